From an optimization exercise on the open Yosys and OpenROAD flow, aimed at small area, a short achievable clock period and few clock cycles per item; shortcuts taken in it are not production practice.
Only simulation tests tie the RTL to the original design; equivalence was not proved.
The runs stand in the order in which they began. Some may have run side by side, so a run need not build on the results above it, and the first need not be the original design.
Some runs may be left out. An edit can pass the tests and still lose a function that they never use.
Power and IR drop assume default switching activity.

### flow/run.sh
#!/bin/bash
# synth_recipe.tcl (not shown) runs the flow's synth.tcl, then flattens the netlist and writes it again
# the make line also repeats each setting of config.mk as NAME=value (left out here)
make -C /OpenROAD-flow-scripts/flow DESIGN_CONFIG=/design/flow/config.mk WORK_HOME=/design/flow/orfs CLKGATE_MAP_FILE= SYNTH_SCRIPT=/design/flow/synth_recipe.tcl finish
### flow/config.mk
export PLATFORM = sky130hd
export DESIGN_NAME = edge_predict
export DESIGN_NICKNAME = edge_predict
export VERILOG_FILES = /design/flow/design.v
export SDC_FILE = /design/flow/constraint.sdc
export NUM_CORES = 4
export LEC_CHECK = 0
export CAP_MARGIN = 20
export CORE_MARGIN = 2
export CORE_UTILIZATION = 40
export SLEW_MARGIN = 20
### flow/constraint.sdc
create_clock -name core_clock -period 50.0 [get_ports {clk}]
set_input_delay 10.0000 -clock core_clock [delete_from_list [all_inputs] [get_ports {clk}]]
set_output_delay 10.0000 -clock core_clock [all_outputs]
set_load 0.01 [all_outputs]
### flow/design.v
module edge_predict (
  input  wire        clk,
  input  wire        rst,       
  input  wire        start,     
  input  wire [63:0] t_a,       
  input  wire [63:0] t_b,       
  input  wire [63:0] w_a,       
  input  wire [63:0] w_b,       
  input  wire [63:0] x,         
  output wire        busy,
  output reg         done,      
  output reg  [63:0] result     
);
  localparam [1:0] S_IDLE = 2'd0, S_MUL = 2'd1, S_DIV = 2'd2, S_FIN = 2'd3;
  reg [1:0]  state;
  reg [6:0]  count;
  reg [63:0] ta_r;
  reg        neg;         
  reg [87:0] mcand;       
  reg [31:0] mplier;      
  reg [87:0] prod;        
  reg [48:0] dvs;         
  reg [89:0] num;         
  reg [48:0] rem;         
  reg [89:0] quo;
  assign busy = (state != S_IDLE);
  wire [63:0] dx  = x - w_a;
  wire [63:0] dt  = t_a - t_b;
  wire [63:0] dw  = w_a - w_b;
  wire [63:0] adx = dx[63] ? (~dx + 64'd1) : dx;
  wire [49:0] trial = {rem, num[89]} - {1'b0, dvs};
  wire        fits  = ~trial[49];
  always @(posedge clk) begin
    if (rst) begin
      state <= S_IDLE;
      done  <= 1'b0;
    end else begin
      done <= 1'b0;
      case (state)
        S_IDLE: begin
          if (start) begin
            ta_r   <= t_a;
            neg    <= dx[63];
            mcand  <= {32'd0, adx[55:0]};
            mplier <= dt[31:0];
            dvs    <= {dw[47:0], 1'b0};
            prod   <= 88'd0;
            count  <= 7'd0;
            state  <= S_MUL;
          end
        end
        S_MUL: begin
          if (mplier[0])
            prod <= prod + mcand;
          mcand  <= mcand << 1;
          mplier <= mplier >> 1;
          count  <= count + 7'd1;
          if (count == 7'd31) begin
            state <= S_DIV;
          end
        end
        S_DIV: begin
          if (count == 7'd32) begin
            num   <= neg ? ({1'b0, prod, 1'b0} + {41'd0, dvs} - 90'd1 - {41'd0, dvs[48:1]})
                         : ({1'b0, prod, 1'b0} + {41'd0, dvs[48:1]});
            rem   <= 49'd0;
            quo   <= 90'd0;
            count <= count + 7'd1;
          end else begin
            rem   <= fits ? trial[48:0] : {rem[47:0], num[89]};
            quo   <= {quo[88:0], fits};
            num   <= {num[88:0], 1'b0};
            count <= count + 7'd1;
            if (count == 7'd122)
              state <= S_FIN;
          end
        end
        S_FIN: begin
          result <= neg ? (ta_r - quo[63:0]) : (ta_r + quo[63:0]);
          done   <= 1'b1;
          state  <= S_IDLE;
        end
      endcase
    end
  end
endmodule
==> results of run 1 <==
flip-flops by register name, summed over array words and instances, names as in the netlist:
register	cells
num	90
result	64
mcand	88
neg	1
count	7
state	2
done	1
quo	64
prod	88
ta_r	64
rem	49
dvs	48
mplier	32
cell families (layout without fill, tap and decap cells):
logic type	count (synthesis)	in the layout
AO/OA/AOI/OAI	1918	1918
XOR/XNOR	575	575
adder cells (fa/ha/maj)	624	624
buffers and inverters	783	1041
flip-flops	598	598
multiplexers	64	64
other	0	1
AND/OR/NAND/NOR	1846	1846
worst paths after layout:
check / startpoint / endpoint / slack [ps] / depth (start not counted)
min: num[62]$_DFFE_PP_ / num[63]$_DFFE_PP_ / 510 / 2
min reg2reg: num[62]$_DFFE_PP_ / num[63]$_DFFE_PP_ / 510 / 2
max: w_a[16] / mcand[44]$_DFFE_PP_ / 35080 / 17
max reg2reg: quo[21]$_SDFFCE_PN0P_ / result[63]$_DFFE_PP_ / 43270 / 19
synth_stat cells, types with 13 or more instances:
cell type,instances,area (um^2)
a211oi_1,49,368
a21boi_0,24,180
a21o_1,244,1830
a21oi_1,593,2970
a221o_1,14,140
a221oi_1,22,193
a311oi_1,13,114
a31o_2,13,114
a31oi_1,75,469
a41oi_1,13,114
and2_1,128,801
and3_1,61,382
and4_1,13,114
clkbuf_1,221,830
edfxtp_1,595,17900
fa_1,55,1100
ha_1,569,7120
inv_1,542,2030
mux2i_1,55,551
nand2_1,503,1890
nand2b_1,62,388
nand3_1,87,435
nand4_1,102,638
nor2_1,531,1990
nor2b_1,81,507
nor3_1,112,561
nor4_1,41,257
o211ai_1,42,315
o21a_1,71,533
o21ai_0,448,2240
o21ai_1,27,135
o21bai_1,79,593
o221ai_1,16,140
o31a_1,14,123
o31ai_1,43,323
or2_2,23,144
or3_1,39,244
xnor2_1,405,3550
xor2_1,169,1480
layout make-up:
class | count | area share, %
inverter | 543 | 3.23
multi-input combinational | 5027 | 55.3
antenna | 1 | 0.00396
clock inverter | 45 | 0.725
clock buffer | 86 | 3.10
sequential | 598 | 28.4
tap | 1794 | 3.55
timing repair buffer | 367 | 5.71
power breakdown:
group / internal (uW) / switching, uW
logic: 663 / 998
clock network: 322 / 222
registers: 703 / 81.9
total: 1690 / 1300
routing by layer:
layer / part of all wire (%) / up-vias / global-route usage, % / routed length (um)
met5: 0 / - / 0 / 0
met3: 5.5 / 152 / 2.15 / 8670
met2: 44 / 1321 / 33.9 / 69400
met4: 2.0 / 0 / 5.52 / 3120
li1: - / 23427 / - / -
met1: 49 / 22048 / 31.8 / 77500
cells in the final DEF (no fill, tap or decap), types with 55 or more instances in the layout:
cell type	n
a31oi_1	75
and3_1	61
nor2b_1	79
fa_1	55
nor2_1	530
a21o_1	244
clkdlybuf4s50_1	340
xor2_1	168
o21a_1	70
a21oi_1	592
xnor2_1	405
edfxtp_1	595
nand2b_1	62
o21bai_1	79
nand2_1	503
clkbuf_16	77
nand3_1	87
ha_1	568
o21ai_0	448
mux2i_1	55
nor3_1	112
inv_1	541
nand4_1	102
and2_1	128
worst max-delay path, cell delays in order:
cell	delay (ps)
clkdlybuf4s50_1	550
inv_1	60
ha_1	410
a21o_1	210
a32oi_1	370
nor3_1	120
o21ai_1	480
nand3b_1	410
a31oi_1	490
o31ai_1	230
a221oi_1	430
xor2_2	160
buf_4	360
inv_2	310
o41a_1	220
xor2_1	160
mux2_2	280
through the flow:
| step | std cells | hold WS, ps | cell area, um^2 | worst slack (ps) | total power [uW] |
|---|---|---|---|---|---|
| 2_1_floorplan | 6408 | 484 | 55700 | 30220 | 2020 |
| 3_3_place_gp | 8329 | 501 | 60700 | 34420 | 2420 |
| 3_5_place_dp | 8329 | 505 | 60700 | 34360 | 2430 |
| 4_1_cts | 8460 | 524 | 63200 | 35100 | 2990 |
| 5_1_grt | 8460 | 539 | 63200 | 34820 | 3230 |
| 6_report | 8461 | 511 | 63200 | 35080 | 2990 |
==> flow_summary.toml, run 1 <==
[synth]
synth_comb_area_leader = "compound AO/OA/AOI/OAI gates"
yosysSeqAreaShare_pct = 32.2
synth_fa_ha_area_share_pct = 14.8
post_synth_xor_area_fraction_pct = 9.05
synthFlopType = "edfxtp_1"
yosys.area_share.simple_pct = 16.0
synth-edff-count = 595
syn_area_um2 = 55700
synth_area_per_cell_um2 = 8.70
synth_cell_types = 98
synthArstFlopShare_pct = 0
syn-num-nets = 7355
synth_cells = 6408
yosysWarnings = 1
synth-compound-area-share_pct = 21.5
ys_ff_latch = 598
synthMuxAreaShare_pct = 1.17

[detailed_routing]
drtPass1Iterations = 7
drc = 0
wl_um = 159000
drt_iter0_drc = 3295
vias = 46948
vias_per_cell = 5.55
ant_nets = 0
wire_per_inst_um = 18.8

[finish]
fillers = 13353
seqCellArea_um2 = 17900
nNetsFinal = 7557
areaGrowthSynthToFinish_pct = 13.4
multiInputGateArea_um2 = 34900
layout-drive-gt1-share_pct = 3.41
finalCoreUtilization_pct = 45.8

[cts]
cts_tree = "built"
cts_setup_buffers = 0
cts-htree-levels = 3
clk_pin_slew_ps = 60
cts_root_buf = "clkbuf_16"
clk_latency_ps = 680
cts_resized = 0
cts_buffers = 73
cts.path.max_buffers = 3
cts_sinks = 598
cts_hold_buf = 0

[timing]
rsz0062_at_grt = "no"
slew_viol_final = 0
tns_ps = 0
hold_viol_final = 0
max_freq_mhz = 67.0
min_period_ps = 14920
relSlewSlack_pct = 15.3
period_share_pct = 29.8
finalSetupViolCount = 0
tightest_slew_ps = 1240
skew_ps = 33.0

[flow_run]
max_cap_violations = 0

[floorplanning]
start_util_pct = 40.4
pin_count = 389
die_w_um = 377
die_h_um = 377
dieArea_um2 = 142000
core_area_um2 = 138000
rows = 136

[global_route]
grt_antenna_before_repair = 2
grt_pass1_vias = 44626
grt_first_pass_wirelength_um = 247000
overflow = 0
grt_usage_pct = 21.7
grt_max_degree = 99

[critical_path]
arrival_ps = 15350
worstSetupPathType = "in2reg"
crit_path_max_fanout = 31
worstPathRequired_ps = 50430
cp-end-kind = "flip-flop"
cp-start-kind = "input pin"

[worst_hold_path]
hp-class = "reg2reg"

[power]
power_density_nw_per_um2 = 47.3
irDropWorstVdd_mv = 0.0250
p_leak_uw = 0.0260

[placement]
finalWeightedCongestion = 0.921
io_buffers = 340
dp_hpwl_um = 126000

[status]
status = "timing/DRC/antenna clean"
Testbench counts, summed over its fixed seeds: cycles 64,000, items 512.
==> run 2: changes to the inputs <==
==> flow/design.v (replaced) <==
module edge_predict (
  input  wire        clk,
  input  wire        rst,       
  input  wire        start,     
  input  wire [63:0] t_a,       
  input  wire [63:0] t_b,       
  input  wire [63:0] w_a,       
  input  wire [63:0] w_b,       
  input  wire [63:0] x,         
  output reg         busy,
  output reg         done,      
  output wire [63:0] result     
);
  localparam KD  = 3;                        
  localparam KM  = 6;                        
  localparam NG  = (32 + KM - 1) / KM;       
  localparam WM  = NG * KM;                  
  localparam PAD = (KD - (9 % KD)) % KD;
  localparam B   = 8 + WM + KD + PAD;        
  localparam WE  = KD + PAD;                 
  localparam WV  = WE + 57 + WM;             
  localparam C0  = (9 + KD + PAD) / KD;      
  localparam WS  = 57 + KM;                  
  localparam [2:0] S_IDLE = 3'd0, S_PREP = 3'd1, S_MUL = 3'd2, S_NORM = 3'd3,
                   S_DIV = 3'd4, S_FIN = 3'd5;
  reg  [2:0]    state;
  reg  [63:0]   T;         
  reg  [63:0]   A;         
  reg  [WV-1:0] V;         
  reg  [47:0]   D;         
  reg  [NG-1:0] TH;        
  reg  [5:0]    cnt;       
  reg           first;     
  assign result = T;
  wire [56:0] acc  = V[56+WM:WM];
  wire [WM-1:0] mq = V[WM-1:0];
  wire        prep = (state == S_PREP);
  reg  [WS-1:0] cs_s, cs_c, pp, t_s;
  integer j;
  always @* begin
    cs_s = {{KM{acc[56]}}, acc};
    cs_c = {{(WS-1){1'b0}}, prep};
    for (j = 0; j < KM; j = j + 1) begin
      if (prep)
        pp = (j == 0) ? {{KM{A[56]}}, A[56:0]} : {WS{1'b0}};
      else
        pp = mq[j] ? ({{KM{A[56]}}, A[56:0]} << j) : {WS{1'b0}};
      t_s  = cs_s ^ cs_c ^ pp;
      cs_c = ((cs_s & cs_c) | (cs_s & pp) | (cs_c & pp)) << 1;
      cs_s = t_s;
    end
  end
  wire [WS-1:0] msum = cs_s + cs_c;
  wire [WM-1:0] m_next = {msum[KM-1:0], mq[WM-1:KM]};
  reg  [NG-1:0] grp_nz;
  integer g;
  always @* begin
    for (g = 0; g < NG; g = g + 1)
      grp_nz[g] = |m_next[g*KM +: KM];
  end
  wire mul_more = |(grp_nz & (TH >> 1));
  wire norm_shift = (D[47:48-KD] == {KD{1'b0}}) && (D[47-KD:0] != {(48-KD){1'b0}});
  wire [47:0] D_sh = norm_shift ? {D[47-KD:0], {KD{1'b0}}} : D;
  wire norm_more = (D_sh[47:48-KD] == {KD{1'b0}}) && (D_sh[47-KD:0] != {(48-KD){1'b0}});
  reg [48:0] r;
  reg [49:0] ds;
  reg [KD-1:0] dig;
  integer k;
  always @* begin
    r = V[WV-1:B];
    for (k = 0; k < KD; k = k + 1) begin
      dig[KD-1-k] = ~r[48];
      ds = {r, V[B-1-k]} + (r[48] ? {2'b00, D} : ~{2'b00, D}) + {49'd0, ~r[48]};
      r  = ds[48:0];
    end
  end
  wire s0 = V[WV-1];
  wire [63:0] q_next = first ? {{(64-KD+1){s0}}, dig[KD-2:0]}
                             : {A[63-KD:0], dig};
  wire [31:0] dt  = T[31:0] - V[31:0];
  wire [47:0] dwn = A[47:0] + D;             
  wire [63:0] fin_sum = T + A + {63'd0, ~V[WV-1]};
  always @(posedge clk) begin
    if (rst) begin
      state <= S_IDLE;
      busy  <= 1'b0;
      done  <= 1'b0;
    end else begin
      done <= 1'b0;
      case (state)
        S_IDLE: if (start) begin
          state <= S_PREP;
          busy  <= 1'b1;
        end
        S_PREP: state <= S_MUL;
        S_MUL:  if (!mul_more) state <= norm_more ? S_NORM : S_DIV;
        S_NORM: if (!norm_more) state <= S_DIV;
        S_DIV:  if (cnt == 6'd1) state <= S_FIN;
        S_FIN: begin
          state <= S_IDLE;
          busy  <= 1'b0;
          done  <= 1'b1;
        end
        default: state <= S_IDLE;
      endcase
    end
  end
  always @(posedge clk) begin
    first <= 1'b0;
    case (state)
      S_IDLE: begin              
        T <= t_a;
        A <= {7'd0, ~w_a[56:0]};
        V <= {{WE{1'b0}}, x[56:0], {(WM-32){1'b0}}, t_b[31:0]};
        D <= w_b[47:0];
      end
      S_PREP: begin
        A   <= {{7{msum[56]}}, msum[56:0]};
        V   <= {{(WE+57){1'b0}}, {(WM-32){1'b0}}, dt};
        D   <= ~dwn;
        TH  <= {NG{1'b1}};
        cnt <= C0;
      end
      S_MUL: begin
        V   <= {{WE{msum[WS-1]}}, msum[WS-1:KM], m_next};
        TH  <= TH >> 1;
        D   <= D_sh;
        cnt <= cnt + KM/KD + {5'd0, norm_shift};
        first <= 1'b1;
      end
      S_NORM: begin
        D   <= D_sh;
        cnt <= cnt + {5'd0, norm_shift};
        first <= 1'b1;
      end
      S_DIV: begin
        V   <= {r, V[B-1:0] << KD};
        A   <= q_next;
        cnt <= cnt - 6'd1;
      end
      S_FIN: T <= fin_sum;
      default: ;
    endcase
  end
endmodule
==> flow_summary.toml, run 2 <==
[critical_path]
worstPathRequired_ps = 50400
crit_path_max_fanout = 50
crit_top_cell = "a21o_1"
cp_slowest_cell = "edfxtp_1"
arrival_ps = 12960
r2r-end = "V[91]$_DFFE_PP_"
r2r_setup_slack_ps = 37440
crit_start = "D[0]$_DFFE_PP_"
cp-start-kind = "flip-flop"
crit_path_end = "V[91]$_DFFE_PP_"
cp-end-kind = "flip-flop"
critPathMaxStageDelay_ps = 1000
worstSetupPathType = "reg2reg"
rr_startpoint = "D[0]$_DFFE_PP_"
ff2ff_path_depth = 43

[floorplanning]
dieArea_um2 = 109000
rows = 119
core_area_um2 = 106000
die_w_um = 331
pin_count = 389
start_util_pct = 40.4
die_h_um = 331

[synth]
synthArstFlopShare_pct = 0
yosys.area.top_type = "edfxtp_1"
synth-edff-count = 283
syn-num-nets = 6072
yosysMostFrequentCell = "nand2_1"
synth.area.top_cells = "edfxtp_1 (20%), fa_1 (14%), ha_1 (12%), xnor2_1 (5.7%), a21oi_1 (5.3%)"
yosysWarnings = 1
yosysSeqAreaShare_pct = 20.2
synthFlopType = "edfxtp_1"
synth_cell_types = 95
synth_top_area_share_pct = 19.9
synth_area_per_cell_um2 = 8.44
synth_cells = 5056
syn_area_um2 = 42700
ys_ff_latch = 289
synth_common_cells = "nand2_1 (600), a21oi_1 (453), ha_1 (401), inv_1 (384), o21ai_0 (334)"

[cts]
cts-htree-levels = 2
cts_hold_buf = 0
clk_latency_ps = 600
clk_pin_slew_ps = 60
cts_setup_buffers = 0
cts.path.max_buffers = 3
cts_sinks = 289
cts_tree = "built"
cts_resized = 0
cts_root_buf = "clkbuf_16"
cts_buffers = 37

[timing]
tns_ps = 0
rsz0062_at_grt = "no"
hold_viol_final = 0
min_period_ps = 12560
relSlewSlack_pct = 30.0
period_share_pct = 25.1
hold-worst-slack_ps = 559
max_freq_mhz = 79.6
skew_ps = 31.4
slew_viol_final = 0
finalSetupViolCount = 0
tightest_slew_ps = 1040

[detailed_routing]
vias = 39670
drt_iter0_drc = 3818
wl_um = 162000
ant_nets = 0
wire_per_inst_um = 24.5
drtPass1Iterations = 6
vias_per_cell = 5.99
drc = 0

[global_route]
grt_max_degree = 82
grt_antenna_before_repair = 5
top_usage_layer = "met2"
use_met3_pct = 3.64
grtUsageMet1_pct = 41.0
grt_util_met2_pct = 46.2
grt_usage_pct = 29.2
grt_pass1_vias = 38094
overflow = 0
grt_first_pass_wirelength_um = 241000

[finish]
nNetsFinal = 6224
largest_register_ff_count = 96
layout-drive-gt1-share_pct = 3.59
areaGrowthSynthToFinish_pct = 13.5
mostFrequentLayoutCell = "nand2_1"
final_cell_mix = "nand2_1 (594), a21oi_1 (450), ha_1 (401), inv_1 (382), o21ai_0 (334)"
top_register = "V"
largestRegisters = "V: 96 flops, A: 64 flops, T: 64 flops"

[flow_run]
max_cap_violations = 0

[placement]
dp_hpwl_um = 128000
finalWeightedCongestion = 0.965
io_buffers = 326

[worst_hold_path]
hp-class = "reg2reg"

[status]
status = "timing/DRC/antenna clean"
## run 2: cell count changes after synthesis, sizes merged, moves of 127 or more
cell    change
edfxtp    -312
nor2      -251
fa        +237
ha        -168
inv       -159
a21oi     -141
o21ai     -128
xnor2     -127
## run 2: worst max-delay path, delay by kind of cell, from the launching register on
| kind | cells | cell delay, ps |
|---|---|---|
| AO/OA/AOI/OAI | 27 | 7170 |
| adder cells (fa/ha/maj) | 3 | 1250 |
| XOR/XNOR | 5 | 740 |
| flip-flops | 1 | 1000 |
| buffers and inverters | 1 | 690 |
| AND/OR/NAND/NOR | 7 | 1480 |
## run 2: cell type report
class                      instances  area, um^2
clock buffer                      46         960
multi-input combinational       4123       31800
clock inverter                    17         240
timing repair buffer             371        3600
sequential                       289        8620
antenna                            4        10.0
tap                             1391        1740
inverter                         386        1450
fill                           10349       57100
## run 2: metrics by stage
step                      setup WS (ps)  cells  util, %  cell area (um^2)
after floorplan                   39360   5056        -             42700
after global placement            37530   6560     44.7             47200
after detailed placement          37470   6560     44.7             47200
after CTS                         37390   6623     45.9             48400
after global routing              36600   6623     45.9             48400
final                             37440   6627     45.9             48400
## run 2: worst min-delay path by stage
| stage | start | end | slack (ps) | cells past startpoint |
|---|---|---|---|---|
| after floorplan | TH[2]$_SDFFCE_PN1P_ | TH[1]$_SDFFCE_PN1P_ | 510 | 1 |
| after global placement | TH[5]$_DFFE_PP_ | TH[4]$_SDFFCE_PN1P_ | 550 | 1 |
| after detailed placement | TH[5]$_DFFE_PP_ | TH[4]$_SDFFCE_PN1P_ | 540 | 1 |
| after CTS | TH[5]$_DFFE_PP_ | TH[4]$_SDFFCE_PN1P_ | 560 | 1 |
| after global routing | TH[5]$_DFFE_PP_ | TH[4]$_SDFFCE_PN1P_ | 570 | 1 |
| final | TH[5]$_DFFE_PP_ | TH[4]$_SDFFCE_PN1P_ | 560 | 1 |
## run 2: cell families after synthesis
| family | Yosys count | synth area share (%) |
|---|---|---|
| compound gates | 1550 | 23.4 |
| simple gates | 1377 | 14.8 |
| fa+ha+maj | 694 | 25.5 |
| buf+inv | 644 | 5.70 |
| xor+xnor | 449 | 9.21 |
| flops | 289 | 20.2 |
| mux | 53 | 1.28 |
## run 2: routing by layer
| metal | up-vias | part of all wire, % |
|---|---|---|
| li1 | 18304 | - |
| met1 | 19436 | 43 |
| met2 | 1672 | 45 |
| met3 | 258 | 7.9 |
| met4 | 0 | 3.8 |
| met5 | - | 0 |
Testbench counts for the RTL of run 2, summed over its fixed seeds: cycles 10,842, items 512.
Power of run 2 is left out: the tool's default activity adds up to more than one toggle a clock period on the data nets, which glitch-free logic cannot reach.
==> run 3: changes to the inputs <==
--- a/flow/design.v
+++ b/flow/design.v
@@ -81,2 +81,10 @@
   wire [47:0] dwn = A[47:0] + D;             
+  wire [56:0] dx0 = msum[56:0];
+  wire        za  = (dx0[56:50] == {7{dx0[56]}});
+  wire [56:0] dx1 = za ? {dx0[50:0], 6'd0} : dx0;
+  wire        zb  = (dx1[56:50] == {7{dx1[56]}});
+  wire [56:0] dx2 = zb ? {dx1[50:0], 6'd0} : dx1;
+  wire        zc  = (dx2[56:53] == {4{dx2[56]}});
+  wire [56:0] dx3 = zc ? {dx2[53:0], 3'd0} : dx2;
+  wire [5:0]  c0z = C0 - {4'd0, za, 1'b0} - {4'd0, zb, 1'b0} - {5'd0, zc};
   wire [63:0] fin_sum = T + A + {63'd0, ~V[WV-1]};
@@ -117,3 +125,3 @@
       S_PREP: begin
-        A   <= {{7{msum[56]}}, msum[56:0]};
+        A   <= {{7{dx3[56]}}, dx3};
         V   <= {{(WE+57){1'b0}}, {(WM-32){1'b0}}, dt};
@@ -121,3 +129,3 @@
         TH  <= {NG{1'b1}};
-        cnt <= C0;
+        cnt <= c0z;
       end
==> flow_summary.toml, run 3 <==
[timing]
tightest_slew_ps = 1190
min_period_ps = 13910
slew_viol_final = 0
period_share_pct = 27.8
rsz0062_at_grt = "no"
finalSetupViolCount = 0
tns_ps = 0
max_freq_mhz = 71.9
relSlewSlack_pct = 20.1
skew_ps = 45.6
hold_viol_final = 0

[cts]
cts_resized = 0
cts_sinks = 289
cts.path.max_buffers = 3
cts_tree = "built"
clk_latency_ps = 640
cts-htree-levels = 2
cts_buffers = 42
cts_setup_buffers = 0
cts_root_buf = "clkbuf_16"
clk_pin_slew_ps = 60
cts_hold_buf = 0

[placement]
dp_hpwl_um = 137000
io_buffers = 326
finalWeightedCongestion = 1.00

[synth]
yosysSeqAreaShare_pct = 19.2
synthArstFlopShare_pct = 0
ys_ff_latch = 289
synth_cells = 5437
syn-num-nets = 6457
synth-edff-count = 283
synthFlopType = "edfxtp_1"
yosysWarnings = 1
yosys.area.top_type = "edfxtp_1"
yosysMostFrequentCell = "nand2_1"
synth_area_per_cell_um2 = 8.26
syn_area_um2 = 44900
synth_cell_types = 94
synth.area.top_cells = "edfxtp_1 (19%), fa_1 (13%), ha_1 (11%), xnor2_1 (6.6%), a21oi_1 (5.4%)"
synth_top_area_share_pct = 18.9
synth_common_cells = "nand2_1 (592), a21oi_1 (487), ha_1 (403), inv_1 (402), nor2_1 (374)"

[global_route]
grt_pass1_vias = 41258
grt_usage_pct = 29.3
grt_first_pass_wirelength_um = 258000
grt_max_degree = 94
overflow = 0
grt_antenna_before_repair = 8

[floorplanning]
start_util_pct = 40.4
dieArea_um2 = 115000
die_w_um = 339
rows = 122
die_h_um = 339
core_area_um2 = 111000
pin_count = 389

[finish]
largestRegisters = "V: 96 flops, A: 64 flops, T: 64 flops"
fillers = 11095
nNetsFinal = 6605
layout-drive-gt1-share_pct = 3.88
seqCellArea_um2 = 8620
mostFrequentLayoutCell = "nand2_1"
top_register = "V"
areaGrowthSynthToFinish_pct = 13.3
largest_register_ff_count = 96
multiInputGateArea_um2 = 33700
final_cell_mix = "nand2_1 (587), a21oi_1 (486), ha_1 (403), inv_1 (400), nor2_1 (365)"

[detailed_routing]
wire_per_inst_um = 24.4
wl_um = 173000
vias = 42681
vias_per_cell = 6.01
drt_iter0_drc = 4171
drtPass1Iterations = 6
ant_nets = 0
drc = 0

[critical_path]
arrival_ps = 14250
critPathMaxStageDelay_ps = 760
crit_path_max_fanout = 40
r2r_setup_slack_ps = 36090
cp-start-kind = "flip-flop"
cp-end-kind = "flip-flop"
worstPathRequired_ps = 50340
worstSetupPathType = "reg2reg"
cp_slowest_cell = "xnor3_2"

[flow_run]
max_cap_violations = 0

[worst_hold_path]
hp-class = "reg2reg"

[status]
status = "timing/DRC/antenna clean"
-- run 3: critical path: cells and delay by family (launching register included) --
family / cells / cell delay, ps
mux: 1 / 210
xor+xnor: 4 / 1780
flops: 1 / 320
buf+inv: 4 / 1860
fa+ha+maj: 3 / 1280
simple gates: 2 / 330
compound gates: 27 / 7740
-- run 3: kinds of logic after synthesis --
family / count (synthesis) / synth area share, %
muxes: 86 / 1.97
AOI/OAI and AO/OA: 1647 / 23.6
and+or+nand+nor: 1579 / 16.2
xor gates and xnor gates: 443 / 8.68
adders and majority gates: 698 / 24.4
DFF: 289 / 19.2
buffers and inverters: 695 / 5.99
-- run 3: worst paths after layout --
path	cells past startpoint	end	startpoint
setup reg to reg	41	V[95]$_DFFE_PP_	V[95]$_DFFE_PP_
hold reg to reg	2	busy$_SDFFE_PP0P_	busy$_SDFFE_PP0P_
hold / removal	2	busy$_SDFFE_PP0P_	busy$_SDFFE_PP0P_
setup / recovery	41	V[95]$_DFFE_PP_	V[95]$_DFFE_PP_
-- run 3: cell type report --
cell class | instances | share of cell area (%)
antenna | 1 | 0.00492
clock buffer | 59 | 2.23
clock inverter | 18 | 0.403
inverter | 406 | 3.00
multi-input combinational | 4453 | 66.3
sequential | 289 | 17.0
tap | 1488 | 3.66
timing repair buffer | 393 | 7.43
-- run 3: stage by stage --
stage | worst slack, ps | hold slack, ps | util [%] | instances | instance area (um^2)
6_report | 36090 | 542 | 45.8 | 7107 | 50900
5_1_grt | 35480 | 560 | 45.8 | 7106 | 50900
4_1_cts | 36210 | 542 | 45.8 | 7106 | 50900
3_5_place_dp | 36320 | 532 | 44.6 | 7029 | 49500
3_3_place_gp | 36370 | 517 | 44.6 | 7029 | 49500
2_1_floorplan | 38100 | 509 | - | 5437 | 44900
-- run 3: per-layer routing --
metal  GRT usage [%]  wire length, um  vias to the layer above
met2            46.0            75800                     1848
met1            40.8            76500                    20737
met4            10.4             6760                        6
met5               0               45                        -
li1                -                -                    19790
met3            4.52            14300                      300
Testbench counts for the RTL of run 3, summed over its fixed seeds: cycles 9,584, items 512.
Power of run 3 is left out for the same reason.
==> run 4: changes to the inputs <==
--- a/flow/design.v
+++ b/flow/design.v
@@ -22,3 +22,3 @@
   localparam C0  = (9 + KD + PAD) / KD;      
-  localparam WS  = 57 + KM;                  
+  localparam WS  = 64;                       
   localparam [2:0] S_IDLE = 3'd0, S_PREP = 3'd1, S_MUL = 3'd2, S_NORM = 3'd3,
@@ -37,2 +37,4 @@
   wire        prep = (state == S_PREP);
+  wire        fin  = (state == S_FIN);
+  wire        mul  = (state == S_MUL);
   reg  [WS-1:0] cs_s, cs_c, pp, t_s;
@@ -40,9 +42,9 @@
   always @* begin
-    cs_s = {{KM{acc[56]}}, acc};
-    cs_c = {{(WS-1){1'b0}}, prep};
+    cs_s = fin ? T : {{(WS-57){acc[56]}}, acc};
+    cs_c = {{(WS-1){1'b0}}, prep | (fin & ~V[WV-1])};
     for (j = 0; j < KM; j = j + 1) begin
-      if (prep)
-        pp = (j == 0) ? {{KM{A[56]}}, A[56:0]} : {WS{1'b0}};
+      if (j == 0)
+        pp = (prep | fin | mq[0]) ? A : {WS{1'b0}};
       else
-        pp = mq[j] ? ({{KM{A[56]}}, A[56:0]} << j) : {WS{1'b0}};
+        pp = (mul & mq[j]) ? (A << j) : {WS{1'b0}};
       t_s  = cs_s ^ cs_c ^ pp;
@@ -80,2 +82,15 @@
   wire [31:0] dt  = T[31:0] - V[31:0];
+  reg  [NG-1:0] g_hi, g_lo;
+  reg           w3, above;
+  integer h;
+  always @* begin
+    w3 = 1'b0; above = 1'b0;
+    for (h = NG - 1; h >= 0; h = h - 1) begin
+      g_hi[h] = |(({{(WM-32){1'b0}}, dt} >> (h*KM+3)) & 3'b111);
+      g_lo[h] = |(({{(WM-32){1'b0}}, dt} >> (h*KM)) & 3'b111);
+      if (!above && !g_hi[h] && g_lo[h]) w3 = 1'b1;
+      above = above | g_hi[h] | g_lo[h];
+    end
+  end
+  wire [WM-1:0] dt_al = w3 ? ({{(WM-32){1'b0}}, dt} << 3) : {{(WM-32){1'b0}}, dt};
   wire [47:0] dwn = A[47:0] + D;             
@@ -86,6 +101,5 @@
   wire [56:0] dx2 = zb ? {dx1[50:0], 6'd0} : dx1;
-  wire        zc  = (dx2[56:53] == {4{dx2[56]}});
+  wire        zc  = (dx2[56:53] == {4{dx2[56]}}) & ~(za & zb & w3);
   wire [56:0] dx3 = zc ? {dx2[53:0], 3'd0} : dx2;
-  wire [5:0]  c0z = C0 - {4'd0, za, 1'b0} - {4'd0, zb, 1'b0} - {5'd0, zc};
-  wire [63:0] fin_sum = T + A + {63'd0, ~V[WV-1]};
+  wire [5:0]  c0z = C0 - {4'd0, za, 1'b0} - {4'd0, zb, 1'b0} - {5'd0, zc} - {5'd0, w3};
   always @(posedge clk) begin
@@ -126,3 +140,3 @@
         A   <= {{7{dx3[56]}}, dx3};
-        V   <= {{(WE+57){1'b0}}, {(WM-32){1'b0}}, dt};
+        V   <= {{(WE+57){1'b0}}, dt_al};
         D   <= ~dwn;
@@ -132,3 +146,3 @@
       S_MUL: begin
-        V   <= {{WE{msum[WS-1]}}, msum[WS-1:KM], m_next};
+        V   <= {{WE{msum[56+KM]}}, msum[56+KM:KM], m_next};
         TH  <= TH >> 1;
@@ -148,3 +162,3 @@
       end
-      S_FIN: T <= fin_sum;
+      S_FIN: T <= msum;
       default: ;
==> flow_summary.toml, run 4 <==
[status]
status = "timing/DRC/antenna clean"

[detailed_routing]
wire_per_inst_um = 27.7
drt_iter0_drc = 5289
drc = 0
ant_nets = 0
drtPass1Iterations = 7
wl_um = 190000
vias = 42678
vias_per_cell = 6.22

[global_route]
grt_max_degree = 67
grt_pass1_vias = 40258
grt_usage_pct = 33.2
overflow = 0
grt_antenna_before_repair = 9
grt_first_pass_wirelength_um = 274000

[timing]
min_period_ps = 14800
tns_ps = 0
hold_viol_final = 0
relSlewSlack_pct = 9.84
hold-worst-slack_ps = 553
slew_viol_final = 0
max_freq_mhz = 67.6
tightest_slew_ps = 1340
finalSetupViolCount = 0
skew_ps = 30.9
period_share_pct = 29.6
rsz0062_at_grt = "no"

[finish]
largestRegisters = "V: 96 flops, A: 64 flops, T: 64 flops"
top_register = "V"
largest_register_ff_count = 96
fin_area_um2 = 49600
mostFrequentLayoutCell = "nand2_1"
areaGrowthSynthToFinish_pct = 13.6
antenna_cells = 0
fillers = 10782
layout-drive-gt1-share_pct = 4.45
final_cell_mix = "nand2_1 (811), a21oi_1 (416), inv_1 (388), ha_1 (349), clkdlybuf4s50_1 (326)"
finalCoreUtilization_pct = 45.7
nNetsFinal = 6390

[floorplanning]
die_h_um = 335
start_util_pct = 40.3
core_area_um2 = 109000
dieArea_um2 = 112000
die_w_um = 335
rows = 121
pin_count = 389

[synth]
synth_area_per_cell_um2 = 8.27
synthArstFlopShare_pct = 0
yosysWarnings = 1
synth_top_area_share_pct = 19.4
synth-edff-count = 283
syn_area_um2 = 43700
synth_common_cells = "nand2_1 (816), a21oi_1 (418), inv_1 (388), ha_1 (349), o21ai_0 (314)"
synthFlopType = "edfxtp_1"
yosys.area.top_type = "edfxtp_1"
syn-num-nets = 6265
ys_ff_latch = 289
synth.area.top_cells = "edfxtp_1 (19%), fa_1 (14%), ha_1 (10%), nand2_1 (7.0%), xnor2_1 (5.2%)"
synth_cell_types = 97
yosysMostFrequentCell = "nand2_1"
synth_cells = 5284
yosysSeqAreaShare_pct = 19.7

[cts]
cts_tree = "built"
cts_hold_buf = 0
cts-htree-levels = 2
cts_resized = 0
cts_setup_buffers = 0
clk_latency_ps = 660
cts_buffers = 41
cts_sinks = 289
cts.path.max_buffers = 3
clk_pin_slew_ps = 60
cts_root_buf = "clkbuf_16"

[critical_path]
critPathMaxStageDelay_ps = 950
rr_startpoint = "V[95]$_DFFE_PP_"
cp-start-kind = "flip-flop"
r2r_setup_slack_ps = 35200
worstPathRequired_ps = 50350
arrival_ps = 15150
cp-end-kind = "flip-flop"
ff2ff_path_depth = 44
crit_top_cell = "xnor2_1"
crit_path_max_fanout = 41
worstSetupPathType = "reg2reg"
r2r-end = "V[95]$_DFFE_PP_"
cp_slowest_cell = "edfxtp_1"

[placement]
placed_cell_area_um2 = 48200
io_buffers = 326
finalWeightedCongestion = 1.02
dp_hpwl_um = 148000

[worst_hold_path]
hp-class = "reg2reg"
hp-start = "busy$_SDFFE_PP0P_"
hold_end = "busy$_SDFFE_PP0P_"
min_path_cells = 2

[flow_run]
max_cap_violations = 0
[run 4: cell count changes in the layout (fill, tap and decap cells not counted), moves of 35 or more]
cell      delta
a221oi_1    -37
ha_1        -54
nand2_1    +224
nand3_1     -54
nor2_1     -116
a21oi_1     -70
nor4_1      -35
mux2i_1     +43
xnor2_1     -83
[run 4: worst max-delay path, delay by kind of cell (launching register included)]
| family | cells | cell delay (ps) |
|---|---|---|
| flip-flops | 1 | 950 |
| AO/OA/AOI/OAI | 24 | 6920 |
| XOR/XNOR | 5 | 870 |
| buffers and inverters | 2 | 1360 |
| AND/OR/NAND/NOR | 10 | 3320 |
| adder cells (fa/ha/maj) | 3 | 980 |
[run 4: layout make-up]
| cell class | count | area [um^2] | area share [%] |
|---|---|---|---|
| multi-input combinational | 4291 | 32500 | 65.6 |
| sequential | 289 | 8630 | 17.4 |
| timing repair buffer | 391 | 3750 | 7.56 |
| tap | 1414 | 1770 | 3.56 |
| inverter | 395 | 1490 | 3.00 |
| clock buffer | 46 | 1090 | 2.19 |
| clock inverter | 30 | 382 | 0.769 |
[run 4: per-stage QoR]
stage,setup slack (ps),cells
after floorplan,38520,5284
after global placement,35730,6780
after detailed placement,35700,6780
after CTS,35640,6856
after global routing,34600,6856
final,35200,6856
[run 4: worst max path at each step]
| stage | startpoint | end | slack, ps | cells past startpoint |
|---|---|---|---|---|
| finish | V[95]$_DFFE_PP_ | V[95]$_DFFE_PP_ | 35200 | 44 |
| CTS | V[95]$_DFFE_PP_ | V[95]$_DFFE_PP_ | 35640 | 40 |
| global route | V[95]$_DFFE_PP_ | V[95]$_DFFE_PP_ | 34600 | 40 |
| global placement | V[95]$_DFFE_PP_ | V[95]$_DFFE_PP_ | 35730 | 44 |
| detailed placement | V[95]$_DFFE_PP_ | V[95]$_DFFE_PP_ | 35700 | 40 |
| floorplan | V[95]$_DFFE_PP_ | V[95]$_DFFE_PP_ | 38520 | 47 |
[run 4: per-layer routing]
| metal | global-route usage [%] | share of wire, % | vias up |
|---|---|---|---|
| met3 | 7.04 | 11 | 485 |
| li1 | - | - | 19004 |
| met2 | 49.5 | 42 | 2564 |
| met1 | 44.7 | 40 | 20619 |
| met5 | 0 | 0.018 | - |
| met4 | 18.3 | 6.6 | 6 |
[run 4: cells by family (layout without fill, tap and decap cells)]
logic type      count (synthesis)  count (layout)  share of synthesized area [%]
simple gates                 1593            1593                           16.4
compound gates               1523            1523                           22.7
buf+inv                       704             862                           6.25
fa+ha+maj                     658             658                           24.2
xor+xnor                      391             391                           7.85
flops                         289             289                           19.7
mux                           126             126                           2.93
Testbench counts for the RTL of run 4, summed over its fixed seeds: cycles 9,442, items 512.
Power of run 4 is left out for the same reason.
==> run 5: changes to the inputs <==
==> flow/design.v (replaced) <==
module edge_predict (
  input  wire        clk,
  input  wire        rst,       
  input  wire        start,     
  input  wire [63:0] t_a,       
  input  wire [63:0] t_b,       
  input  wire [63:0] w_a,       
  input  wire [63:0] w_b,       
  input  wire [63:0] x,         
  output reg         busy,
  output reg         done,      
  output wire [63:0] result     
);
  localparam KD  = 4;                        
  localparam KM  = 8;                        
  localparam NG  = 32 / KM;                  
  localparam WM  = 32;                       
  localparam W   = 51;                       
  localparam B   = 47;                       
  localparam WV  = W + B;                    
  localparam H   = 3;                        
  localparam WA  = 57 + H;                   
  localparam WE  = WV - WA - WM;             
  localparam C0  = (B + 1 - WM) / KD;        
  localparam WS  = WA + KM;                  
  localparam [2:0] S_IDLE = 3'd0, S_PREP = 3'd1, S_MUL = 3'd2, S_NORM = 3'd3,
                   S_DIV = 3'd4, S_FIN = 3'd5;
  reg  [2:0]    state;
  reg  [63:0]   T;         
  reg  [64:0]   A;         
  reg  [64:0]   QN;        
  reg  [W-1:0]  RC;        
  reg  [WV-1:0] V;         
  reg  [47:0]   D;         
  reg  [NG-1:0] TH;        
  reg  [5:0]    cnt;       
  reg           first;     
  assign result = T;
  wire prep = (state == S_PREP);
  wire mul  = (state == S_MUL);
  wire fin  = (state == S_FIN);
  wire [W-1:0] RS = V[WV-1:B];
  wire [W-1:0] rlow = {1'b0, RS[W-2:0]} + {1'b0, RC[W-2:0]};
  wire rneg = RS[W-1] ^ RC[W-1] ^ rlow[W-1];
  wire [WA-1:0] acc = V[WA-1+WM:WM];
  wire [WM-1:0] mq  = V[WM-1:0];
  reg  [WS-1:0] cs_s, cs_c, pp, t_s;
  integer j;
  always @* begin
    cs_s = fin ? {{(WS-65){1'b0}}, T, 1'b1} : {{(WS-WA){acc[WA-1]}}, acc};
    cs_c = {{(WS-1){1'b0}}, prep | (fin & ~rneg)};
    for (j = 0; j < KM; j = j + 1) begin
      if (j == 0)
        pp = (prep | fin | mq[0]) ? {{(WS-65){A[64]}}, A} : {WS{1'b0}};
      else if (j == 1)
        pp = fin ? {{(WS-65){1'b1}}, ~QN} : ((mul & mq[1]) ? ({{(WS-65){A[64]}}, A} << 1) : {WS{1'b0}});
      else
        pp = (mul & mq[j]) ? ({{(WS-65){A[64]}}, A} << j) : {WS{1'b0}};
      t_s  = cs_s ^ cs_c ^ pp;
      cs_c = ((cs_s & cs_c) | (cs_s & pp) | (cs_c & pp)) << 1;
      cs_s = t_s;
    end
  end
  wire [WS-1:0] msum = cs_s + cs_c;
  wire [WM-1:0] m_next = {msum[KM-1:0], mq[WM-1:KM]};
  reg  [NG-1:0] grp_nz;
  integer g;
  always @* begin
    for (g = 0; g < NG; g = g + 1)
      grp_nz[g] = |m_next[g*KM +: KM];
  end
  wire mul_more = |(grp_nz & (TH >> 1));
  wire norm_shift = (D[47:48-KD] == {KD{1'b0}}) && (D[47-KD:0] != {(48-KD){1'b0}});
  wire [47:0] D_sh = norm_shift ? {D[47-KD:0], {KD{1'b0}}} : D;
  wire norm_more = (D_sh[47:48-KD] == {KD{1'b0}}) && (D_sh[47-KD:0] != {(48-KD){1'b0}});
  wire [W-1:0] D51  = {{(W-48){1'b0}}, D};
  wire [W-1:0] D51n = ~D51;
  reg  [W-1:0] rs, rc, ys, yc, op;
  reg  [3:0]   est;
  reg          qp, qn;
  reg  [KD-1:0] dp, dn;
  integer k;
  always @* begin
    rs = RS;
    rc = RC;
    for (k = 0; k < KD; k = k + 1) begin
      ys  = {rs[W-2:0], V[B-1-k]};
      yc  = {rc[W-2:0], 1'b0};
      est = ys[W-1:W-4] + yc[W-1:W-4];
      qp  = ~est[3];
      qn  = est[3] & (est != 4'b1111);
      op  = qp ? D51n : (qn ? D51 : {W{1'b0}});
      rs  = ys ^ yc ^ op;
      rc  = {((ys & yc) | (ys & op) | (yc & op)), qp};
      dp[KD-1-k] = qp;
      dn[KD-1-k] = qn;
    end
  end
  wire [31:0] dt  = T[31:0] - V[31:0];
  reg  w4, above;
  integer h;
  always @* begin
    w4 = 1'b0; above = 1'b0;
    for (h = NG - 1; h >= 0; h = h - 1) begin
      if (!above && (dt[h*KM+4 +: 4] == 4'd0) && (dt[h*KM +: 4] != 4'd0)) w4 = 1'b1;
      above = above | (dt[h*KM +: KM] != {KM{1'b0}});
    end
  end
  wire [WM-1:0] dt_al = w4 ? {dt[27:0], 4'd0} : dt;
  wire [47:0] dwn = A[47:0] + D;             
  wire [47:0] dw  = ~dwn;
  reg  [11:0] gnz;
  reg  [3:0]  gtop;
  reg  [1:0]  f;
  reg         gabove;
  integer fi;
  always @* begin
    for (fi = 0; fi < 12; fi = fi + 1)
      gnz[fi] = |dw[4*fi +: 4];
    gtop = 4'd0; gabove = 1'b0;
    for (fi = 11; fi >= 0; fi = fi - 1) begin
      if (!gabove) gtop = gtop | dw[4*fi +: 4];
      gabove = gabove | gnz[fi];
    end
    f = gtop[3] ? 2'd0 : gtop[2] ? 2'd1 : gtop[1] ? 2'd2 : 2'd3;
  end
  wire [47:0] dw_f = dw << f;
  wire [56:0] dx0 = msum[56:0];
  reg  [3:0]  zm;
  reg         zrun;
  integer zi;
  always @* begin
    zm = 4'd0; zrun = 1'b1;
    for (zi = 0; zi < 13; zi = zi + 1) begin
      zrun = zrun & (dx0[55-zi] == dx0[56]);
      if (zrun) zm = zi + 1;
    end
  end
  wire [5:0]  zc   = {2'd0, zm} + 6'd3;
  wire [1:0]  zres = zc[1:0] - f;            
  wire [4:0]  z    = zc[4:0] - {3'd0, zres};
  wire [WA-1:0] dxa = {{H{dx0[56]}}, dx0} << z;
  wire [5:0]  zwf  = {1'b0, z} + {3'd0, w4, 2'b00} - {4'd0, f};
  wire [5:0]  c0z  = C0 - {2'd0, zwf[5:2]};
  always @(posedge clk) begin
    if (rst) begin
      state <= S_IDLE;
      busy  <= 1'b0;
      done  <= 1'b0;
    end else begin
      done <= 1'b0;
      case (state)
        S_IDLE: if (start) begin
          state <= S_PREP;
          busy  <= 1'b1;
        end
        S_PREP: state <= S_MUL;
        S_MUL:  if (!mul_more) state <= norm_more ? S_NORM : S_DIV;
        S_NORM: if (!norm_more) state <= S_DIV;
        S_DIV:  if (cnt == 6'd1) state <= S_FIN;
        S_FIN: begin
          state <= S_IDLE;
          busy  <= 1'b0;
          done  <= 1'b1;
        end
        default: state <= S_IDLE;
      endcase
    end
  end
  always @(posedge clk) begin
    first <= 1'b0;
    RC    <= {W{1'b0}};
    QN    <= {65{1'b0}};
    case (state)
      S_IDLE: begin              
        T <= t_a;
        A <= {8'd0, ~w_a[56:0]};
        V <= {{(WE+H){1'b0}}, x[56:0], t_b[31:0]};
        D <= w_b[47:0];
      end
      S_PREP: begin
        A   <= {{(65-WA){dxa[WA-1]}}, dxa};
        V   <= {{(WE+WA){1'b0}}, dt_al};
        D   <= dw_f;
        TH  <= {NG{1'b1}};
        cnt <= c0z;
      end
      S_MUL: begin
        V   <= {{WE{msum[WS-1]}}, msum[WS-1:KM], m_next};
        TH  <= TH >> 1;
        D   <= D_sh;
        cnt <= cnt + KM/KD + {5'd0, norm_shift};
        first <= 1'b1;
      end
      S_NORM: begin
        D   <= D_sh;
        cnt <= cnt + {5'd0, norm_shift};
        first <= 1'b1;
      end
      S_DIV: begin
        V   <= {rs, V[B-1:0] << KD};
        RC  <= rc;
        A   <= first ? {{(65-KD){1'b0}}, dp} : {A[64-KD:0], dp};
        QN  <= {QN[64-KD:0], dn};
        cnt <= cnt - 6'd1;
      end
      S_FIN: T <= msum[64:1];
      default: ;
    endcase
  end
endmodule
==> flow_summary.toml, run 5 <==
[timing]
period_share_pct = 35.6
relSlewSlack_pct = 12.5
slew_viol_final = 0
skew_ps = 97.9
tightest_slew_ps = 1300
hold-worst-slack_ps = 486
min_period_ps = 17820
tns_ps = 0
max_freq_mhz = 56.1
hold_viol_final = 0
rsz0062_at_grt = "no"
finalSetupViolCount = 0

[floorplanning]
die_w_um = 376
pin_count = 389
die_h_um = 376
core_area_um2 = 137000
start_util_pct = 40.3
dieArea_um2 = 142000
rows = 136

[synth]
yosysMostFrequentCell = "nand2_1"
yosys.area.top_type = "fa_1"
synth_cells = 6588
synthArstFlopShare_pct = 0
synth_common_cells = "nand2_1 (1,141), fa_1 (644), inv_1 (596), a21oi_1 (530), nor2_1 (484)"
syn_area_um2 = 55500
synthFlopType = "edfxtp_1"
synth.area.top_cells = "fa_1 (23%), edfxtp_1 (15%), nand2_1 (7.7%), ha_1 (6.5%), a21oi_1 (4.8%)"
synth_top_area_share_pct = 23.2
yosysWarnings = 1
ys_ff_latch = 406
yosysSeqAreaShare_pct = 19.8
synth-edff-count = 284
synth_area_per_cell_um2 = 8.42
synth_cell_types = 108
syn-num-nets = 7844

[finish]
top_register = "V"
areaGrowthSynthToFinish_pct = 12.0
final_cell_mix = "nand2_1 (1,132), fa_1 (643), inv_1 (595), a21oi_1 (529), nor2_1 (468)"
fillers = 13648
mostFrequentLayoutCell = "nand2_1"
largestRegisters = "V: 98 flops, A: 65 flops, QN: 65 flops"
fin_area_um2 = 62100
nNetsFinal = 7860
layout-drive-gt1-share_pct = 5.02
largest_register_ff_count = 98

[detailed_routing]
wl_um = 247000
dr_wl_met3_um = 31400
vias = 52102
wire_per_inst_um = 29.2
dr.max_layer_used = "met5"
drtPass1Iterations = 8
met1Wirelength_um = 98700
drt_iter0_drc = 7228
dr_wl_met2_um = 98900
vias_per_cell = 6.17
ant_nets = 0
drc = 0

[placement]
dp_hpwl_um = 195000
placed_cell_area_um2 = 60200
finalWeightedCongestion = 1.03
io_buffers = 326

[global_route]
grt_antenna_before_repair = 19
grt_first_pass_wirelength_um = 355000
overflow = 0
grt_max_degree = 87
grt_pass1_vias = 50612
grt_usage_pct = 34.3

[cts]
cts_tree = "built"
cts_hold_buf = 0
cts_root_buf = "clkbuf_16"
cts-htree-levels = 2
cts.path.max_buffers = 3
cts_sinks = 406
clk_latency_ps = 730
cts_buffers = 55
cts_resized = 0
clk_pin_slew_ps = 60
cts_setup_buffers = 0

[critical_path]
worst-path-buf-inv = 6
cp_slowest_cell = "and3_1"
critPathMaxStageDelay_ps = 730
critical-path-top-delay-family = "adder cells"
cp-end-kind = "flip-flop"
crit_path_max_fanout = 54
worstPathRequired_ps = 50600
arrival_ps = 18420
worstSetupPathType = "reg2reg"
crit_top_cell = "fa_1"
cp-start-kind = "flip-flop"

[status]
status = "timing/DRC/antenna clean"

[worst_hold_path]
hp-class = "reg2reg"

[flow_run]
max_cap_violations = 0
[run 5: cell count changes after synthesis, moves of 109 or more]
| cell | previous run | this run |
|---|---|---|
| a21oi_1 | 418 | 530 |
| and3_1 | 64 | 173 |
| dfxtp_1 | 6 | 122 |
| fa_1 | 309 | 644 |
| inv_1 | 388 | 596 |
| mux2i_1 | 111 | 243 |
| nand2_1 | 816 | 1141 |
| nor2_1 | 262 | 484 |
| xnor2_1 | 257 | 94 |
[run 5: cells by family after synthesis]
| logic type | share of synthesized area [%] |
|---|---|
| flops | 19.8 |
| xor+xnor | 2.58 |
| buf+inv | 7.61 |
| compound gates | 17.9 |
| simple gates | 17.4 |
| fa+ha+maj | 29.8 |
| mux | 4.95 |
[run 5: worst reg2reg max path, delay by kind of cell (launching register included)]
kind / cells / cell delay, ps
AO/OA/AOI/OAI: 23 / 5580
adder cells (fa/ha/maj): 16 / 6810
AND/OR/NAND/NOR: 9 / 2500
XOR/XNOR: 2 / 520
flip-flops: 1 / 500
buffers and inverters: 6 / 1340
multiplexers: 1 / 460
[run 5: worst paths after layout]
| path | start | endpoint | slack, ps | depth (start not counted) |
|---|---|---|---|---|
| max | V[48]$_DFFE_PP_ | cnt[3]$_DFFE_PP_ | 32180 | 57 |
| max reg2reg | V[48]$_DFFE_PP_ | cnt[3]$_DFFE_PP_ | 32180 | 57 |
| min | QN[34]$_SDFF_PN0_ | QN[38]$_SDFF_PN0_ | 490 | 1 |
| min reg2reg | QN[34]$_SDFF_PN0_ | QN[38]$_SDFF_PN0_ | 490 | 1 |
[run 5: per-layer routing]
layer,global-route usage [%],up-vias
met1,46.1,25700
met5,0,-
met2,48.2,3179
li1,-,22624
met3,10.5,583
met4,20.6,16
[run 5: layout make-up]
cell class	instances	area [um^2]	area share [%]
repair buffers	442	4150	6.69
well taps	1794	2240	3.61
clock inverters	28	314	0.505
diodes	6	15.0	0.0242
inverters	603	2270	3.65
flip-flops and latches	406	11000	17.7
multi-input cells	5096	40600	65.3
clock buffers	76	1580	2.54
[run 5: stage by stage]
step / utilization, % / instances / setup slack (ps)
floorplan: - / 6588 / 35770
global placement: 43.8 / 8339 / 32700
detailed placement: 43.8 / 8339 / 32580
CTS: 45.1 / 8443 / 32510
global route: 45.2 / 8446 / 31720
finish: 45.2 / 8451 / 32180
Testbench counts for the RTL of run 5, summed over its fixed seeds: cycles 7,791, items 512.
Power of run 5 is left out for the same reason.
==> run 6: changes to the inputs <==
--- a/flow/design.v
+++ b/flow/design.v
@@ -13,3 +13,4 @@
 );
-  localparam KD  = 4;                        
+  localparam KS  = 3;                        
+  localparam KD  = 2 * KS;                   
   localparam KM  = 8;                        
@@ -20,6 +21,5 @@
   localparam WV  = W + B;                    
-  localparam H   = 3;                        
+  localparam H   = 5;                        
   localparam WA  = 57 + H;                   
   localparam WE  = WV - WA - WM;             
-  localparam C0  = (B + 1 - WM) / KD;        
   localparam WS  = WA + KM;                  
@@ -35,3 +35,3 @@
   reg  [NG-1:0] TH;        
-  reg  [5:0]    cnt;       
+  reg  [6:0]    cnt;       
   reg           first;     
@@ -46,18 +46,33 @@
   wire [WM-1:0] mq  = V[WM-1:0];
-  reg  [WS-1:0] cs_s, cs_c, pp, t_s;
+  wire [WS-1:0] Aw  = {{(WS-65){A[64]}}, A};
+  reg  [WS-1:0] op_ [0:8];
+  reg  [WS-1:0] l1 [0:5];
+  reg  [WS-1:0] l2 [0:3];
+  reg  [WS-1:0] l3 [0:2];
+  reg  [WS-1:0] cs_s, cs_c;
   integer j;
   always @* begin
-    cs_s = fin ? {{(WS-65){1'b0}}, T, 1'b1} : {{(WS-WA){acc[WA-1]}}, acc};
-    cs_c = {{(WS-1){1'b0}}, prep | (fin & ~rneg)};
+    op_[0] = fin ? {{(WS-65){1'b0}}, T, 1'b1} : {{(WS-WA){acc[WA-1]}}, acc};
     for (j = 0; j < KM; j = j + 1) begin
       if (j == 0)
-        pp = (prep | fin | mq[0]) ? {{(WS-65){A[64]}}, A} : {WS{1'b0}};
+        op_[1] = (prep | fin | mq[0]) ? Aw : {WS{1'b0}};
       else if (j == 1)
-        pp = fin ? {{(WS-65){1'b1}}, ~QN} : ((mul & mq[1]) ? ({{(WS-65){A[64]}}, A} << 1) : {WS{1'b0}});
+        op_[2] = fin ? {{(WS-65){1'b1}}, ~QN} : ((mul & mq[1]) ? (Aw << 1) : {WS{1'b0}});
       else
-        pp = (mul & mq[j]) ? ({{(WS-65){A[64]}}, A} << j) : {WS{1'b0}};
-      t_s  = cs_s ^ cs_c ^ pp;
-      cs_c = ((cs_s & cs_c) | (cs_s & pp) | (cs_c & pp)) << 1;
-      cs_s = t_s;
-    end
+        op_[j+1] = (mul & mq[j]) ? (Aw << j) : {WS{1'b0}};
+    end
+    for (j = 0; j < 3; j = j + 1) begin
+      l1[2*j]   = op_[3*j] ^ op_[3*j+1] ^ op_[3*j+2];
+      l1[2*j+1] = ((op_[3*j] & op_[3*j+1]) | (op_[3*j] & op_[3*j+2]) | (op_[3*j+1] & op_[3*j+2])) << 1;
+    end
+    for (j = 0; j < 2; j = j + 1) begin
+      l2[2*j]   = l1[3*j] ^ l1[3*j+1] ^ l1[3*j+2];
+      l2[2*j+1] = ((l1[3*j] & l1[3*j+1]) | (l1[3*j] & l1[3*j+2]) | (l1[3*j+1] & l1[3*j+2])) << 1;
+    end
+    l3[0] = l2[0] ^ l2[1] ^ l2[2];
+    l3[1] = ((l2[0] & l2[1]) | (l2[0] & l2[2]) | (l2[1] & l2[2])) << 1;
+    l3[2] = l2[3];
+    cs_s = l3[0] ^ l3[1] ^ l3[2];
+    cs_c = ((l3[0] & l3[1]) | (l3[0] & l3[2]) | (l3[1] & l3[2])) << 1;
+    cs_c[0] = prep | (fin & ~rneg);           
   end
@@ -72,10 +87,24 @@
   wire mul_more = |(grp_nz & (TH >> 1));
-  wire norm_shift = (D[47:48-KD] == {KD{1'b0}}) && (D[47-KD:0] != {(48-KD){1'b0}});
-  wire [47:0] D_sh = norm_shift ? {D[47-KD:0], {KD{1'b0}}} : D;
-  wire norm_more = (D_sh[47:48-KD] == {KD{1'b0}}) && (D_sh[47-KD:0] != {(48-KD){1'b0}});
-  wire [W-1:0] D51  = {{(W-48){1'b0}}, D};
-  wire [W-1:0] D51n = ~D51;
+  wire norm_shift = (D[47:42] == 6'd0) && (D[41:0] != 42'd0);
+  wire [47:0] D_sh = norm_shift ? {D[41:0], 6'd0} : D;
+  wire norm_more = (D_sh[47:42] == 6'd0) && (D_sh[41:0] != 42'd0);
+  wire [W-1:0] D1  = {{(W-48){1'b0}}, D};
+  wire [W-1:0] D2  = {{(W-49){1'b0}}, D, 1'b0};
+  wire [2:0]   di  = D[46:44];
+  reg signed [6:0] m_n1, m_0, m_1, m_2;
+  always @* begin
+    case (di)
+      3'd0: begin m_n1 = -13; m_0 = -4; m_1 = 4; m_2 = 12; end
+      3'd1: begin m_n1 = -15; m_0 = -5; m_1 = 5; m_2 = 14; end
+      3'd2: begin m_n1 = -16; m_0 = -5; m_1 = 5; m_2 = 15; end
+      3'd3: begin m_n1 = -17; m_0 = -5; m_1 = 6; m_2 = 17; end
+      3'd4: begin m_n1 = -19; m_0 = -6; m_1 = 7; m_2 = 19; end
+      3'd5: begin m_n1 = -20; m_0 = -6; m_1 = 7; m_2 = 20; end
+      3'd6: begin m_n1 = -21; m_0 = -6; m_1 = 8; m_2 = 22; end
+      default: begin m_n1 = -23; m_0 = -7; m_1 = 9; m_2 = 24; end
+    endcase
+  end
   reg  [W-1:0] rs, rc, ys, yc, op;
-  reg  [3:0]   est;
-  reg          qp, qn;
+  reg  signed [6:0] est;
+  reg          gp2, gp1, gn0, gn1;     
   reg  [KD-1:0] dp, dn;
@@ -85,13 +114,15 @@
     rc = RC;
-    for (k = 0; k < KD; k = k + 1) begin
-      ys  = {rs[W-2:0], V[B-1-k]};
-      yc  = {rc[W-2:0], 1'b0};
-      est = ys[W-1:W-4] + yc[W-1:W-4];
-      qp  = ~est[3];
-      qn  = est[3] & (est != 4'b1111);
-      op  = qp ? D51n : (qn ? D51 : {W{1'b0}});
+    for (k = 0; k < KS; k = k + 1) begin
+      ys  = {rs[W-3:0], V[B-1-2*k], V[B-2-2*k]};
+      yc  = {rc[W-3:0], 2'b00};
+      est = ys[W-1:W-7] + yc[W-1:W-7];
+      gp2 = (est >= m_2);
+      gp1 = (est >= m_1);
+      gn0 = (est <  m_0);
+      gn1 = (est <  m_n1);
+      op  = gp2 ? ~D2 : gp1 ? ~D1 : gn1 ? D2 : gn0 ? D1 : {W{1'b0}};
       rs  = ys ^ yc ^ op;
-      rc  = {((ys & yc) | (ys & op) | (yc & op)), qp};
-      dp[KD-1-k] = qp;
-      dn[KD-1-k] = qn;
+      rc  = {((ys & yc) | (ys & op) | (yc & op)), gp1};
+      dp[KD-1-2*k -: 2] = {gp2, gp1 & ~gp2};
+      dn[KD-1-2*k -: 2] = {gn1, gn0 & ~gn1};
     end
@@ -100,6 +131,8 @@
   reg  w4, above;
+  reg  [2:0] ngu;                            
   integer h;
   always @* begin
-    w4 = 1'b0; above = 1'b0;
+    w4 = 1'b0; above = 1'b0; ngu = 3'd1;
     for (h = NG - 1; h >= 0; h = h - 1) begin
+      if (!above && (dt[h*KM +: KM] != {KM{1'b0}})) ngu = h + 1;
       if (!above && (dt[h*KM+4 +: 4] == 4'd0) && (dt[h*KM +: 4] != 4'd0)) w4 = 1'b1;
@@ -111,5 +144,4 @@
   wire [47:0] dw  = ~dwn;
-  reg  [11:0] gnz;
-  reg  [3:0]  gtop;
-  reg  [1:0]  f;
+  reg  [5:0]  gtop;
+  reg  [2:0]  f;
   reg         gabove;
@@ -117,10 +149,9 @@
   always @* begin
-    for (fi = 0; fi < 12; fi = fi + 1)
-      gnz[fi] = |dw[4*fi +: 4];
-    gtop = 4'd0; gabove = 1'b0;
-    for (fi = 11; fi >= 0; fi = fi - 1) begin
-      if (!gabove) gtop = gtop | dw[4*fi +: 4];
-      gabove = gabove | gnz[fi];
-    end
-    f = gtop[3] ? 2'd0 : gtop[2] ? 2'd1 : gtop[1] ? 2'd2 : 2'd3;
+    gtop = 6'd0; gabove = 1'b0;
+    for (fi = 7; fi >= 0; fi = fi - 1) begin
+      if (!gabove) gtop = gtop | dw[6*fi +: 6];
+      gabove = gabove | (dw[6*fi +: 6] != 6'd0);
+    end
+    f = gtop[5] ? 3'd0 : gtop[4] ? 3'd1 : gtop[3] ? 3'd2 :
+        gtop[2] ? 3'd3 : gtop[1] ? 3'd4 : 3'd5;
   end
@@ -133,3 +164,3 @@
     zm = 4'd0; zrun = 1'b1;
-    for (zi = 0; zi < 13; zi = zi + 1) begin
+    for (zi = 0; zi < 9; zi = zi + 1) begin
       zrun = zrun & (dx0[55-zi] == dx0[56]);
@@ -138,8 +169,9 @@
   end
-  wire [5:0]  zc   = {2'd0, zm} + 6'd3;
-  wire [1:0]  zres = zc[1:0] - f;            
-  wire [4:0]  z    = zc[4:0] - {3'd0, zres};
+  wire [4:0]  rv   = 5'd4 + {2'd0, f} + {1'b0, ngu, 1'b0} + {3'd0, w4, 1'b0};
+  wire [2:0]  rr   = rv - ((rv >= 5'd18) ? 5'd18 : (rv >= 5'd12) ? 5'd12 : (rv >= 5'd6) ? 5'd6 : 5'd0);
+  wire [4:0]  zc   = {1'b0, zm} + H;                           
+  wire [4:0]  zd   = zc - {2'd0, rr};
+  wire [4:0]  z    = {2'd0, rr} + ((zd >= 5'd12) ? 5'd12 : (zd >= 5'd6) ? 5'd6 : 5'd0);
   wire [WA-1:0] dxa = {{H{dx0[56]}}, dx0} << z;
-  wire [5:0]  zwf  = {1'b0, z} + {3'd0, w4, 2'b00} - {4'd0, f};
-  wire [5:0]  c0z  = C0 - {2'd0, zwf[5:2]};
+  wire [6:0]  nd   = 7'd16 + {4'd0, f} + {1'b0, ngu, 3'd0} - {2'd0, z} - {4'd0, w4, 2'b00};
   always @(posedge clk) begin
@@ -159,3 +191,3 @@
         S_NORM: if (!norm_more) state <= S_DIV;
-        S_DIV:  if (cnt == 6'd1) state <= S_FIN;
+        S_DIV:  if (cnt == 7'd6) state <= S_FIN;
         S_FIN: begin
@@ -185,3 +217,3 @@
         TH  <= {NG{1'b1}};
-        cnt <= c0z;
+        cnt <= nd;
       end
@@ -191,3 +223,3 @@
         D   <= D_sh;
-        cnt <= cnt + KM/KD + {5'd0, norm_shift};
+        cnt <= norm_shift ? cnt + 7'd6 : cnt;
         first <= 1'b1;
@@ -196,3 +228,3 @@
         D   <= D_sh;
-        cnt <= cnt + {5'd0, norm_shift};
+        cnt <= norm_shift ? cnt + 7'd6 : cnt;
         first <= 1'b1;
@@ -204,3 +236,3 @@
         QN  <= {QN[64-KD:0], dn};
-        cnt <= cnt - 6'd1;
+        cnt <= cnt - 7'd6;
       end
==> flow_summary.toml, run 6 <==
[floorplanning]
die_w_um = 387
core_area_um2 = 146000
start_util_pct = 40.3
rows = 140
die_h_um = 387
dieArea_um2 = 150000
pin_count = 389

[cts]
cts_buffers = 54
cts_resized = 0
cts.path.max_buffers = 3
cts_tree = "built"
cts_sinks = 406
cts_setup_buffers = 0
clk_pin_slew_ps = 60
clk_latency_ps = 680
cts_hold_buf = 0
cts_root_buf = "clkbuf_16"
cts-htree-levels = 2

[worst_hold_path]
hp-class = "reg2reg"

[synth]
yosysWarnings = 5
synthFlopType = "edfxtp_1"
synth.area.top_cells = "fa_1 (21%), edfxtp_1 (15%), nand2_1 (6.4%), ha_1 (6.1%), inv_1 (5.8%)"
ys_ff_latch = 406
synth_area_per_cell_um2 = 8.33
synthArstFlopShare_pct = 0
synth_common_cells = "nand2_1 (996), inv_1 (906), fa_1 (601), a21oi_1 (479), clkbuf_1 (426)"
synth_top_area_share_pct = 20.5
synth_cell_types = 104
yosysSeqAreaShare_pct = 18.7
synth-edff-count = 284
syn_area_um2 = 58700
synth_cells = 7044
yosys.area.top_type = "fa_1"
syn-num-nets = 8256
yosysMostFrequentCell = "nand2_1"

[global_route]
top_usage_layer = "met2"
grt_max_degree = 112
grt_antenna_before_repair = 36
grtUsageMet1_pct = 41.2
overflow = 0
grt_pass1_vias = 53227
grt_first_pass_wirelength_um = 362000
use_met3_pct = 8.24
grt_util_met2_pct = 48.9
grt_usage_pct = 32.2

[critical_path]
critical-path-top-delay-family = "compound AO/OA/AOI/OAI gates"
arrival_ps = 17230
cp-start-kind = "flip-flop"
r2r_setup_slack_ps = 33180
cp_slowest_cell = "a222oi_1"
crit_top_cell = "a21o_1"
worstSetupPathType = "reg2reg"
critPathMaxStageDelay_ps = 950
cp-end-kind = "flip-flop"
worst-path-buf-inv = 9
crit_path_max_fanout = 47
worstPathRequired_ps = 50400

[timing]
relSlewSlack_pct = 15.0
hold_viol_final = 0
fin_ws_ps = 33180
tightest_slew_ps = 1270
min_period_ps = 16820
max_freq_mhz = 59.4
period_share_pct = 33.6
rsz0062_at_grt = "no"
slew_viol_final = 0
skew_ps = 24.4
tns_ps = 0
finalSetupViolCount = 0

[finish]
multiInputGateArea_um2 = 42400
fillers = 14498
largestRegisters = "V: 98 flops, A: 65 flops, QN: 65 flops"
areaGrowthSynthToFinish_pct = 11.6
finalCoreUtilization_pct = 44.9
nNetsFinal = 8258
layout-drive-gt1-share_pct = 5.89
largest_register_ff_count = 98
final_cell_mix = "nand2_1 (993), inv_1 (905), fa_1 (600), a21oi_1 (476), o21ai_0 (349)"
mostFrequentLayoutCell = "nand2_1"
top_register = "V"
seqCellArea_um2 = 11000

[detailed_routing]
drc = 0
drt_iter0_drc = 6801
wire_per_inst_um = 27.5
ant_nets = 0
vias = 55059
wl_um = 249000
drtPass1Iterations = 8
vias_per_cell = 6.10

[status]
status = "timing/DRC/antenna clean"

[placement]
io_buffers = 326
dp_slack_ps = 33770
dp_hpwl_um = 192000
finalWeightedCongestion = 1.01

[flow_run]
max_cap_violations = 0
[run 6: worst reg2reg max path: cells and delay by family, from the launching register on]
kind                       cells  cell delay (ps)
buffers and inverters          9             1890
DFF                            1              450
muxes                          1              200
AOI/OAI and AO/OA             29             7950
adders and majority gates     10             3330
and+or+nand+nor                6             1340
xor gates and xnor gates       3             1390
[run 6: area by class of cell]
cell class	instances	share of cell area, %
Antenna cell	14	0.0535
Clock buffer	71	2.37
Clock inverter	30	0.613
Inverter	914	5.25
Multi-Input combinational cell	5210	64.8
Sequential cell	406	16.8
Tap cell	1917	3.66
Timing Repair Buffer	460	6.52
[run 6: cells by family (layout without fill, tap and decap cells)]
| family | Yosys count | count (layout) | share of synthesized area (%) |
|---|---|---|---|
| mux | 263 | 263 | 5.80 |
| xor+xnor | 193 | 193 | 2.89 |
| simple gates | 2150 | 2150 | 17.2 |
| compound gates | 1715 | 1715 | 19.4 |
| flops | 406 | 406 | 18.7 |
| buf+inv | 1428 | 1475 | 9.42 |
| fa+ha+maj | 889 | 889 | 26.6 |
| other cells | 0 | 14 | 0 |
[run 6: final timing paths]
check,start,endpoint,depth (start not counted)
worst min register to register,QN[39]$_SDFF_PN0_,QN[45]$_SDFF_PN0_,1
worst min-delay path,QN[39]$_SDFF_PN0_,QN[45]$_SDFF_PN0_,1
worst max register to register,V[48]$_DFFE_PP_,cnt[6]$_DFFE_PP_,58
worst max-delay path,V[48]$_DFFE_PP_,cnt[6]$_DFFE_PP_,58
[run 6: metal layers]
layer  up-vias  routed length, um
met5         -                209
met3       614              27200
met2      3256             108000
met1     26853              95700
li1      24304                  -
met4        32              17800
[run 6: through the flow]
step | area (um^2) | hold slack (ps) | instances
2_1_floorplan | 58700 | 453 | 7044
3_3_place_gp | 63500 | 466 | 8907
3_5_place_dp | 63500 | 465 | 8907
4_1_cts | 65500 | 479 | 9008
5_1_grt | 65500 | 506 | 9008
6_report | 65500 | 476 | 9022
Testbench counts for the RTL of run 6, summed over its fixed seeds: cycles 6,165, items 512.
Power of run 6 is left out for the same reason.
==> run 7: changes to the inputs <==
==> flow/flow/run.sh (new file) <==
#!/bin/bash
# The standard layout (standard.sh: standard synthesis, floorplan,
# placement, CTS, routing) with repair_timing asked to leave a setup slack
# of at least 38.5 ns at the design's 50 ns clock, so that it sizes and
# buffers the critical paths instead of stopping once 50 ns is met.
set -euo pipefail
bash standard.sh SETUP_SLACK_MARGIN=38.5 finish > standard_flow.log 2>&1
==> flow/standard.sh (new file) <==
#!/bin/bash
# synth_recipe.tcl (not shown) runs the flow's synth.tcl, then flattens the netlist and writes it again
# the make line also repeats each setting of config.mk as NAME=value (left out here)
make -C /OpenROAD-flow-scripts/flow DESIGN_CONFIG=/design/flow/config.mk WORK_HOME=/design/flow/orfs CLKGATE_MAP_FILE= SYNTH_SCRIPT=/design/flow/synth_recipe.tcl "${@:-finish}"
removed: flow/run.sh
==> flow_summary.toml, run 7 <==
[floorplanning]
die_h_um = 387
core_area_um2 = 146000
dieArea_um2 = 150000
rows = 140
start_util_pct = 40.3
pin_count = 389
die_w_um = 387

[synth]
post_synth_xor_area_fraction_pct = 2.89
synth.area.top_cells = "fa_1 (21%), edfxtp_1 (15%), nand2_1 (6.4%), ha_1 (6.1%), inv_1 (5.8%)"
synth_comb_area_leader = "adder cells"
synth-edff-count = 284
ys_ff_latch = 406
synthArstFlopShare_pct = 0
synth_area_per_cell_um2 = 8.33
synth_cell_types = 104
yosysSeqAreaShare_pct = 18.7
synthFlopType = "edfxtp_1"
synth_top_area_share_pct = 20.5
synth_fa_ha_area_share_pct = 26.6
synthMuxAreaShare_pct = 5.80
synth_cells = 7044
synth_common_cells = "nand2_1 (996), inv_1 (906), fa_1 (601), a21oi_1 (479), clkbuf_1 (426)"
syn-num-nets = 8256
syn_area_um2 = 58700
yosys.area_share.simple_pct = 17.2
synth-compound-area-share_pct = 19.4
yosysMostFrequentCell = "nand2_1"
yosys.area.top_type = "fa_1"
yosysWarnings = 5

[global_route]
overflow = 0
grt_usage_pct = 34.1
grt_max_degree = 109
grt_pass1_vias = 54593
grt_first_pass_wirelength_um = 379000
grt_antenna_before_repair = 45

[placement]
dp_cells = 8908
io_buffers = 326
finalWeightedCongestion = 0.998
dp_slack_ps = 33880
dp_hpwl_um = 194000

[critical_path]
r2r-end = "A[41]$_DFFE_PP_"
worst-path-buf-inv = 11
critPathMaxStageDelay_ps = 1030
crit_path_max_fanout = 56
worstPathRequired_ps = 50420
crit_top_cell = "ha_1"
critical-path-top-delay-family = "adder cells"
cp-end-kind = "flip-flop"
worstSetupPathType = "reg2reg"
r2r_setup_slack_ps = 37530
rr_startpoint = "A[11]$_DFFE_PP_"
arrival_ps = 12890
ff2ff_path_depth = 45
cp-start-kind = "flip-flop"
cp_slowest_cell = "edfxtp_1"

[finish]
nNetsFinal = 8500
layout-drive-gt1-share_pct = 12.4
mostFrequentLayoutCell = "nand2_1"
largest_register_ff_count = 98
final_cell_mix = "nand2_1 (987), inv_1 (894), fa_1 (590), a21oi_1 (449), o21ai_0 (333)"
top_register = "V"
seqCellArea_um2 = 11000
stdcell_count = 9276
multiInputGateArea_um2 = 44200
fillers = 14054
largestRegisters = "V: 98 flops, A: 65 flops, QN: 65 flops"
areaGrowthSynthToFinish_pct = 20.0

[status]
status = "timing/DRC/antenna clean"

[worst_hold_path]
hp-start = "QN[52]$_SDFF_PN0_"
hp-class = "reg2reg"
hold_end = "QN[58]$_SDFF_PN0_"
min_path_cells = 1

[cts]
cts_tree = "built"
cts_sinks = 406
clk_pin_slew_ps = 60
cts-htree-levels = 2
clk_latency_ps = 700
cts_hold_buf = 0
cts.path.max_buffers = 3
cts_root_buf = "clkbuf_16"
cts_buffers = 55

[detailed_routing]
drt_iter0_drc = 7299
vias = 57590
vias_per_cell = 6.21
wire_per_inst_um = 29.0
wl_um = 269000
drc = 0
ant_nets = 0
drtPass1Iterations = 8

[timing]
finalSetupViolCount = 0
slew_viol_final = 0
min_period_ps = 12470
tightest_slew_ps = 1310
tns_ps = 0
hold_viol_final = 0
rsz0062_at_grt = "yes"
skew_ps = 27.7
relSlewSlack_pct = 11.7
period_share_pct = 24.9
fin_ws_ps = 37530
max_freq_mhz = 80.2

[flow_run]
max_cap_violations = 0
==> run 7: cell type report <==
class / instances / share of cell area [%]
Antenna cell: 25 / 0.0888
Clock buffer: 76 / 2.32
Clock inverter: 27 / 0.307
Inverter: 914 / 5.02
Multi-Input combinational cell: 5212 / 62.7
Sequential cell: 406 / 15.6
Tap cell: 1917 / 3.41
Timing Repair Buffer: 698 / 10.5
Timing Repair inverter: 1 / 0.0124
==> run 7: stage by stage <==
step	instance area, um^2	utilization (%)	hold slack, ps
6_report	70400	48.3	477
5_1_grt	70400	48.3	504
4_1_cts	68700	47.1	479
3_5_place_dp	63600	43.6	466
3_3_place_gp	63600	43.6	468
2_1_floorplan	58800	-	453
==> run 7: cells by family after synthesis <==
| logic type | Yosys count |
|---|---|
| simple gates | 2150 |
| flops | 406 |
| compound gates | 1715 |
| buf+inv | 1428 |
| mux | 263 |
| xor+xnor | 193 |
| fa+ha+maj | 889 |
==> run 7: per-layer routing <==
metal | GRT usage (%) | vias to the layer above | share of wire (%)
li1 | - | 24824 | -
met1 | 43.9 | 28239 | 38
met4 | 22.1 | 34 | 7.7
met2 | 50.7 | 3703 | 42
met3 | 9.06 | 790 | 12
met5 | 0 | - | 0.10
==> run 7: worst max-delay path by stage <==
stage | from | endpoint | slack [ps] | cells past startpoint
6_report | A[11]$_DFFE_PP_ | A[41]$_DFFE_PP_ | 37530 | 45
5_1_grt | V[48]$_DFFE_PP_ | cnt[6]$_DFFE_PP_ | 37260 | 59
4_1_cts | V[48]$_DFFE_PP_ | cnt[6]$_DFFE_PP_ | 37650 | 58
3_5_place_dp | state[2]$_SDFFE_PP0P_ | cnt[6]$_DFFE_PP_ | 33880 | 54
3_3_place_gp | state[2]$_SDFFE_PP0P_ | cnt[6]$_DFFE_PP_ | 34230 | 53
2_1_floorplan | V[48]$_DFFE_PP_ | cnt[6]$_DFFE_PP_ | 38510 | 58
==> run 7: worst reg2reg max path, delay by kind of cell, from the launching register on <==
kind / cells / cell delay [ps]
mux: 4 / 1020
fa+ha+maj: 10 / 3370
flops: 1 / 1030
compound gates: 7 / 2240
xor+xnor: 2 / 440
simple gates: 11 / 2240
buf+inv: 11 / 1850
==> run 7: what timing repair did <==
item / 4_1_cts / 5_1_grt
gates resized for setup: 423 / 181
endpoints found under the setup margin: 241 / 174
pin swaps: 96 / 82
setup buffers: 136 / 67
cloned: 27 / 10
Power of run 7 is left out for the same reason.
==> run 8: changes to the inputs <==
--- a/flow/design.v
+++ b/flow/design.v
@@ -159,12 +159,19 @@
   wire [56:0] dx0 = msum[56:0];
-  reg  [3:0]  zm;
-  reg         zrun;
+  wire [12:0] xt  = V[56+WM:44+WM];           
+  wire [12:0] wt  = ~A[56:44];                
+  wire [12:0] dh0 = xt - wt;                  
+  wire [12:0] dh1 = dh0 - 13'd1;              
+  reg  [3:0]  zm0, zm1;
+  reg         zr0, zr1;
   integer zi;
   always @* begin
-    zm = 4'd0; zrun = 1'b1;
+    zm0 = 4'd0; zr0 = 1'b1; zm1 = 4'd0; zr1 = 1'b1;
     for (zi = 0; zi < 9; zi = zi + 1) begin
-      zrun = zrun & (dx0[55-zi] == dx0[56]);
-      if (zrun) zm = zi + 1;
-    end
-  end
+      zr0 = zr0 & (dh0[11-zi] == dh0[12]);
+      zr1 = zr1 & (dh1[11-zi] == dh1[12]);
+      if (zr0) zm0 = zi + 1;
+      if (zr1) zm1 = zi + 1;
+    end
+  end
+  wire [3:0]  zm  = (zm0 < zm1) ? zm0 : zm1;
   wire [4:0]  rv   = 5'd4 + {2'd0, f} + {1'b0, ngu, 1'b0} + {3'd0, w4, 1'b0};
==> flow_summary.toml, run 8 <==
[status]
status = "timing/DRC/antenna clean"

[timing]
skew_ps = 42.3
tightest_slew_ps = 1190
rsz0062_at_grt = "yes"
max_freq_mhz = 86.9
relSlewSlack_pct = 18.6
hold_viol_final = 0
min_period_ps = 11510
tns_ps = 0
period_share_pct = 23.0
finalSetupViolCount = 0
slew_viol_final = 0

[floorplanning]
start_util_pct = 40.3
pin_count = 389
die_w_um = 396
die_h_um = 396
dieArea_um2 = 156000
core_area_um2 = 152000
rows = 143

[finish]
final_cell_mix = "nand2_1 (973), inv_1 (912), fa_1 (593), o21ai_0 (506), a21oi_1 (484)"
top_register = "V"
fillers = 14958
layout-drive-gt1-share_pct = 9.62
mostFrequentLayoutCell = "nand2_1"
largest_register_ff_count = 98
areaGrowthSynthToFinish_pct = 16.3
largestRegisters = "V: 98 flops, A: 65 flops, QN: 65 flops"
nNetsFinal = 9071

[synth]
synthArstFlopShare_pct = 0
syn_area_um2 = 61300
yosys.area.top_type = "fa_1"
synth_common_cells = "nand2_1 (980), inv_1 (917), fa_1 (602), o21ai_0 (521), a21oi_1 (504)"
synth.area.top_cells = "fa_1 (20%), edfxtp_1 (14%), ha_1 (6.2%), nand2_1 (6.0%), inv_1 (5.6%)"
synthMuxAreaShare_pct = 3.65
synth-compound-area-share_pct = 22.3
synth_comb_area_leader = "adder cells"
synth_area_per_cell_um2 = 8.02
syn-num-nets = 8873
synth-edff-count = 284
yosysMostFrequentCell = "nand2_1"
ys_ff_latch = 406
synth_fa_ha_area_share_pct = 25.9
yosysWarnings = 5
synth_top_area_share_pct = 19.7
synthFlopType = "edfxtp_1"
synth_cell_types = 107
yosysSeqAreaShare_pct = 17.9
yosys.area_share.simple_pct = 18.3
synth_cells = 7644
post_synth_xor_area_fraction_pct = 2.85

[detailed_routing]
drtPass1Iterations = 7
wire_per_inst_um = 31.2
drc = 0
drt_iter0_drc = 8524
wl_um = 310000
ant_nets = 0
vias = 63225
vias_per_cell = 6.36

[cts]
cts_root_buf = "clkbuf_16"
cts.path.max_buffers = 3
clk_latency_ps = 720
cts_buffers = 57
cts_sinks = 406
clk_pin_slew_ps = 60
cts-htree-levels = 2
cts_tree = "built"

[global_route]
grt_antenna_before_repair = 34
overflow = 0
grt_first_pass_wirelength_um = 432000
grt_pass1_vias = 58968
grt_max_degree = 81
grt_usage_pct = 38.0

[flow_run]
max_cap_violations = 0

[critical_path]
critical-path-top-delay-family = "flip-flops"
worstSetupPathType = "reg2out"
cp_slowest_cell = "edfxtp_1"
critPathMaxStageDelay_ps = 470
worstPathRequired_ps = 40000
crit_path_max_fanout = 2
cp-end-kind = "output pin"
path_cells = "dlygate4sd2_1"
worst-path-buf-inv = 1
cp-start-kind = "flip-flop"
arrival_ps = 1510

[placement]
io_buffers = 326
finalWeightedCongestion = 1.03
dp_hpwl_um = 233000

[worst_hold_path]
hp-class = "reg2reg"
[run 8: cell types whose count changed in the layout (fill, tap and decap cells not counted), sizes merged, moves of 38 or more]
cell    previous run  this run
a221oi           136        78
and2             116       154
mux4              57        15
nor2             353       430
nor3              54       100
o21ai            380       540
[run 8: per-layer routing]
layer,GRT usage (%),vias up,share of wire [%]
met2,54.1,4234,41
met1,51.1,31100,39
met5,0,-,0.042
met4,21.1,22,6.9
met3,11.3,790,13
li1,-,27079,-
[run 8: kinds of logic (layout without fill, tap and decap cells)]
kind of cell               count (synthesis)  in the layout
and+or+nand+nor                         2370           2376
AOI/OAI and AO/OA                       2083           2083
buffers and inverters                   1481           1722
adders and majority gates                906            906
DFF                                      406            406
muxes                                    202            202
xor gates and xnor gates                 196            196
other                                      0             13
[run 8: cell type report]
class	instances	area [um^2]	share of cell area (%)
Clock inverter	31	404	0.567
Timing Repair inverter	1	5.00	0.00702
Multi-Input combinational cell	5763	45900	64.4
Clock buffer	77	1580	2.22
Timing Repair Buffer	689	6390	8.97
Inverter	924	3480	4.88
Tap cell	2030	2540	3.56
Sequential cell	406	11000	15.4
Antenna cell	13	32.5	0.0456
[run 8: final timing paths]
path / startpoint / to / slack [ps] / cells past startpoint
hold reg to reg: QN[57]$_SDFF_PN0_ / QN[63]$_SDFF_PN0_ / 480 / 1
setup reg to reg: state[0]$_SDFFE_PP0P_ / A[51]$_DFFE_PP_ / 38740 / 32
setup / recovery: T[19]$_DFFE_PP_ / result[19] / 38490 / 1
hold / removal: QN[57]$_SDFF_PN0_ / QN[63]$_SDFF_PN0_ / 480 / 1
[run 8: timing repair]
item,in CTS,in global routing
gates resized for setup,206,146
setup buffers,110,58
endpoints found under the setup margin,237,171
gates cloned,6,6
hold buffers,0,0
hold endpoints to repair,0,0
pin swaps,13,33
[run 8: stage by stage]
step | util (%) | instance area [um^2] | hold slack (ps) | instances | setup WS (ps)
finish | 46.9 | 71300 | 478 | 9934 | 38490
global route | 46.9 | 71300 | 501 | 9921 | 38400
CTS | 46.0 | 70000 | 478 | 9855 | 38470
detailed placement | 43.9 | 66800 | 465 | 9631 | 35870
global placement | 43.9 | 66700 | 466 | 9629 | 36050
floorplan | - | 61300 | 451 | 7644 | 38790
Testbench counts for the RTL of run 8, summed over its fixed seeds: cycles 6,165, items 512.
Power of run 8 is left out for the same reason.
==> run 9: changes to the inputs <==
--- a/flow/config.mk
+++ b/flow/config.mk
@@ -9,3 +9,4 @@
 export CORE_MARGIN = 2
-export CORE_UTILIZATION = 40
+export CORE_UTILIZATION = 55
+export PLACE_DENSITY = 0.75
 export SLEW_MARGIN = 20
==> flow_summary.toml, run 9 <==
[critical_path]
worst-path-buf-inv = 1
path_depth = 1
cp-end-kind = "output pin"
arrival_ps = 1510
cp-start-kind = "flip-flop"
crit_path_max_fanout = 2
worstPathRequired_ps = 40000
worstSetupPathType = "reg2out"
path_cells = "dlygate4sd2_1"
critPathMaxStageDelay_ps = 470
critical-path-top-delay-family = "flip-flops"
ff2ff_path_depth = 39
cp_slowest_cell = "edfxtp_1"

[worst_hold_path]
min_path_cells = 1
hp-class = "reg2reg"

[timing]
rsz0062_at_grt = "yes"
tightest_slew_ps = 1330
slew_viol_final = 0
min_period_ps = 11510
tns_ps = 0
finalSetupViolCount = 0
hold_viol_final = 0
skew_ps = 26.5
period_share_pct = 23.0
hold-worst-slack_ps = 484
max_freq_mhz = 86.9
relSlewSlack_pct = 10.7

[global_route]
grt_max_degree = 100
grt_antenna_before_repair = 49
grt_first_pass_wirelength_um = 417000
overflow = 0
grt_usage_pct = 50.6
grt_pass1_vias = 59423

[synth]
yosysSeqAreaShare_pct = 17.9
synth-edff-count = 284
synthFlopType = "edfxtp_1"
syn-num-nets = 8873
ys_ff_latch = 406
synth_cell_types = 107
synthArstFlopShare_pct = 0
synth_common_cells = "nand2_1 (980), inv_1 (917), fa_1 (602), o21ai_0 (521), a21oi_1 (504)"
synth.area.top_cells = "fa_1 (20%), edfxtp_1 (14%), ha_1 (6.2%), nand2_1 (6.0%), inv_1 (5.6%)"
synth_cells = 7644
syn_area_um2 = 61300
synth_top_area_share_pct = 19.7
synth_area_per_cell_um2 = 8.02
yosysWarnings = 5
yosys.area.top_type = "fa_1"
yosysMostFrequentCell = "nand2_1"

[cts]
clk_latency_ps = 720
cts_tree = "built"
cts_sinks = 406
cts_root_buf = "clkbuf_16"
cts-htree-levels = 2
cts_buffers = 54
clk_pin_slew_ps = 70
cts.path.max_buffers = 3
cts_hold_buf = 0

[floorplanning]
start_util_pct = 55.4
pin_count = 389
die_w_um = 338
rows = 122
die_h_um = 338
core_area_um2 = 111000
dieArea_um2 = 114000

[finish]
mostFrequentLayoutCell = "nand2_1"
top_register = "V"
largest_register_ff_count = 98
fin_area_um2 = 70700
seqCellArea_um2 = 11000
layout-drive-gt1-share_pct = 9.48
largestRegisters = "V: 98 flops, A: 65 flops, QN: 65 flops"
multiInputGateArea_um2 = 46000
fillers = 9734
areaGrowthSynthToFinish_pct = 15.4
final_cell_mix = "nand2_1 (975), inv_1 (911), fa_1 (595), o21ai_0 (503), a21oi_1 (477)"
nNetsFinal = 9056

[detailed_routing]
drtPass1Iterations = 9
vias = 65149
ant_nets = 0
drc = 0
wl_um = 301000
vias_per_cell = 6.94
wire_per_inst_um = 32.1
drt_iter0_drc = 10442

[placement]
io_buffers = 326
placed_cell_area_um2 = 66000
dp_hpwl_um = 218000
finalWeightedCongestion = 1.06

[flow_run]
max_cap_violations = 0

[status]
status = "timing/DRC/antenna clean"
[run 9: cell count changes in the layout (fill, tap and decap cells not counted), sizes merged, moves of 4 or more]
cell         change
buf             -27
bufinv           -4
clkbuf          +11
diode           +16
dlygate4sd2      +8
nor2             -6
[run 9: logic make-up after synthesis]
family | count (synthesis) | share of synthesized area, %
AO/OA/AOI/OAI | 2083 | 22.3
XOR/XNOR | 196 | 2.85
adder cells (fa/ha/maj) | 906 | 25.9
buffers and inverters | 1481 | 9.15
flip-flops | 406 | 17.9
multiplexers | 202 | 3.65
AND/OR/NAND/NOR | 2370 | 18.3
[run 9: worst paths after layout]
check	from	endpoint	slack (ps)
worst max-delay path	T[8]$_DFFE_PP_	result[8]	38490
worst min register to register	QN[55]$_SDFF_PN0_	QN[61]$_SDFF_PN0_	480
worst max register to register	D[35]$_DFFE_PP_	cnt[6]$_DFFE_PP_	38610
worst min-delay path	QN[55]$_SDFF_PN0_	QN[61]$_SDFF_PN0_	480
[run 9: layout make-up]
type | count | area share [%]
antenna | 29 | 0.103
sequential | 406 | 15.5
inverter | 924 | 4.92
clock buffer | 76 | 2.22
tap | 1488 | 2.63
timing repair buffer | 684 | 9.21
multi-input combinational | 5757 | 65.1
clock inverter | 25 | 0.325
[run 9: timing repair]
item                                    CTS  global route
gates resized for setup                 204           164
pin swaps                                13            60
endpoints found under the setup margin  238           176
setup buffers                            96            54
cloned                                    6            14
[run 9: per-layer routing]
layer  up-vias  GRT usage (%)  share of wire [%]
met5         -         0.0426              0.093
met4        36           37.0                9.4
met3      1281           23.9                 18
met2      5750           66.1                 38
met1     31043           64.5                 35
li1      27039              -                  -
[run 9: through the flow]
stage                     worst slack [ps]  instances  util (%)
after floorplan                      38790       7644         -
after global placement               36480       9089      59.7
after detailed placement             36290       9089      59.7
after CTS                            38500       9292      62.5
after global routing                 38320       9378      63.9
final                                38490       9389      63.9
Power of run 9 is left out for the same reason.
==> run 10: changes to the inputs <==
--- a/flow/config.mk
+++ b/flow/config.mk
@@ -7,6 +7,6 @@
 export LEC_CHECK = 0
+export ABC_AREA = 1
 export CAP_MARGIN = 20
 export CORE_MARGIN = 2
-export CORE_UTILIZATION = 55
-export PLACE_DENSITY = 0.75
+export CORE_UTILIZATION = 40
 export SLEW_MARGIN = 20
==> flow_summary.toml, run 10 <==
[global_route]
grt_max_degree = 94
grt_usage_pct = 34.1
grt_first_pass_wirelength_um = 385000
grt_antenna_before_repair = 17
grt_pass1_vias = 58255
overflow = 0

[timing]
max_freq_mhz = 87.0
finalSetupViolCount = 0
period_share_pct = 23.0
min_period_ps = 11490
rsz0062_at_grt = "no"
hold_viol_final = 0
slew_viol_final = 0
relSlewSlack_pct = 21.5
tns_ps = 0
skew_ps = 37.7
tightest_slew_ps = 1170

[synth]
ys_ff_latch = 406
yosysSeqAreaShare_pct = 18.6
synth_top_area_share_pct = 20.4
synth.area.top_cells = "fa_1 (20%), edfxtp_1 (14%), nand2_1 (12%), inv_1 (9.3%), ha_1 (6.4%)"
synth_cell_types = 73
syn_area_um2 = 59000
synth_cells = 8380
yosysMostFrequentCell = "nand2_1"
synthFlopType = "edfxtp_1"
yosys.area.top_type = "fa_1"
synth-edff-count = 284
syn-num-nets = 9609
synth_area_per_cell_um2 = 7.04
yosysWarnings = 5
synth_common_cells = "nand2_1 (1,888), inv_1 (1,456), nor2_1 (818), nand3_1 (604), fa_1 (602)"
synthArstFlopShare_pct = 0

[detailed_routing]
met1Wirelength_um = 102000
drt_iter0_drc = 7367
ant_nets = 0
dr_wl_met3_um = 28800
dr_wl_met2_um = 114000
wl_um = 264000
vias = 60373
dr.max_layer_used = "met5"
drtPass1Iterations = 9
wire_per_inst_um = 25.1
drc = 0
vias_per_cell = 5.74

[floorplanning]
pin_count = 389
dieArea_um2 = 151000
die_h_um = 388
core_area_um2 = 146000
rows = 140
start_util_pct = 40.4
die_w_um = 388

[finish]
layout-drive-gt1-share_pct = 5.13
largest_register_ff_count = 98
nNetsFinal = 9775
final_cell_mix = "nand2_1 (1,876), inv_1 (1,448), nor2_1 (805), nand3_1 (600), fa_1 (596)"
areaGrowthSynthToFinish_pct = 13.4
mostFrequentLayoutCell = "nand2_1"
top_register = "V"
fillers = 15107
largestRegisters = "V: 98 flops, A: 65 flops, QN: 65 flops"

[cts]
clk_pin_slew_ps = 60
cts_tree = "built"
cts_root_buf = "clkbuf_16"
cts-htree-levels = 2
cts.path.max_buffers = 3
clk_latency_ps = 700
cts_buffers = 54
cts_sinks = 406
cts_hold_buf = 0

[worst_hold_path]
min_path_cells = 2
hp-class = "reg2reg"

[critical_path]
cp_slowest_cell = "edfxtp_1"
worstPathRequired_ps = 40000
rr_startpoint = "V[89]$_SDFFCE_PP0P_"
arrival_ps = 1490
ff2ff_path_depth = 56
r2r-end = "V[52]$_DFFE_PP_"
cp-start-kind = "flip-flop"
crit_path_max_fanout = 2
path_cells = "dlygate4sd2_1"
worst-path-buf-inv = 1
critPathMaxStageDelay_ps = 470
crit_path_end = "result[18]"
worstSetupPathType = "reg2out"
crit_start = "T[18]$_DFFE_PP_"
path_depth = 1
r2r_setup_slack_ps = 38940
cp-end-kind = "output pin"
critical-path-top-delay-family = "flip-flops"

[flow_run]
max_cap_violations = 0

[placement]
dp_hpwl_um = 211000
finalWeightedCongestion = 1.02
io_buffers = 326

[status]
status = "timing/DRC/antenna clean"
run 10: cell count changes in the layout (fill, tap and decap cells not counted), moves of 138 or more:
cell     delta
nand2_1   +901
inv_1     +537
nand3_1   +504
nor2_1    +402
and3_1    -334
buf_4     -180
o22ai_1   +165
mux2i_1   -156
and2_1    -148
a21oi_1   -138
run 10: worst min-delay path by stage:
stage,startpoint,endpoint,slack [ps]
detailed placement,QN[56]$_SDFF_PN0_,QN[62]$_SDFF_PN0_,420
floorplan,QN[4]$_SDFF_PN0_,QN[10]$_SDFF_PN0_,410
finish,QN[56]$_SDFF_PN0_,QN[62]$_SDFF_PN0_,430
CTS,QN[56]$_SDFF_PN0_,QN[62]$_SDFF_PN0_,430
global route,QN[56]$_SDFF_PN0_,QN[62]$_SDFF_PN0_,450
global placement,QN[56]$_SDFF_PN0_,QN[62]$_SDFF_PN0_,420
run 10: worst reg2reg max path: cells and delay by family (launching register included):
kind / cells / cell delay (ps)
AOI/OAI and AO/OA: 18 / 3130
xor gates and xnor gates: 2 / 470
adders and majority gates: 10 / 3720
buffers and inverters: 13 / 1780
DFF: 1 / 410
and+or+nand+nor: 13 / 1240
run 10: metrics by stage:
stage | cell area, um^2 | worst slack, ps | hold slack, ps | instances | utilization [%]
final | 67000 | 38510 | 429 | 10517 | 45.8
after global routing | 66900 | 38470 | 446 | 10509 | 45.8
after CTS | 66300 | 38500 | 427 | 10482 | 45.4
after detailed placement | 63800 | 36590 | 417 | 10328 | 43.7
after global placement | 63800 | 36770 | 417 | 10328 | 43.7
after floorplan | 59000 | 39420 | 408 | 8380 | -
run 10: layer usage:
metal | vias up | global-route usage [%]
met5 | - | 0
met4 | 4 | 20.0
met3 | 691 | 7.98
met2 | 3491 | 52.6
met1 | 28795 | 43.7
li1 | 27392 | -
run 10: area by class of cell:
cell class	instances	area [um^2]	share of cell area, %
Antenna cell	8	20.0	0.0299
Timing Repair Buffer	473	4600	6.87
Tap cell	1917	2400	3.58
Multi-Input combinational cell	6097	41300	61.7
Sequential cell	406	11000	16.4
Clock inverter	26	230	0.344
Clock buffer	76	1670	2.49
Timing Repair inverter	1	8.76	0.0131
Inverter	1513	5770	8.61
run 10: cell families (layout without fill, tap and decap cells):
logic type,count (synthesis),in the layout,share of synthesized area (%)
other cells,0,8,0
mux,7,7,0.119
buf+inv,1877,2089,12.3
simple gates,3622,3622,25.8
flops,406,406,18.6
fa+ha+maj,906,906,26.9
compound gates,1404,1404,13.9
xor+xnor,158,158,2.40
run 10: repair_timing:
item | CTS | global route
gates resized for setup | 144 | 77
gates cloned | 4 | 5
pin swaps | 3 | 19
setup endpoints to repair | 186 | 172
setup buffers | 48 | 21
Power of run 10 is left out for the same reason.
==> run 11: changes to the inputs <==
--- a/flow/design.v
+++ b/flow/design.v
@@ -34,3 +34,4 @@
   reg  [47:0]   D;         
-  reg  [NG-1:0] TH;        
+  reg  [2:0]    mcnt;      
+  reg           bprev;     
   reg  [6:0]    cnt;       
@@ -47,7 +48,9 @@
   wire [WS-1:0] Aw  = {{(WS-65){A[64]}}, A};
-  reg  [WS-1:0] op_ [0:8];
-  reg  [WS-1:0] l1 [0:5];
-  reg  [WS-1:0] l2 [0:3];
-  reg  [WS-1:0] l3 [0:2];
-  reg  [WS-1:0] cs_s, cs_c;
+  wire [8:0]    bb  = {mq[7:0], bprev};       
+  wire          mul_more = (mcnt != 3'd1);
+  reg  [WS-1:0] op_ [0:5];
+  reg  [WS-1:0] l1 [0:3];
+  reg  [WS-1:0] l2 [0:2];
+  reg  [WS-1:0] sel, cs_s, cs_c;
+  reg           b_one, b_two, b_neg;
   integer j;
@@ -55,11 +58,20 @@
     op_[0] = fin ? {{(WS-65){1'b0}}, T, 1'b1} : {{(WS-WA){acc[WA-1]}}, acc};
-    for (j = 0; j < KM; j = j + 1) begin
-      if (j == 0)
-        op_[1] = (prep | fin | mq[0]) ? Aw : {WS{1'b0}};
-      else if (j == 1)
-        op_[2] = fin ? {{(WS-65){1'b1}}, ~QN} : ((mul & mq[1]) ? (Aw << 1) : {WS{1'b0}});
-      else
-        op_[j+1] = (mul & mq[j]) ? (Aw << j) : {WS{1'b0}};
-    end
-    for (j = 0; j < 3; j = j + 1) begin
+    op_[5] = (mul & ~mul_more & mq[7]) ? (Aw << 8) : {WS{1'b0}};
+    for (j = 0; j < 4; j = j + 1) begin
+      b_one = bb[2*j+1] ^ bb[2*j];
+      b_two = (bb[2*j+2] & ~bb[2*j+1] & ~bb[2*j]) | (~bb[2*j+2] & bb[2*j+1] & bb[2*j]);
+      b_neg = bb[2*j+2];
+      if (!mul) begin
+        b_one = (j == 0) & (prep | fin);
+        b_two = 1'b0;
+        b_neg = 1'b0;
+      end
+      sel = b_one ? Aw : b_two ? (Aw << 1) : {WS{1'b0}};
+      sel = b_neg ? ~sel : sel;
+      op_[j+1] = sel << (2*j);
+      op_[5][2*j] = b_neg;                    
+      if (j == 1 && fin)
+        op_[2] = {{(WS-65){1'b1}}, ~QN};
+    end
+    for (j = 0; j < 2; j = j + 1) begin
       l1[2*j]   = op_[3*j] ^ op_[3*j+1] ^ op_[3*j+2];
@@ -67,11 +79,7 @@
     end
-    for (j = 0; j < 2; j = j + 1) begin
-      l2[2*j]   = l1[3*j] ^ l1[3*j+1] ^ l1[3*j+2];
-      l2[2*j+1] = ((l1[3*j] & l1[3*j+1]) | (l1[3*j] & l1[3*j+2]) | (l1[3*j+1] & l1[3*j+2])) << 1;
-    end
-    l3[0] = l2[0] ^ l2[1] ^ l2[2];
-    l3[1] = ((l2[0] & l2[1]) | (l2[0] & l2[2]) | (l2[1] & l2[2])) << 1;
-    l3[2] = l2[3];
-    cs_s = l3[0] ^ l3[1] ^ l3[2];
-    cs_c = ((l3[0] & l3[1]) | (l3[0] & l3[2]) | (l3[1] & l3[2])) << 1;
+    l2[0] = l1[0] ^ l1[1] ^ l1[2];
+    l2[1] = ((l1[0] & l1[1]) | (l1[0] & l1[2]) | (l1[1] & l1[2])) << 1;
+    l2[2] = l1[3];
+    cs_s = l2[0] ^ l2[1] ^ l2[2];
+    cs_c = ((l2[0] & l2[1]) | (l2[0] & l2[2]) | (l2[1] & l2[2])) << 1;
     cs_c[0] = prep | (fin & ~rneg);           
@@ -80,9 +88,2 @@
   wire [WM-1:0] m_next = {msum[KM-1:0], mq[WM-1:KM]};
-  reg  [NG-1:0] grp_nz;
-  integer g;
-  always @* begin
-    for (g = 0; g < NG; g = g + 1)
-      grp_nz[g] = |m_next[g*KM +: KM];
-  end
-  wire mul_more = |(grp_nz & (TH >> 1));
   wire norm_shift = (D[47:42] == 6'd0) && (D[41:0] != 42'd0);
@@ -223,3 +224,4 @@
         D   <= dw_f;
-        TH  <= {NG{1'b1}};
+        mcnt  <= ngu;
+        bprev <= 1'b0;
         cnt <= nd;
@@ -228,3 +230,4 @@
         V   <= {{WE{msum[WS-1]}}, msum[WS-1:KM], m_next};
-        TH  <= TH >> 1;
+        mcnt  <= mcnt - 3'd1;
+        bprev <= mq[7];
         D   <= D_sh;
==> flow_summary.toml, run 11 <==
[finish]
largestRegisters = "V: 98 flops, A: 65 flops, QN: 65 flops"
fin_area_um2 = 66800
fillers = 14827
final_cell_mix = "nand2_1 (1,667), inv_1 (1,310), nand3_1 (738), o21ai_0 (591), nor2_1 (570)"
areaGrowthSynthToFinish_pct = 15.2
mostFrequentLayoutCell = "nand2_1"
top_register = "V"
layout-drive-gt1-share_pct = 7.02
nNetsFinal = 9587
stdcell_count = 10534
largest_register_ff_count = 98

[global_route]
grt_usage_pct = 39.8
grt_first_pass_wirelength_um = 423000
overflow = 0
grt_pass1_vias = 57705
grt_antenna_before_repair = 36
grt_max_degree = 113

[detailed_routing]
drt_iter0_drc = 9529
drc = 0
vias_per_cell = 6.03
dr_wl_met2_um = 124000
dr_wl_met3_um = 41800
wl_um = 309000
wire_per_inst_um = 29.4
ant_nets = 0
met1Wirelength_um = 117000
drtPass1Iterations = 10
dr.max_layer_used = "met5"
vias = 63500

[floorplanning]
rows = 139
dieArea_um2 = 148000
die_w_um = 385
core_area_um2 = 144000
pin_count = 389
start_util_pct = 40.4
die_h_um = 385

[synth]
synth.area.top_cells = "edfxtp_1 (15%), fa_1 (14%), nand2_1 (11%), inv_1 (8.6%), ha_1 (6.6%)"
syn-num-nets = 9384
yosys.area.top_type = "edfxtp_1"
yosysSeqAreaShare_pct = 19.0
yosysMostFrequentCell = "nand2_1"
synth_common_cells = "nand2_1 (1,681), inv_1 (1,322), nand3_1 (741), o21ai_0 (593), nor2_1 (583)"
synth_cell_types = 68
synth_area_per_cell_um2 = 6.95
yosysWarnings = 4
synth_cells = 8343
syn_area_um2 = 58000
synthArstFlopShare_pct = 0
ys_ff_latch = 407
synthFlopType = "edfxtp_1"
synth_top_area_share_pct = 14.8
synth-edff-count = 285

[timing]
period_share_pct = 23.1
rsz0062_at_grt = "yes"
tightest_slew_ps = 1310
finalSetupViolCount = 0
max_freq_mhz = 86.7
tns_ps = 0
relSlewSlack_pct = 11.9
hold_viol_final = 0
skew_ps = 101
slew_viol_final = 0
min_period_ps = 11530

[cts]
cts-htree-levels = 2
cts_sinks = 407
cts_root_buf = "clkbuf_16"
cts.path.max_buffers = 3
clk_pin_slew_ps = 70
cts_tree = "built"
cts_buffers = 57
clk_latency_ps = 740

[critical_path]
ff2ff_path_depth = 49
worstSetupPathType = "reg2out"
r2r-end = "A[31]$_DFFE_PP_"
worst-path-buf-inv = 1
critPathMaxStageDelay_ps = 580
cp-end-kind = "output pin"
path_depth = 1
path_cells = "buf_6"
cp-start-kind = "flip-flop"
arrival_ps = 1530
worstPathRequired_ps = 40000
critical-path-top-delay-family = "flip-flops"
crit_path_max_fanout = 2
r2r_setup_slack_ps = 38850
rr_startpoint = "D[43]$_DFFE_PP_"
cp_slowest_cell = "edfxtp_1"

[flow_run]
max_cap_violations = 0

[status]
status = "timing/DRC/antenna clean"

[worst_hold_path]
hp-start = "QN[44]$_SDFF_PN0_"
min_path_cells = 2
hp-class = "reg2reg"
hold_end = "QN[50]$_SDFF_PN0_"

[placement]
dp_hpwl_um = 236000
io_buffers = 326
dp_cells = 10254
placed_cell_area_um2 = 62800
finalWeightedCongestion = 1.05
-- run 11: cell types whose count changed after synthesis, sizes merged, moves of 72 or more --
cell,change
nand3,+133
fa,-191
nand4,-72
inv,-136
xor2,+264
o21ai,+136
a21oi,+144
o22ai,+86
nor2,-216
nand2,-207
-- run 11: layer usage --
metal / global-route usage, % / vias to the layer above
met2: 56.4 / 4515
met5: 0 / -
met4: 27.6 / 18
met1: 51.4 / 30246
met3: 12.3 / 856
li1: - / 27865
-- run 11: metrics by stage --
step                utilization (%)  setup WS (ps)  hold WS [ps]
CTS                            45.7          38500           402
global placement               43.7          36620           430
finish                         46.5          38470           413
detailed placement             43.7          36510           429
floorplan                         -          39320           405
global route                   46.4          38450           432
-- run 11: worst register-to-register path, delay by kind of cell, from the launching register on --
family | cells | cell delay, ps
flip-flops | 1 | 1050
buffers and inverters | 13 | 2020
AND/OR/NAND/NOR | 21 | 3080
adder cells (fa/ha/maj) | 10 | 3560
AO/OA/AOI/OAI | 3 | 550
XOR/XNOR | 2 | 550
-- run 11: worst max-delay path by stage --
stage / end / start
6_report: result[18] / T[18]$_DFFE_PP_
5_1_grt: result[0] / T[0]$_DFFE_PP_
4_1_cts: result[52] / T[52]$_DFFE_PP_
3_5_place_dp: V[86]$_DFFE_PP_ / V[89]$_SDFFCE_PP0P_
3_3_place_gp: cnt[6]$_DFFE_PP_ / T[0]$_DFFE_PP_
2_1_floorplan: state[1]$_SDFFE_PP0P_ / start
-- run 11: layout make-up --
type,instances,area [um^2],area share [%]
Sequential cell,407,11000,16.5
Clock buffer,75,1670,2.50
Timing Repair inverter,1,11.3,0.0169
Antenna cell,37,92.6,0.139
Inverter,1357,5170,7.74
Tap cell,1903,2380,3.56
Timing Repair Buffer,562,5410,8.11
Multi-Input combinational cell,6160,40700,60.9
Clock inverter,32,387,0.579
-- run 11: cell families after synthesis --
kind of cell	synth area share, %
simple gates	24.1
buf+inv	11.9
compound gates	17.0
fa+ha+maj	20.8
xor+xnor	6.27
flops	19.0
mux	0.898
-- run 11: timing repair --
| item | 4_1_cts | 5_1_grt |
|---|---|---|
| hold buffers | 0 | 0 |
| setup buffers | 60 | 55 |
| setup endpoints to repair | 240 | 178 |
| endpoints found under the hold margin | 0 | 0 |
| pin swaps | 6 | 21 |
| gates resized for setup | 178 | 82 |
| gates cloned | 4 | 17 |
Testbench counts for the RTL of run 11, summed over its fixed seeds: cycles 6,165, items 512.
Power of run 11 is left out for the same reason.
==> run 12: changes to the inputs <==
==> flow/design.v: back to that of run 8 <==
==> flow/flow/run.sh (replaced) <==
#!/bin/bash
set -euo pipefail
bash standard.sh SETUP_SLACK_MARGIN=38.5 \
  'BUFFER_PORTS_ARGS=-buffer_cell sky130_fd_sc_hd__buf_2' finish > standard_flow.log 2>&1
==> flow_summary.toml, run 12 <==
[detailed_routing]
ant_nets = 0
wire_per_inst_um = 24.8
drt_iter0_drc = 7496
drtPass1Iterations = 10
vias = 60219
vias_per_cell = 5.75
wl_um = 260000
drc = 0

[critical_path]
path_cells = "buf_2"
critical-path-top-delay-family = "flip-flops"
cp-end-kind = "output pin"
cp_slowest_cell = "edfxtp_1"
worstSetupPathType = "reg2out"
worstPathRequired_ps = 40000
worst-path-buf-inv = 1
cp-start-kind = "flip-flop"
crit_path_max_fanout = 3
arrival_ps = 1540
critPathMaxStageDelay_ps = 620

[global_route]
grt_pass1_vias = 57185
grt_util_met2_pct = 51.5
grt_usage_pct = 33.7
grtUsageMet1_pct = 43.5
grt_first_pass_wirelength_um = 379000
grt_antenna_before_repair = 19
top_usage_layer = "met2"
overflow = 0
grt_max_degree = 77
use_met3_pct = 7.74

[finish]
areaGrowthSynthToFinish_pct = 10.1
largestRegisters = "V: 98 flops, A: 65 flops, QN: 65 flops"
mostFrequentLayoutCell = "nand2_1"
top_register = "V"
largest_register_ff_count = 98
layout-drive-gt1-share_pct = 8.25
fillers = 15284
finalCoreUtilization_pct = 44.5
final_cell_mix = "nand2_1 (1,876), inv_1 (1,448), nor2_1 (805), nand3_1 (599), fa_1 (597)"
nNetsFinal = 9731

[synth]
synth_top_area_share_pct = 20.4
synth_area_per_cell_um2 = 7.04
yosysSeqAreaShare_pct = 18.6
synth_cell_types = 73
synth_common_cells = "nand2_1 (1,888), inv_1 (1,456), nor2_1 (818), nand3_1 (604), fa_1 (602)"
synthArstFlopShare_pct = 0
synth.area.top_cells = "fa_1 (20%), edfxtp_1 (14%), nand2_1 (12%), inv_1 (9.3%), ha_1 (6.4%)"
synth_cells = 8380
synth-edff-count = 284
yosys.area.top_type = "fa_1"
yosysMostFrequentCell = "nand2_1"
yosysWarnings = 5
ys_ff_latch = 406
synthFlopType = "edfxtp_1"
syn_area_um2 = 59000
syn-num-nets = 9609

[cts]
cts_hold_buf = 0
clk_latency_ps = 690
cts_buffers = 53
cts-htree-levels = 2
cts_tree = "built"
cts_sinks = 406
cts.path.max_buffers = 3
cts_root_buf = "clkbuf_16"
clk_pin_slew_ps = 60

[worst_hold_path]
hp-class = "reg2reg"

[timing]
relSlewSlack_pct = 20.1
tns_ps = 0
finalSetupViolCount = 0
hold_viol_final = 0
period_share_pct = 23.1
rsz0062_at_grt = "no"
skew_ps = 31.4
slew_viol_final = 0
max_freq_mhz = 86.7
min_period_ps = 11540
tightest_slew_ps = 1190

[floorplanning]
dieArea_um2 = 151000
die_w_um = 388
rows = 140
core_area_um2 = 146000
die_h_um = 388
start_util_pct = 40.4
pin_count = 389

[placement]
dp_hpwl_um = 208000
io_buffers = 326
finalWeightedCongestion = 1.03

[status]
status = "timing/DRC/antenna clean"

[flow_run]
max_cap_violations = 0
## run 12: cell types whose count changed after synthesis, moves of 45 or more
cell | previous run | this run
xor2_1 | 366 | 100
nor2_1 | 583 | 818
nand2_1 | 1681 | 1888
fa_1 | 411 | 602
nand3_1 | 741 | 604
inv_1 | 1322 | 1456
a21oi_1 | 448 | 344
o21ai_0 | 593 | 489
o22ai_1 | 308 | 222
nand4_1 | 69 | 141
a22oi_1 | 3 | 59
mux2i_1 | 52 | 7
## run 12: cell families (layout without fill, tap and decap cells)
logic type | count (synthesis) | after routing | synth area share, %
and+or+nand+nor | 3622 | 3622 | 25.8
other | 0 | 12 | 0
xor gates and xnor gates | 158 | 158 | 2.40
muxes | 7 | 7 | 0.119
buffers and inverters | 1877 | 2043 | 12.3
AOI/OAI and AO/OA | 1404 | 1405 | 13.9
DFF | 406 | 406 | 18.6
adders and majority gates | 906 | 906 | 26.9
## run 12: cell type report
type	instances	area (um^2)	area share, %
sequential	406	11000	16.9
antenna	12	30.0	0.0462
multi-input combinational	6098	41300	63.5
tap	1917	2400	3.69
inverter	1513	5760	8.86
clock buffer	79	1620	2.49
timing repair buffer	430	2730	4.20
clock inverter	21	224	0.345
## run 12: worst paths after layout
check                 startpoint             endpoint  slack (ps)  cells after the start
max              T[12]$_DFFE_PP_           result[12]       38460                      1
max reg2reg  V[91]$_SDFFCE_PP0P_  V[92]$_SDFFCE_PP0P_       38800                     51
min reg2reg    QN[53]$_SDFF_PN0_    QN[59]$_SDFF_PN0_         430                      2
min            QN[53]$_SDFF_PN0_    QN[59]$_SDFF_PN0_         430                      2
## run 12: per-layer routing
metal / vias up / routed length (um)
li1: 27287 / -
met1: 28717 / 101000
met2: 3515 / 112000
met3: 682 / 28000
met4: 18 / 18100
met5: - / 118
## run 12: metrics by stage
step                area, um^2  hold WS, ps  instances  setup WS (ps)
detailed placement       62200          418      10329          36520
global route             65000          435      10464          38450
floorplan                59000          408       8380          39420
CTS                      64500          417      10449          38500
finish                   65000          426      10476          38460
global placement         62200          418      10329          36630
## run 12: repair_timing
action,CTS,global route
setup endpoints to repair,123,170
pin swaps,7,18
gates cloned,5,4
gates resized for setup,55,64
endpoints found under the hold margin,0,0
setup buffers,15,11
Testbench counts for the RTL of run 12, summed over its fixed seeds: cycles 6,165, items 512.
Power of run 12 is left out for the same reason.
==> run 13: changes to the inputs <==
--- a/flow/design.v
+++ b/flow/design.v
@@ -13,3 +13,3 @@
 );
-  localparam KS  = 3;                        
+  localparam KS  = 4;                        
   localparam KD  = 2 * KS;                   
@@ -19,5 +19,5 @@
   localparam W   = 51;                       
-  localparam B   = 47;                       
+  localparam B   = 49;                       
   localparam WV  = W + B;                    
-  localparam H   = 5;                        
+  localparam H   = 7;                        
   localparam WA  = 57 + H;                   
@@ -87,5 +87,5 @@
   wire mul_more = |(grp_nz & (TH >> 1));
-  wire norm_shift = (D[47:42] == 6'd0) && (D[41:0] != 42'd0);
-  wire [47:0] D_sh = norm_shift ? {D[41:0], 6'd0} : D;
-  wire norm_more = (D_sh[47:42] == 6'd0) && (D_sh[41:0] != 42'd0);
+  wire norm_shift = (D[47:40] == 8'd0) && (D[39:0] != 40'd0);
+  wire [47:0] D_sh = norm_shift ? {D[39:0], 8'd0} : D;
+  wire norm_more = (D_sh[47:40] == 8'd0) && (D_sh[39:0] != 40'd0);
   wire [W-1:0] D1  = {{(W-48){1'b0}}, D};
@@ -106,7 +106,23 @@
   end
+  function [3:0] qsel;
+    input signed [6:0] e;
+    begin
+      qsel = {e >= m_2, e >= m_1, e < m_0, e < m_n1};
+    end
+  endfunction
+  function [W-1:0] opsel;
+    input [3:0] q;
+    begin
+      opsel = q[3] ? ~D2 : q[2] ? ~D1 : q[0] ? D2 : q[1] ? D1 : {W{1'b0}};
+    end
+  endfunction
+  localparam [3:0] QP2 = 4'b1100, QP1 = 4'b0100, QZ = 4'b0000,
+                   QN1 = 4'b0010, QN2 = 4'b0011;
   reg  [W-1:0] rs, rc, ys, yc, op;
   reg  signed [6:0] est;
-  reg          gp2, gp1, gn0, gn1;     
+  reg  [3:0]   q, qc0, qc1, qc2, qcp1, qcp2;
   reg  [KD-1:0] dp, dn;
-  integer k;
+  reg  [W-1:0] opc;
+  reg  [6:0]   ts, tc;
+  integer k, c;
   always @* begin
@@ -114,2 +130,4 @@
     rc = RC;
+    q  = 4'd0;
+    qc0 = 4'd0; qc1 = 4'd0; qc2 = 4'd0; qcp1 = 4'd0; qcp2 = 4'd0;
     for (k = 0; k < KS; k = k + 1) begin
@@ -117,12 +135,28 @@
       yc  = {rc[W-3:0], 2'b00};
-      est = ys[W-1:W-7] + yc[W-1:W-7];
-      gp2 = (est >= m_2);
-      gp1 = (est >= m_1);
-      gn0 = (est <  m_0);
-      gn1 = (est <  m_n1);
-      op  = gp2 ? ~D2 : gp1 ? ~D1 : gn1 ? D2 : gn0 ? D1 : {W{1'b0}};
+      if (k != KS - 1) begin
+        est = ys[W-1:W-7] + yc[W-1:W-7];
+        q   = qsel(est);
+      end else begin
+        q   = q[3] ? qcp2 : q[2] ? qcp1 : q[0] ? qc2 : q[1] ? qc1 : qc0;
+      end
+      if (k == KS - 2)
+      for (c = 0; c < 5; c = c + 1) begin
+        opc = opsel(c == 0 ? QN2 : c == 1 ? QN1 : c == 2 ? QZ : c == 3 ? QP1 : QP2);
+        ts  = ys[W-3:W-9] ^ yc[W-3:W-9] ^ opc[W-3:W-9];
+        tc  = (ys[W-4:W-10] & yc[W-4:W-10]) | (ys[W-4:W-10] & opc[W-4:W-10]) |
+              (yc[W-4:W-10] & opc[W-4:W-10]);
+        est = ts + tc;
+        case (c)
+          0: qc2  = qsel(est);
+          1: qc1  = qsel(est);
+          2: qc0  = qsel(est);
+          3: qcp1 = qsel(est);
+          default: qcp2 = qsel(est);
+        endcase
+      end
+      op  = opsel(q);
       rs  = ys ^ yc ^ op;
-      rc  = {((ys & yc) | (ys & op) | (yc & op)), gp1};
-      dp[KD-1-2*k -: 2] = {gp2, gp1 & ~gp2};
-      dn[KD-1-2*k -: 2] = {gn1, gn0 & ~gn1};
+      rc  = {((ys & yc) | (ys & op) | (yc & op)), q[2]};
+      dp[KD-1-2*k -: 2] = {q[3], q[2] & ~q[3]};
+      dn[KD-1-2*k -: 2] = {q[0], q[1] & ~q[0]};
     end
@@ -144,3 +178,3 @@
   wire [47:0] dw  = ~dwn;
-  reg  [5:0]  gtop;
+  reg  [7:0]  gtop;
   reg  [2:0]  f;
@@ -149,9 +183,9 @@
   always @* begin
-    gtop = 6'd0; gabove = 1'b0;
-    for (fi = 7; fi >= 0; fi = fi - 1) begin
-      if (!gabove) gtop = gtop | dw[6*fi +: 6];
-      gabove = gabove | (dw[6*fi +: 6] != 6'd0);
-    end
-    f = gtop[5] ? 3'd0 : gtop[4] ? 3'd1 : gtop[3] ? 3'd2 :
-        gtop[2] ? 3'd3 : gtop[1] ? 3'd4 : 3'd5;
+    gtop = 8'd0; gabove = 1'b0;
+    for (fi = 5; fi >= 0; fi = fi - 1) begin
+      if (!gabove) gtop = gtop | dw[8*fi +: 8];
+      gabove = gabove | (dw[8*fi +: 8] != 8'd0);
+    end
+    f = gtop[7] ? 3'd0 : gtop[6] ? 3'd1 : gtop[5] ? 3'd2 : gtop[4] ? 3'd3 :
+        gtop[3] ? 3'd4 : gtop[2] ? 3'd5 : gtop[1] ? 3'd6 : 3'd7;
   end
@@ -168,3 +202,3 @@
     zm0 = 4'd0; zr0 = 1'b1; zm1 = 4'd0; zr1 = 1'b1;
-    for (zi = 0; zi < 9; zi = zi + 1) begin
+    for (zi = 0; zi < 7; zi = zi + 1) begin
       zr0 = zr0 & (dh0[11-zi] == dh0[12]);
@@ -176,9 +210,8 @@
   wire [3:0]  zm  = (zm0 < zm1) ? zm0 : zm1;
-  wire [4:0]  rv   = 5'd4 + {2'd0, f} + {1'b0, ngu, 1'b0} + {3'd0, w4, 1'b0};
-  wire [2:0]  rr   = rv - ((rv >= 5'd18) ? 5'd18 : (rv >= 5'd12) ? 5'd12 : (rv >= 5'd6) ? 5'd6 : 5'd0);
+  wire [2:0]  rr   = 3'd2 + f + {w4, 2'b00};
   wire [4:0]  zc   = {1'b0, zm} + H;                           
   wire [4:0]  zd   = zc - {2'd0, rr};
-  wire [4:0]  z    = {2'd0, rr} + ((zd >= 5'd12) ? 5'd12 : (zd >= 5'd6) ? 5'd6 : 5'd0);
+  wire [4:0]  z    = {2'd0, rr} + ((zd >= 5'd8) ? 5'd8 : 5'd0);
   wire [WA-1:0] dxa = {{H{dx0[56]}}, dx0} << z;
-  wire [6:0]  nd   = 7'd16 + {4'd0, f} + {1'b0, ngu, 3'd0} - {2'd0, z} - {4'd0, w4, 2'b00};
+  wire [6:0]  nd   = 7'd18 + {4'd0, f} + {1'b0, ngu, 3'd0} - {2'd0, z} - {4'd0, w4, 2'b00};
   always @(posedge clk) begin
@@ -198,3 +231,3 @@
         S_NORM: if (!norm_more) state <= S_DIV;
-        S_DIV:  if (cnt == 7'd6) state <= S_FIN;
+        S_DIV:  if (cnt == 7'd8) state <= S_FIN;
         S_FIN: begin
@@ -230,3 +263,3 @@
         D   <= D_sh;
-        cnt <= norm_shift ? cnt + 7'd6 : cnt;
+        cnt <= norm_shift ? cnt + 7'd8 : cnt;
         first <= 1'b1;
@@ -235,3 +268,3 @@
         D   <= D_sh;
-        cnt <= norm_shift ? cnt + 7'd6 : cnt;
+        cnt <= norm_shift ? cnt + 7'd8 : cnt;
         first <= 1'b1;
@@ -243,3 +276,3 @@
         QN  <= {QN[64-KD:0], dn};
-        cnt <= cnt - 7'd6;
+        cnt <= cnt - 7'd8;
       end
==> flow_summary.toml, run 13 <==
[status]
status = "timing/DRC/antenna clean"

[synth]
synthFlopType = "edfxtp_1"
yosysMostFrequentCell = "nand2_1"
post_synth_xor_area_fraction_pct = 2.66
synth_fa_ha_area_share_pct = 29.2
synth.area.top_cells = "fa_1 (21%), edfxtp_1 (13%), nand2_1 (11%), inv_1 (9.8%), ha_1 (7.9%)"
synth_cells = 9028
synth_cell_types = 72
yosysSeqAreaShare_pct = 17.1
yosysWarnings = 5
synth-compound-area-share_pct = 14.3
synth-edff-count = 285
syn-num-nets = 10444
yosys.area_share.simple_pct = 23.8
syn_area_um2 = 64500
ys_ff_latch = 407
yosys.area.top_type = "fa_1"
synthMuxAreaShare_pct = 0.0175
synth_comb_area_leader = "adder cells"
synth_top_area_share_pct = 21.2
synth_common_cells = "nand2_1 (1,973), inv_1 (1,683), nor2_1 (819), fa_1 (684), nand3_1 (558)"
synth_area_per_cell_um2 = 7.14
synthArstFlopShare_pct = 0

[detailed_routing]
drc = 0
vias = 65597
vias_per_cell = 5.72
drtPass1Iterations = 9
drt_iter0_drc = 7629
wl_um = 295000
ant_nets = 0
wire_per_inst_um = 25.8

[floorplanning]
core_area_um2 = 160000
pin_count = 389
rows = 147
dieArea_um2 = 164000
die_w_um = 406
die_h_um = 406
start_util_pct = 40.2

[timing]
finalSetupViolCount = 0
slew_viol_final = 0
min_period_ps = 11500
max_freq_mhz = 87.0
relSlewSlack_pct = 20.3
period_share_pct = 23.0
rsz0062_at_grt = "no"
hold-worst-slack_ps = 426
tns_ps = 0
skew_ps = 82.6
hold_viol_final = 0
tightest_slew_ps = 1190

[critical_path]
worstSetupPathType = "reg2out"
cp-start-kind = "flip-flop"
worst-path-buf-inv = 1
cp_slowest_cell = "edfxtp_1"
arrival_ps = 1500
critical-path-top-delay-family = "flip-flops"
path_cells = "buf_2"
crit_path_max_fanout = 3
worstPathRequired_ps = 40000
critPathMaxStageDelay_ps = 580
cp-end-kind = "output pin"

[cts]
cts-htree-levels = 2
cts_tree = "built"
clk_latency_ps = 730
clk_pin_slew_ps = 60
cts_hold_buf = 0
cts.path.max_buffers = 3
cts_buffers = 55
cts_sinks = 407
cts_root_buf = "clkbuf_16"

[finish]
layout-drive-gt1-share_pct = 10.5
nNetsFinal = 10652
largest_register_ff_count = 100
mostFrequentLayoutCell = "nand2_1"
areaGrowthSynthToFinish_pct = 13.1
top_register = "V"
largestRegisters = "V: 100 flops, A: 65 flops, QN: 65 flops"
final_cell_mix = "nand2_1 (1,934), inv_1 (1,660), nor2_1 (792), fa_1 (666), nand3_1 (551)"

[global_route]
grt_max_degree = 151
overflow = 0
grt_pass1_vias = 63869
grt_first_pass_wirelength_um = 424000
grt_antenna_before_repair = 37
grt_usage_pct = 35.1

[flow_run]
max_cap_violations = 0

[worst_hold_path]
hp-class = "reg2reg"

[placement]
finalWeightedCongestion = 1.00
dp_hpwl_um = 230000
io_buffers = 326
==> run 13: cells by family (layout without fill, tap and decap cells) <==
kind of cell             count (synthesis)  after routing
AO/OA/AOI/OAI                         1508           1508
XOR/XNOR                               196            196
adder cells (fa/ha/maj)               1093           1093
buffers and inverters                 2162           2416
flip-flops                             407            407
multiplexers                             1              1
other                                    0             21
AND/OR/NAND/NOR                       3661           3662
==> run 13: per-stage QoR <==
stage	instances	worst slack, ps	utilization, %	cell area, um^2
6_report	11464	38500	45.5	72900
5_1_grt	11445	38420	45.4	72900
4_1_cts	11373	38510	44.4	71300
3_5_place_dp	11207	34640	42.4	67900
3_3_place_gp	11207	34810	42.4	67900
2_1_floorplan	9028	38730	-	64500
==> run 13: final cells by class <==
type                            count  area, um^2
Tap cell                         2160        2700
Fill cell                       16525       87400
Timing Repair Buffer              546        4090
Clock inverter                     33         385
Antenna cell                       21        52.6
Inverter                         1766        6740
Clock buffer                       71        1460
Multi-Input combinational cell   6460       46500
Sequential cell                   407       11000
==> run 13: final timing paths <==
path | slack (ps) | depth (start not counted) | start | end
worst max-delay path | 38500 | 1 | T[26]$_DFFE_PP_ | result[26]
worst min-delay path | 430 | 2 | QN[28]$_SDFF_PN0_ | QN[36]$_SDFF_PN0_
worst max register to register | 38790 | 58 | V[91]$_SDFFCE_PP0P_ | V[58]$_DFFE_PP_
worst min register to register | 430 | 2 | QN[28]$_SDFF_PN0_ | QN[36]$_SDFF_PN0_
==> run 13: timing repair <==
action	4_1_cts	5_1_grt
hold endpoints to repair	0	0
pin swaps	25	112
setup endpoints to repair	129	103
gates cloned	14	12
setup buffers	48	58
gates resized for setup	153	206
==> run 13: per-layer routing <==
metal  vias to the layer above  track usage, %  wire length [um]
li1                      29409               -                 -
met1                     31179            41.7            107000
met2                      3908            54.1            128000
met3                      1080            8.57             31300
met4                        21            28.3             29300
met5                         -               0               190
Testbench counts for the RTL of run 13, summed over its fixed seeds: cycles 5,527, items 512.
Power of run 13 is left out for the same reason.

==> port drivers added, routing unchanged <==
The flow's constraints put no driver on any port. The routed layouts listed below were extracted and timed again, unchanged, in two steps. Step 1, drivers: a clkbuf_16 drives clk and a buf_2 each remaining input, both assumed. Step 2 adds t to the input delays and takes it off the output delays; t is the mean of the earliest and latest rising clock arrival at the registers after step 1. Input paths then give back, and output paths get back, about the clock's delay inside the block. Three values: ideal, step 1, step 2; two values: the first two.
run	shift t [ns]	setup WS [ns]	latest minus earliest clock arrival (ns)	cell pins on the clock port's net
run 1	0.738	35.078 / 35.119 / 34.381	0.034 / 0.034	1
run 2	0.656	37.436 / 37.436 / 37.436	0.031 / 0.032	1
run 3	0.693	36.088 / 36.088 / 36.088	0.048 / 0.048	1
run 4	0.724	35.202 / 35.202 / 35.202	0.031 / 0.031	1
run 5	0.769	32.175 / 32.175 / 32.175	0.098 / 0.098	1
run 6	0.750	33.176 / 33.176 / 33.176	0.026 / 0.025	1
run 7	0.762	37.526 / 37.526 / 37.526	0.028 / 0.028	1
run 8	0.785	38.491 / 38.409 / 38.333	0.042 / 0.042	1
run 9	0.782	38.492 / 38.413 / 38.238	0.027 / 0.027	1
run 10	0.759	38.512 / 38.429 / 38.464	0.038 / 0.038	1
run 11	0.762	38.466 / 38.389 / 38.458	0.103 / 0.102	1
run 12	0.760	38.464 / 38.380 / 38.800	0.031 / 0.032	1
run 13	0.774	38.500 / 38.415 / 38.792	0.083 / 0.083	1
After both steps setup and hold are still met in every run listed. For run 1, which loses most, drivers alone change the setup slack by +0.041 ns; drivers and shift together by -0.697 ns.
